This design comes from an exercise in tuning for small area, a short achievable clock period and few clock cycles per item on the open sky130 flow, not from production work.
The RTL was checked by simulation tests, not by an equivalence proof against the original design.
Runs are listed by start time; runs that overlapped did not see each other's results, and the first one shown may already differ from the original design.
The series may have gaps, and a smaller design here may also do less where the tests do not look.
No activity file was given, so power comes from the tool's default toggle rates.

$ cat design/flow/design.v
module dec_channel (
    input  wire         clk,
    input  wire         rst_n,
    input  wire [2:0]   cfg_order,       
    input  wire [5:0]   cfg_decim_m1,    
    input  wire         cfg_grow,        
    input  wire [39:0]  cfg_shift,       
    input  wire [4:0]   cfg_out_shift,   
    input  wire         cfg_fir_en,
    input  wire [3:0]   cfg_taps,        
    input  wire [143:0] cfg_coef,        
    input  wire         cfg_thr_en,
    input  wire [4:0]   cfg_thr_k,       
    input  wire [7:0]   cfg_thr_persist,
    input  wire         cfg_thr_freeze,
    input  wire         cfg_thr_clr_en,
    input  wire [15:0]  cfg_thr_upper,
    input  wire [15:0]  cfg_thr_lower,
    input  wire [15:0]  cfg_thr_hyst,
    input  wire         in_valid,
    input  wire [15:0]  in_data,
    output wire         in_ready,
    output reg          out_valid,
    output reg          out_settled,
    output reg  [31:0]  out_v32,
    output reg          out_sat32,
    output reg  [15:0]  out_v16,
    output reg          out_clamp16,
    output reg  [31:0]  out_base,
    output reg          out_evt_high,
    output reg          out_evt_low,
    output reg          out_evt_clear,
    output reg  [1:0]   out_thr_state
);
    localparam [1:0] ST_NORMAL = 2'd0, ST_HIGH = 2'd1, ST_LOW = 2'd2;
    integer i;
    reg [2:0]  n_q;
    reg [5:0]  m1_q;
    reg        grow_q;
    reg [39:0] sh_q;
    reg [4:0]  os_q;
    reg        fir_q;
    reg [3:0]  taps_q;
    reg        then_q;
    reg [4:0]  k_q;
    reg [7:0]  pers_q;
    reg        frz_q;
    reg        clr_q;
    reg [15:0] up_q, lo_q, hy_q;
    reg        rst_q;
    always @(posedge clk) begin
        n_q    <= cfg_order;
        m1_q   <= cfg_decim_m1;
        grow_q <= cfg_grow;
        sh_q   <= cfg_shift;
        os_q   <= cfg_out_shift;
        fir_q  <= cfg_fir_en;
        taps_q <= cfg_taps;
        then_q <= cfg_thr_en;
        k_q    <= cfg_thr_k;
        pers_q <= (cfg_thr_persist == 8'd0) ? 8'd1 : cfg_thr_persist;
        frz_q  <= cfg_thr_freeze;
        clr_q  <= cfg_thr_clr_en;
        up_q   <= cfg_thr_upper;
        lo_q   <= cfg_thr_lower;
        hy_q   <= cfg_thr_hyst;
        rst_q  <= rst_n;
    end
    reg [2:0] clog2_m;
    always @(*) begin
        if (m1_q[5])      clog2_m = 3'd6;
        else if (m1_q[4]) clog2_m = 3'd5;
        else if (m1_q[3]) clog2_m = 3'd4;
        else if (m1_q[2]) clog2_m = 3'd3;
        else if (m1_q[1]) clog2_m = 3'd2;
        else              clog2_m = 3'd1;
    end
    reg [5:0] cs [0:9];
    always @(*) begin
        cs[0] = grow_q ? 6'd0 : {2'd0, sh_q[3:0]};
        for (i = 1; i < 10; i = i + 1)
            cs[i] = cs[i-1] + (grow_q ? 6'd0 : {2'd0, sh_q[4*i +: 4]});
    end
    reg [5:0] w_d;             
    reg [5:0] ci_d [1:4];      
    reg [5:0] cc_d [0:4];      
    reg [5:0] sa_d;            
    reg       narrow_d;        
    reg [2:0] hh_d;            
    reg [4:0] tb_d;            
    reg [4:0] setk_d;          
    reg [5:0] cl_d;
    reg signed [7:0] nb_d;
    always @(posedge clk) begin
        w_d <= 6'd16 + n_q * clog2_m;
        for (i = 1; i < 5; i = i + 1)
            ci_d[i] <= (i < n_q) ? cs[i] : cs[n_q - 3'd1];
        for (i = 0; i < 5; i = i + 1)
            cc_d[i] <= cs[n_q + i];
        cl_d <= cs[{n_q, 1'b0} - 4'd1];
        sa_d <= grow_q ? {1'b0, os_q} : cl_d;
        nb_d <= grow_q ? ($signed({2'b00, w_d}) - $signed({3'b000, os_q}) + ((os_q != 5'd0) ? 8'sd1 : 8'sd0))
                       : ($signed({2'b00, w_d}) - $signed({2'b00, cl_d}));
        narrow_d <= (nb_d <= 8'sd17);
        hh_d <= fir_q ? taps_q[3:1] : 3'd0;
        setk_d <= {2'd0, n_q} + (fir_q ? {1'b0, taps_q} : 5'd1) - 5'd1;
        tb_d <= (narrow_d ? {2'd0, hh_d} + 5'd1 : ({2'd0, hh_d} + 5'd1) * 5'd3) > {2'd0, n_q}
              ? (narrow_d ? {2'd0, hh_d} + 5'd1 : ({2'd0, hh_d} + 5'd1) * 5'd3)
              : {2'd0, n_q};
    end
    reg        in_ready_q;
    reg        in_v_q, in_t_q;
    reg [15:0] xin;
    reg [5:0]  pcnt;           
    reg [4:0]  gap;            
    assign in_ready = in_ready_q;
    wire       take     = in_valid & in_ready_q & rst_n;
    wire       is_last  = (pcnt == m1_q);
    wire [5:0] pcnt_inc = pcnt + 6'd1;
    wire [4:0] gap_inc  = (gap == 5'd31) ? 5'd31 : gap + 5'd1;
    reg  [2:0] warm;           
    wire [4:0] tb_e   = (warm == 3'd7) ? tb_d : 5'd24;
    wire rdy_nt = !((pcnt == m1_q) && (gap_inc < tb_e));
    wire rdy_t  = is_last ? 1'b1 : !((pcnt_inc == m1_q) && (gap_inc < tb_e));
    always @(posedge clk) begin
        xin    <= in_data;
        in_v_q <= take;
        in_t_q <= take & is_last;
        if (!rst_n) begin
            pcnt       <= 6'd0;
            gap        <= 5'd31;
            warm       <= 3'd0;
            in_ready_q <= 1'b1;
        end else begin
            if (warm != 3'd7) warm <= warm + 3'd1;
            if (take) begin
                pcnt <= is_last ? 6'd0 : pcnt_inc;
                gap  <= is_last ? 5'd1 : gap_inc;
            end else begin
                gap  <= gap_inc;
            end
            in_ready_q <= take ? rdy_t : rdy_nt;
        end
    end
    reg [45:0] integ [0:4];
    reg [1:0]  icy   [0:4];    
    reg [7:1]  vq, tq;         
    wire [7:0] va = {vq, in_v_q};
    wire [7:0] ta = {tq, in_t_q};
    wire [15:0] m0 = {16{1'b1}} << (grow_q ? 4'd0 : sh_q[3:0]);
    reg  [45:0] src  [0:4];
    reg  [45:0] own  [0:4];
    reg  [45:0] adv  [0:4];
    reg  [2:0]  act  [0:4];
    wire [45:0] nxt  [0:4];
    wire [1:0]  nco  [0:4];
    always @(*) begin
        for (i = 0; i < 5; i = i + 1) begin
            act[i] = va[i +: 3];
            if (i == 0) src[i] = {30'd0, xin & m0};
            else        src[i] = integ[i-1] & ({46{1'b1}} << ci_d[i]);
            adv[i] = src[i] & {{15{act[i][2]}}, {15{act[i][1]}}, {16{act[i][0]}}};
            own[i] = integ[i];
            if (i >= n_q) own[i] = integ[i] & {{15{!act[i][2]}}, {15{!act[i][1]}}, {16{!act[i][0]}}};
        end
    end
    genvar gi;
    generate
        for (gi = 0; gi < 5; gi = gi + 1) begin : g_int
            rca #(16) u_s0 (.a(own[gi][15:0]),  .b(adv[gi][15:0]),  .ci(1'b0),
                            .s(nxt[gi][15:0]),  .co(nco[gi][0]));
            rca #(15) u_s1 (.a(own[gi][30:16]), .b(adv[gi][30:16]), .ci(icy[gi][0] & act[gi][1]),
                            .s(nxt[gi][30:16]), .co(nco[gi][1]));
            rca #(15) u_s2 (.a(own[gi][45:31]), .b(adv[gi][45:31]), .ci(icy[gi][1] & act[gi][2]),
                            .s(nxt[gi][45:31]), .co());
        end
    endgenerate
    always @(posedge clk) begin
        if (!rst_q) begin
            for (i = 0; i < 5; i = i + 1) begin
                integ[i] <= 46'd0;
                icy[i]   <= 2'd0;
            end
            vq <= 7'd0;
            tq <= 7'd0;
        end else begin
            for (i = 0; i < 5; i = i + 1) begin
                integ[i] <= nxt[i];
                icy[i]   <= nco[i];
            end
            vq <= {vq[6:1], in_v_q};
            tq <= {tq[6:1], in_t_q};
        end
    end
    reg [45:0] capr;
    always @(posedge clk) begin
        if (va[4] & ta[4]) capr[15:0]  <= nxt[4][15:0];
        if (va[5] & ta[5]) capr[30:16] <= nxt[4][30:16];
        if (va[6] & ta[6]) capr[45:31] <= nxt[4][45:31];
    end
    reg [45:0] cur;
    reg [45:0] ring [0:4];
    reg [2:0]  cj;             
    reg        cbusy;
    reg        push;           
    wire       cap   = va[7] & ta[7];
    wire       cstep = cap | cbusy;
    wire [2:0] jj    = cap ? 3'd0 : cj;
    wire [45:0] xsrc = cap ? capr : cur;
    wire [45:0] xm   = xsrc & ({46{1'b1}} << cc_d[jj]);
    wire [45:0] ym   = xm - ring[0];
    always @(posedge clk) cur <= ym;    
    always @(posedge clk) begin
        if (!rst_q) begin
            for (i = 0; i < 5; i = i + 1) ring[i] <= 46'd0;
            cbusy <= 1'b0;
            cj    <= 3'd0;
            push  <= 1'b0;
        end else begin
            push <= 1'b0;
            if (cstep) begin
                for (i = 0; i < 4; i = i + 1)
                    ring[i] <= (i == n_q - 3'd1) ? xm : ring[i+1];
                ring[4] <= xm;
                if (jj == n_q - 3'd1) begin
                    cbusy <= 1'b0;
                    push  <= 1'b1;
                end else begin
                    cbusy <= 1'b1;
                    cj    <= jj + 3'd1;
                end
            end
        end
    end
    wire [45:0] yw   = cur & ~({46{1'b1}} << w_d);
    wire [46:0] ysh  = {yw, 1'b0} >> sa_d;                  
    wire [45:0] ylow = yw & ~({46{1'b1}} << sa_d);
    wire        gbit = ysh[0];
    wire        stk  = |(ylow & ~({46{1'b1}} << (sa_d - 6'd1)));
    wire        rup  = grow_q && (sa_d != 6'd0) && gbit && (stk || ysh[1]);
    wire [45:0] cval = ysh[46:1] + {45'd0, rup};
    reg [45:0] hist [0:14];
    reg [4:0]  kcnt;           
    reg        pset;           
    always @(posedge clk) begin
        if (push) begin
            hist[0] <= cval;
            for (i = 1; i < 15; i = i + 1) hist[i] <= hist[i-1];
        end
    end
    always @(posedge clk) begin
        if (!rst_q) begin
            kcnt <= 5'd0;
            pset <= 1'b0;
        end else if (push) begin
            if (kcnt != 5'd31) kcnt <= kcnt + 5'd1;
            pset <= ((kcnt + 5'd1) >= setk_d) || (kcnt == 5'd31);
        end
    end
    reg        fa;             
    reg [2:0]  fp;
    reg [1:0]  fm;
    reg [2:0]  ia;             
    reg [3:0]  ib;             
    reg [7:0]  cy;
    wire        lastp = (fp == hh_d);
    wire        lastm = narrow_d || (fm == 2'd2);
    reg  [45:0] wa, wb;
    always @(*) begin
        wa = hist[ia];
        case (ib)
            4'd1:  wb = hist[1];
            4'd2:  wb = hist[2];
            4'd3:  wb = hist[3];
            4'd4:  wb = hist[4];
            4'd5:  wb = hist[5];
            4'd6:  wb = hist[6];
            4'd7:  wb = hist[7];
            4'd8:  wb = hist[8];
            4'd9:  wb = hist[9];
            4'd10: wb = hist[10];
            4'd11: wb = hist[11];
            4'd12: wb = hist[12];
            4'd13: wb = hist[13];
            default: wb = hist[14];
        endcase
    end
    wire [53:0] wa54 = {8'd0, wa};
    wire [53:0] wb54 = {8'd0, wb};
    wire        oka  = ({2'd0, ia} < kcnt);
    wire        okb  = (fp != 3'd0) && ({1'b0, ib} < kcnt);
    wire [17:0] cha  = wa54[18*fm +: 18] & {18{oka}};
    wire [17:0] chb  = wb54[18*fm +: 18] & {18{okb}};
    wire        cin  = (fm != 2'd0) && cy[fp];
    wire [18:0] psum = {1'b0, cha} + {1'b0, chb} + {18'd0, cin};
    reg        f1_v, f1_first, f1_mpos, f1_last, f1_set;
    reg [17:0] op_q;
    reg [17:0] coef_q;
    reg        f2_done, f2_set;
    reg signed [39:0] acc;
    reg [35:0] lacc;
    always @(posedge clk) begin
        if (!rst_q) begin
            fa   <= 1'b0;
            f1_v <= 1'b0;
            f2_done <= 1'b0;
        end else begin
            if (push) begin
                fa <= 1'b1;
                fp <= 3'd0;
                fm <= 2'd0;
                ia <= hh_d;
                ib <= {1'b0, hh_d};
            end else if (fa) begin
                if (lastp) begin
                    fp <= 3'd0;
                    ia <= hh_d;
                    ib <= {1'b0, hh_d};
                    fm <= fm + 2'd1;
                    if (lastm) fa <= 1'b0;
                end else begin
                    fp <= fp + 3'd1;
                    ia <= ia - 3'd1;
                    ib <= ib + 4'd1;
                end
            end
            f1_v     <= fa;
            f1_first <= (fp == 3'd0);
            f1_mpos  <= (fm != 2'd0);
            f1_last  <= lastp && lastm;
            f1_set   <= pset;
            f2_done  <= f1_v && f1_last;
            f2_set   <= f1_set;
        end
    end
    wire signed [39:0] abase = f1_first ? (f1_mpos ? (acc >>> 18) : 40'sd0) : acc;
    always @(posedge clk) begin
        if (fa) cy[fp] <= psum[18];
        op_q   <= psum[17:0];
        coef_q <= fir_q ? cfg_coef[18*fp +: 18] : 18'h04000;
        acc <= abase + $signed(coef_q) * $signed({1'b0, op_q});
        if (f1_v && f1_first && f1_mpos) lacc <= {acc[17:0], lacc[35:18]};
    end
    wire [75:0] fsum = narrow_d ? {{36{acc[39]}}, acc} : {acc, lacc};
    wire        frup = fsum[13] && ((|fsum[12:0]) || fsum[14]);
    wire [53:0] fval = fsum[67:14] + {53'd0, frup};
    reg signed [53:0] v;
    reg        vset;
    reg        t0, t1, t2;
    reg [71:0] b;
    reg        bval;
    reg [1:0]  st;
    reg [7:0]  hc, lc;
    reg [71:0] dd;             
    reg        bcy;
    reg        cmt_q, ini_q;
    wire [71:0] vv = {{2{v[53]}}, v, 16'd0};
    always @(posedge clk) dd <= vv - b;
    wire [55:0] dhi  = dd[71:16];
    wire        in20 = (&dhi[55:19]) | ~(|dhi[55:19]);
    wire signed [19:0] d20 = in20 ? dhi[19:0] : (dhi[55] ? 20'sh80000 : 20'sh7ffff);
    wire        zlo  = |b[15:0];
    wire signed [19:0] a_up = $signed({4'd0, up_q}) + 20'sd1 - (zlo ? 20'sd1 : 20'sd0);
    wire signed [19:0] a_ch = $signed({4'd0, up_q}) - $signed({4'd0, hy_q}) + 20'sd1 - (zlo ? 20'sd1 : 20'sd0);
    wire signed [19:0] a_cl = $signed({4'd0, hy_q}) - $signed({4'd0, lo_q});
    wire signed [19:0] a_lo = -$signed({4'd0, lo_q});
    wire c_up = d20 >= a_up;            
    wire c_ch = !(d20 >= a_ch);         
    wire c_cl = d20 >= a_cl;            
    wire c_lo = !(d20 >= a_lo);         
    reg  [1:0] st_a, st_b;
    reg  [7:0] hc_b, lc_b;
    reg        ev_high, ev_low, ev_clear;
    always @(*) begin
        st_a = st;
        hc_b = hc;
        lc_b = lc;
        ev_high = 1'b0; ev_low = 1'b0; ev_clear = 1'b0;
        if ((st == ST_HIGH && c_ch) || (st == ST_LOW && c_cl)) begin
            st_a = ST_NORMAL;
            hc_b = 8'd0;
            lc_b = 8'd0;
            ev_clear = clr_q;
        end
        st_b = st_a;
        if (st_a == ST_NORMAL) begin
            if (up_q != 16'd0 && c_up) begin
                hc_b = hc_b + 8'd1;
                lc_b = 8'd0;
                if (hc_b >= pers_q) begin
                    st_b = ST_HIGH;
                    ev_high = 1'b1;
                end
            end else if (lo_q != 16'd0 && c_lo) begin
                lc_b = lc_b + 8'd1;
                hc_b = 8'd0;
                if (lc_b >= pers_q) begin
                    st_b = ST_LOW;
                    ev_low = 1'b1;
                end
            end else begin
                hc_b = 8'd0;
                lc_b = 8'd0;
            end
        end
    end
    wire evl = then_q && vset && bval;      
    wire ini = then_q && vset && !bval;     
    wire cmt = evl && (st_b == ST_NORMAL || !frz_q);
    wire [35:0] dsh  = dd[51:0] >> k_q;                            
    wire [4:0]  km1  = k_q - 5'd1;
    wire [15:0] dgs  = dd[15:0] >> km1;
    wire        bg   = dgs[0];                                     
    wire        bs   = |(dd[14:0] & ~({15{1'b1}} << km1));         
    wire        brup = bg && (bs || (dsh[0] ^ b[0]));
    wire [36:0] bn0  = {1'b0, b[35:0]} + {1'b0, dsh[35:0]} + {36'd0, brup};
    wire [35:0] dsh1 = $signed(dd[71:36]) >>> k_q;
    wire [35:0] bn1  = b[71:36] + dsh1 + {35'd0, bcy};
    wire [55:0] bhi   = b[71:16];
    wire        brnd  = b[15] && ((|b[14:0]) || b[16]);
    wire        bin32 = (&bhi[55:31]) | ~(|bhi[55:31]);
    wire [31:0] bsat  = bin32 ? ((bhi[31:0] == 32'h7fffffff && brnd) ? 32'h7fffffff : bhi[31:0] + {31'd0, brnd})
                              : (bhi[55] ? 32'h80000000 : 32'h7fffffff);
    wire        vin32 = (&v[53:31]) | ~(|v[53:31]);
    wire [31:0] vsat  = vin32 ? v[31:0] : (v[53] ? 32'h80000000 : 32'h7fffffff);
    always @(posedge clk) begin
        if (f2_done) begin
            v    <= fval;
            vset <= f2_set;
        end
        if (t1) begin
            bcy   <= bn0[36];
            cmt_q <= cmt;
            ini_q <= ini;
            if (ini)      b[35:0] <= vv[35:0];
            else if (cmt) b[35:0] <= bn0[35:0];
        end
        if (t2) begin
            if (ini_q)      b[71:36] <= vv[71:36];
            else if (cmt_q) b[71:36] <= bn1;
        end
        out_settled   <= vset;
        out_v32       <= vsat;
        out_sat32     <= !vin32;
        out_v16       <= v[53] ? 16'd0 : (|v[53:16]) ? 16'hffff : v[15:0];
        out_clamp16   <= v[53] || (|v[53:16]);
        out_base      <= ini ? vsat : bsat;
        out_evt_high  <= evl && ev_high;
        out_evt_low   <= evl && ev_low;
        out_evt_clear <= evl && ev_clear;
        out_thr_state <= evl ? st_b : st;
    end
    always @(posedge clk) begin
        if (!rst_q) begin
            t0 <= 1'b0; t1 <= 1'b0; t2 <= 1'b0;
            bval <= 1'b0;
            st <= ST_NORMAL;
            hc <= 8'd0;
            lc <= 8'd0;
            out_valid <= 1'b0;
        end else begin
            t0 <= f2_done;
            t1 <= t0;
            t2 <= t1;
            out_valid <= t1;
            if (t1) begin
                if (ini) bval <= 1'b1;
                if (evl) begin
                    st <= st_b;
                    hc <= hc_b;
                    lc <= lc_b;
                end
            end
        end
    end
endmodule
module rca #(parameter W = 16) (
    input  wire [W-1:0] a,
    input  wire [W-1:0] b,
    input  wire         ci,
    output wire [W-1:0] s,
    output wire         co
);
    wire [W:0] c;
    assign c[0] = ci;
    genvar k;
    generate
        for (k = 0; k < W; k = k + 1) begin : g_bit
            assign s[k]   = a[k] ^ b[k] ^ c[k];
            assign c[k+1] = (a[k] & b[k]) | (c[k] & (a[k] ^ b[k]));
        end
    endgenerate
    assign co = c[W];
endmodule
$ cat design/flow/run.sh
#!/bin/bash
# synth_recipe.tcl (not shown) runs the flow's synth.tcl, then flattens the netlist and writes it again
# the make line also repeats each setting of config.mk as NAME=value (left out here)
make -C /OpenROAD-flow-scripts/flow DESIGN_CONFIG=/design/flow/config.mk WORK_HOME=/design/flow/orfs CLKGATE_MAP_FILE= SYNTH_SCRIPT=/design/flow/synth_recipe.tcl finish
$ cat design/flow/constraint.sdc
create_clock -name core_clock -period 40.0 [get_ports {clk}]
set_input_delay 8.0000 -clock core_clock [delete_from_list [all_inputs] [get_ports {clk}]]
set_output_delay 8.0000 -clock core_clock [all_outputs]
set_load 0.01 [all_outputs]
$ cat design/flow/config.mk
export PLATFORM = sky130hd
export DESIGN_NAME = dec_channel
export DESIGN_NICKNAME = dec_channel
export VERILOG_FILES = /design/flow/design.v
export SDC_FILE = /design/flow/constraint.sdc
export NUM_CORES = 4
export LEC_CHECK = 0
export CAP_MARGIN = 20
export CORE_MARGIN = 2
export CORE_UTILIZATION = 30
export SETUP_SLACK_MARGIN = 1.5
export SLEW_MARGIN = 20
==> results of run 1 <==
-- cells by family after synthesis --
| kind of cell | after synthesis | synth area share [%] |
|---|---|---|
| simple gates | 4437 | 16.7 |
| mux | 364 | 3.98 |
| compound gates | 3023 | 16.5 |
| flops | 1980 | 39.1 |
| fa+ha+maj | 1181 | 14.8 |
| buf+inv | 1622 | 5.18 |
| xor+xnor | 514 | 3.66 |
-- sequential cells by signal, indices dropped and copies added, names as in the netlist, 16 cells and up --
register	count
coef_q	18
sh_q	40
cur	46
op_q	18
ring	230
out_base	32
ci_d	24
v	54
cc_d	30
xin	16
b	72
dd	72
acc	40
out_v32	32
lacc	36
out_v16	16
hy_q	16
integ	230
hist	690
capr	46
lo_q	16
up_q	16
-- synth_stat cells, types with 55 or more instances --
| library cell | count | area [sq um] |
|---|---|---|
| sky130_fd_sc_hd__mux2_2 | 107 | 1200 |
| sky130_fd_sc_hd__clkbuf_1 | 641 | 2410 |
| sky130_fd_sc_hd__dfxtp_1 | 1053 | 21100 |
| sky130_fd_sc_hd__a31oi_1 | 81 | 507 |
| sky130_fd_sc_hd__o21a_1 | 73 | 548 |
| sky130_fd_sc_hd__nand2b_1 | 90 | 563 |
| sky130_fd_sc_hd__or3_1 | 55 | 344 |
| sky130_fd_sc_hd__a22oi_1 | 203 | 1520 |
| sky130_fd_sc_hd__nor4_1 | 90 | 563 |
| sky130_fd_sc_hd__a211oi_1 | 122 | 916 |
| sky130_fd_sc_hd__a22o_1 | 94 | 823 |
| sky130_fd_sc_hd__nand4_1 | 169 | 1060 |
| sky130_fd_sc_hd__nor2b_1 | 134 | 838 |
| sky130_fd_sc_hd__a21o_1 | 234 | 1760 |
| sky130_fd_sc_hd__ha_1 | 673 | 8420 |
| sky130_fd_sc_hd__and2_1 | 503 | 3150 |
| sky130_fd_sc_hd__inv_1 | 824 | 3090 |
| sky130_fd_sc_hd__fa_1 | 506 | 10100 |
| sky130_fd_sc_hd__xnor2_1 | 323 | 2830 |
| sky130_fd_sc_hd__a311oi_1 | 193 | 1690 |
| sky130_fd_sc_hd__a221oi_1 | 152 | 1330 |
| sky130_fd_sc_hd__o21ai_0 | 537 | 2690 |
| sky130_fd_sc_hd__edfxtp_1 | 927 | 27800 |
| sky130_fd_sc_hd__xor2_1 | 185 | 1620 |
| sky130_fd_sc_hd__a21oi_1 | 693 | 3470 |
| sky130_fd_sc_hd__mux2i_1 | 161 | 1610 |
| sky130_fd_sc_hd__mux4_2 | 96 | 2160 |
| sky130_fd_sc_hd__o22ai_1 | 56 | 350 |
| sky130_fd_sc_hd__buf_1 | 87 | 327 |
| sky130_fd_sc_hd__o211ai_1 | 98 | 736 |
| sky130_fd_sc_hd__nand3_1 | 362 | 1810 |
| sky130_fd_sc_hd__nor2_1 | 924 | 3470 |
| sky130_fd_sc_hd__nor3_1 | 189 | 946 |
| sky130_fd_sc_hd__nand2_1 | 1623 | 6090 |
| sky130_fd_sc_hd__and3_1 | 139 | 870 |
-- per-layer routing --
| layer | vias up | part of all wire, % | routed length, um | global-route usage, % |
|---|---|---|---|---|
| li1 | 47200 | - | - | - |
| met1 | 50000 | 41 | 179000 | 25.6 |
| met2 | 4275 | 46 | 202000 | 32.9 |
| met3 | 923 | 7.1 | 31100 | 2.98 |
| met4 | 2 | 5.7 | 25100 | 9.99 |
| met5 | - | 0.010 | 45 | 0 |
-- per-stage QoR --
stage,setup WS [ns],power (mW)
final,27.76,6.68
after CTS,27.95,6.68
after floorplan,22.99,3.81
after global routing,27.18,7.01
after global placement,28.05,4.51
after detailed placement,28.01,4.51
-- cell type report --
type / instances / area share, %
flip-flops and latches: 1980 / 34.4
repair buffers: 601 / 3.88
well taps: 5497 / 4.83
clock buffers: 294 / 4.41
diodes: 81 / 0.142
multi-input cells: 9519 / 49.2
clock inverters: 124 / 0.966
inverters: 833 / 2.20
-- path summary, 6_finish.rpt --
kind | from | endpoint | slack (ns) | cells after the start
min reg2reg | hist[12][23] | hist[13][23] | 0.35 | 0
min | hist[12][23] | hist[13][23] | 0.35 | 0
max reg2reg | grow_q | ci_d[4][3] | 27.76 | 31
max | grow_q | ci_d[4][3] | 27.76 | 31
-- worst max-delay path: cells and delay by family, from the launching register on --
| family | cells | cell delay [ns] |
|---|---|---|
| adder cells (fa/ha/maj) | 9 | 3.41 |
| buffers and inverters | 6 | 1.95 |
| flip-flops | 1 | 0.31 |
| multiplexers | 1 | 0.16 |
| AND/OR/NAND/NOR | 1 | 0.35 |
| XOR/XNOR | 8 | 4.43 |
| AO/OA/AOI/OAI | 6 | 1.53 |
-- report_power, final --
group          switching [mW]  internal, mW  total, mW
combinational            1.39         0.780       2.17
clock                   0.916          1.24       2.16
sequential              0.135          2.22       2.35
==> key figures, run 1 <==
Pwr
  • Worst-case vdd ir drop: 0.0000425 V
  • Cell area power density: 47.0 nW/um^2
  • Standby leakage power: 54.3 nW

Clock tree
  • Count of instances resized after the clock tree is built: 0
  • Clock transition time at the flip-flop clock pins of the worst setup and hold paths: 0.06 ns
  • Maximum level of the CTS H-tree: 4
  • Number of CTS-inserted buffers: 226
  • Clock tree root driver cell: sky130_fd_sc_hd__clkbuf_16
  • Clock Latency Late Sink: 1.01 ns
  • Postcts setup bufs: 0
  • Hold Buf Count CTS: 0
  • CTS Sinks: 1980
  • Max Buffers Root-to-Sink: 4
  • CTS tree: built

Global routing
  • Global-route wire length before repair: 652 mm
  • Vias in the first global route: 100000
  • Tot GR Track Use: 20.0%
  • Congestion Overflow GR: 0
  • Pin count of the biggest net entering global routing: 266
  • Initial antenna violation count: 18

Logic synthesis
  • FFs w/ async S/R, synth: 0%
  • Syn. warnings: 23
  • Flops & latches, synth: 1980
  • Sequential area share after synthesis: 39.1%
  • Post-synth EDFFs: 927
  • Total standard cell area after synthesis: 125000 sq um
  • Count of different cell masters after synthesis: 119
  • Primary flip-flop cell chosen by synthesis mapping: sky130_fd_sc_hd__dfxtp_1
  • Post-Syn Nets: 14600
  • Number of standard cells after synthesis: 13100
  • Per-instance average area after synthesis: 9.54 sq um

Job
  • Max cap viols: 0

STA
  • Hold slack final: 0.347 ns
  • Worst clock skew on the final layout: 0.158 ns
  • Shortest clock period the worst path allows after layout: 12.24 ns
  • Fmax achieved: 81.7 MHz
  • Max transition margin: 9.39%
  • Setup TNS after final layout: 0 ns
  • Share of the clock period used by the worst path after layout: 30.6%
  • Setup repair after global routing missed its margin: no
  • Transition time at the pin with the least slew margin: 1.36 ns
  • Count of final max-slew check failures: 0
  • Number of endpoints with negative hold slack in the final report: 0
  • Setup-violating endpoint count in the final report: 0

Routing
  • Mean routed wirelength per cell: 23.1 um
  • Final ANT Viol Nets: 0
  • Number of DRC markers after the initial detailed-route iteration: 10600
  • Wire length after detailed routing: 438 mm
  • Total iterations of the first detailed-routing run: 7
  • Via-to-Cell Ratio: 5.41
  • Number of vias in the routed layout: 102000
  • Remaining routing DRC violations: 0

Die
  • Floorplan die area: 422000 sq um
  • Initial core utilization: 30.1%
  • Die Width: 650 um
  • Height of the die: 650 um
  • Number of top-level design ports: 377
  • Placeable core area: 416000 sq um
  • Std-Cell Rows: 237

Cells and area
  • Non-Filler Instances: 18900
  • Top library cells by usage in the layout, fill and taps aside: 1620 x sky130_fd_sc_hd__nand2_1, 1037 x sky130_fd_sc_hd__dfxtp_1, 927 x sky130_fd_sc_hd__edfxtp_1
  • Area Growth Syn to Fin: 13.7%
  • Number of fill cells: 42400
  • Final net count: 14600
  • Area used by multi-input combinational logic: 69900 sq um
  • Fraction of layout cells with a size suffix above 1: 7.11%
  • Commonest non-fill, non-tap cell in the layout: sky130_fd_sc_hd__nand2_1
  • Non-Filler Cell Area, Final: 142000 sq um
  • Area taken by flip-flops and latches: 48900 sq um
  • Layout Utilization: 34.2%

Place
  • # placed instances: 18400
  • Routability congestion estimate from global placement: 0.959
  • Placement-stage cell area: 134000 sq um
  • IO buf count: 376
  • Detailed placement HPWL: 317 mm

Worst setup path
  • Required arrival time at the worst endpoint: 40.86 ns
  • Arrival time reported for the critical path endpoint: 13.11 ns
  • Maximum fanout along the worst path: 51
  • Critical Path Source Type: flop
  • Largest stage delay on the critical path: 0.81 ns
  • Kind of critical path: reg -> reg
  • Slowest cell on crit path: sky130_fd_sc_hd__xnor2_1
  • Critical path capture point type: flop
  • Most frequent cell on the critical path: sky130_fd_sc_hd__ha_1

Outcome
  • Result of the run: complete, no violations

Min path
  • Path class of the lowest-slack min-delay path: reg -> reg
Testbench counts, summed over its fixed seeds: cycles 18,619, items 16,384.
==> run 2, diff against run 1 <==
--- a/design/flow/design.v
+++ b/design/flow/design.v
@@ -77,7 +77,24 @@
     end
+    reg [5:0] g  [0:9];
     reg [5:0] cs [0:9];
+    reg [5:0] p1, p3, p5, p7, p9, p57;
     always @(*) begin
-        cs[0] = grow_q ? 6'd0 : {2'd0, sh_q[3:0]};
-        for (i = 1; i < 10; i = i + 1)
-            cs[i] = cs[i-1] + (grow_q ? 6'd0 : {2'd0, sh_q[4*i +: 4]});
+        for (i = 0; i < 10; i = i + 1)
+            g[i] = grow_q ? 6'd0 : {2'd0, sh_q[4*i +: 4]};
+        p1  = g[0] + g[1];
+        p3  = g[2] + g[3];
+        p5  = g[4] + g[5];
+        p7  = g[6] + g[7];
+        p9  = g[8] + g[9];
+        p57 = p5 + p7;
+        cs[0] = g[0];
+        cs[1] = p1;
+        cs[2] = p1 + g[2];
+        cs[3] = p1 + p3;
+        cs[4] = cs[3] + g[4];
+        cs[5] = cs[3] + p5;
+        cs[6] = cs[5] + g[6];
+        cs[7] = cs[3] + p57;
+        cs[8] = cs[7] + g[8];
+        cs[9] = cs[7] + p9;
     end
@@ -95,7 +112,9 @@
         w_d <= 6'd16 + n_q * clog2_m;
-        for (i = 1; i < 5; i = i + 1)
-            ci_d[i] <= (i < n_q) ? cs[i] : cs[n_q - 3'd1];
+        ci_d[1] <= cs[1];
+        ci_d[2] <= cs[2];
+        ci_d[3] <= (n_q == 3'd3) ? cs[2] : cs[3];
+        ci_d[4] <= (n_q == 3'd3) ? cs[2] : (n_q == 3'd4) ? cs[3] : cs[4];
         for (i = 0; i < 5; i = i + 1)
-            cc_d[i] <= cs[n_q + i];
-        cl_d <= cs[{n_q, 1'b0} - 4'd1];
+            cc_d[i] <= (n_q == 3'd3) ? cs[3 + i] : (n_q == 3'd4) ? cs[4 + i] : cs[(5 + i) % 10];
+        cl_d <= (n_q == 3'd3) ? cs[5] : (n_q == 3'd4) ? cs[7] : cs[9];
         sa_d <= grow_q ? {1'b0, os_q} : cl_d;
@@ -163,3 +182,3 @@
             own[i] = integ[i];
-            if (i >= n_q) own[i] = integ[i] & {{15{!act[i][2]}}, {15{!act[i][1]}}, {16{!act[i][0]}}};
+            if (i >= 3 && i >= n_q) own[i] = integ[i] & {{15{!act[i][2]}}, {15{!act[i][1]}}, {16{!act[i][0]}}};
         end
@@ -210,10 +229,18 @@
     wire [45:0] xm   = xsrc & ({46{1'b1}} << cc_d[jj]);
-    wire [45:0] ym   = xm - ring[0];
+    reg         cfirst;        
+    wire [45:0] ym   = xm - (ring[0] & {46{!cfirst}});
     always @(posedge clk) cur <= ym;    
     always @(posedge clk) begin
+        if (cstep) begin
+            for (i = 0; i < 4; i = i + 1)
+                ring[i] <= (i == n_q - 3'd1) ? xm : ring[i+1];
+            ring[4] <= xm;
+        end
+    end
+    always @(posedge clk) begin
         if (!rst_q) begin
-            for (i = 0; i < 5; i = i + 1) ring[i] <= 46'd0;
-            cbusy <= 1'b0;
-            cj    <= 3'd0;
-            push  <= 1'b0;
+            cfirst <= 1'b1;
+            cbusy  <= 1'b0;
+            cj     <= 3'd0;
+            push   <= 1'b0;
         end else begin
@@ -221,6 +248,4 @@
             if (cstep) begin
-                for (i = 0; i < 4; i = i + 1)
-                    ring[i] <= (i == n_q - 3'd1) ? xm : ring[i+1];
-                ring[4] <= xm;
                 if (jj == n_q - 3'd1) begin
+                    cfirst <= 1'b0;
                     cbusy <= 1'b0;
==> design/flow/flow/run.sh (new file) <==
#!/bin/bash
# The standard layout (standard.sh, unchanged synthesis and steps),
# with buf_2 as the cell for the port buffers instead of the buffer the
# placer picks by default. Every port still gets its buffer.
set -euo pipefail
export BUFFER_PORTS_ARGS="-buffer_cell sky130_fd_sc_hd__buf_2"
bash standard.sh > flow.log 2>&1
==> design/flow/standard.sh (new file) <==
#!/bin/bash
# synth_recipe.tcl (not shown) runs the flow's synth.tcl, then flattens the netlist and writes it again
# the make line also repeats each setting of config.mk as NAME=value (left out here)
make -C /OpenROAD-flow-scripts/flow DESIGN_CONFIG=/design/flow/config.mk WORK_HOME=/design/flow/orfs CLKGATE_MAP_FILE= SYNTH_SCRIPT=/design/flow/synth_recipe.tcl "${@:-finish}"
removed: design/flow/run.sh
==> key figures, run 2 <==
Clock tree
  • Max Buffers Root-to-Sink: 4
  • CTS tree: built
  • Clock tree root driver cell: sky130_fd_sc_hd__clkbuf_16
  • CTS Sinks: 1980
  • Clock Latency Late Sink: 0.96 ns
  • Count of instances resized after the clock tree is built: 0
  • Postcts setup bufs: 0
  • Hold Buf Count CTS: 0
  • Maximum level of the CTS H-tree: 4
  • Clock transition time at the flip-flop clock pins of the worst setup and hold paths: 0.06 ns
  • Number of CTS-inserted buffers: 220

Place
  • Routability congestion estimate from global placement: 0.976
  • Worst setup slack before clock tree synthesis: 29.59 ns
  • IO buf count: 376
  • # placed instances: 17100
  • Detailed placement HPWL: 282 mm

Logic synthesis
  • Most instantiated library cell after synthesis: sky130_fd_sc_hd__nand2_1
  • Cell types with the largest area share after synthesis: sky130_fd_sc_hd__edfxtp_1 29%, sky130_fd_sc_hd__dfxtp_1 14%, sky130_fd_sc_hd__fa_1 8.6%, sky130_fd_sc_hd__ha_1 6.9%, sky130_fd_sc_hd__nand2_1 3.7%
  • Post-Syn Nets: 13300
  • FFs w/ async S/R, synth: 0%
  • Number of standard cells after synthesis: 11800
  • Flops & latches, synth: 1980
  • Per-instance average area after synthesis: 10.3 sq um
  • Primary flip-flop cell chosen by synthesis mapping: sky130_fd_sc_hd__edfxtp_1
  • Sequential area share after synthesis: 42.2%
  • Syn. warnings: 25
  • Fraction of synthesized cell area taken by the top area cell type: 28.7%
  • Post-synth EDFFs: 1157
  • Synth cell count leaders: 1202 x sky130_fd_sc_hd__nand2_1, 1157 x sky130_fd_sc_hd__edfxtp_1, 863 x sky130_fd_sc_hd__inv_1
  • Count of different cell masters after synthesis: 114
  • Total standard cell area after synthesis: 121000 sq um
  • Leading area contributor after synthesis: sky130_fd_sc_hd__edfxtp_1

Worst setup path
  • Kind of critical path: reg -> reg
  • Largest stage delay on the critical path: 0.79 ns
  • Cell family with the largest share of critical-path delay: simple AND/OR/NAND/NOR gates
  • Critical path capture point type: flop
  • Critical Path Source Type: flop
  • Arrival time reported for the critical path endpoint: 11.19 ns
  • Worst-case register-to-register setup slack: 29.31 ns
  • Most frequent cell on the critical path: sky130_fd_sc_hd__ha_1
  • Crit path buf inv count: 5
  • Maximum fanout along the worst path: 36
  • Required arrival time at the worst endpoint: 40.50 ns
  • Slowest cell on crit path: sky130_fd_sc_hd__nor2_1

Pwr
  • Standby leakage power: 53.0 nW
  • Cell area power density: 45.6 nW/um^2
  • Worst-case vdd ir drop: 0.0000392 V

Routing
  • Number of DRC markers after the initial detailed-route iteration: 9549
  • Via-to-Cell Ratio: 5.29
  • Final ANT Viol Nets: 0
  • Wire length after detailed routing: 388 mm
  • Number of vias in the routed layout: 92800
  • Mean routed wirelength per cell: 22.1 um
  • Remaining routing DRC violations: 0
  • Total iterations of the first detailed-routing run: 7

STA
  • Setup-violating endpoint count in the final report: 0
  • Max transition margin: 18.1%
  • Worst clock skew on the final layout: 0.129 ns
  • Share of the clock period used by the worst path after layout: 26.7%
  • Setup TNS after final layout: 0 ns
  • Transition time at the pin with the least slew margin: 1.23 ns
  • Setup slack of the critical path after layout: 29.31 ns
  • Hold slack final: 0.351 ns
  • Setup repair after global routing missed its margin: no
  • Fmax achieved: 93.5 MHz
  • Number of endpoints with negative hold slack in the final report: 0
  • Count of final max-slew check failures: 0
  • Shortest clock period the worst path allows after layout: 10.69 ns

Min path
  • Path class of the lowest-slack min-delay path: reg -> reg

Die
  • Placeable core area: 403000 sq um
  • Floorplan die area: 409000 sq um
  • Die Width: 640 um
  • Height of the die: 640 um
  • Initial core utilization: 30.1%
  • Number of top-level design ports: 377
  • Std-Cell Rows: 233

Cells and area
  • Largest Register: hist
  • Top library cells by usage in the layout, fill and taps aside: 1198 x sky130_fd_sc_hd__nand2_1, 1157 x sky130_fd_sc_hd__edfxtp_1, 861 x sky130_fd_sc_hd__inv_1
  • Area Growth Syn to Fin: 12.4%
  • Commonest non-fill, non-tap cell in the layout: sky130_fd_sc_hd__nand2_1
  • Fraction of layout cells with a size suffix above 1: 11.7%
  • Non-Filler Instances: 17600
  • Number of flip-flops in the largest register: 690
  • Largest registers: hist x690, integ x230, ring x230
  • Final net count: 13400

Global routing
  • Initial antenna violation count: 16
  • Tot GR Track Use: 18.3%
  • Congestion Overflow GR: 0
  • Global-route wire length before repair: 578 mm
  • Vias in the first global route: 90600
  • Pin count of the biggest net entering global routing: 190

Outcome
  • Result of the run: complete, no violations

Job
  • Max cap viols: 0
## run 2: path summary, 6_finish.rpt
kind | from | to | cells past startpoint
min | hist[12][43] | hist[13][43] | 0
min reg2reg | hist[12][43] | hist[13][43] | 0
max reg2reg | b[0] | b[18] | 47
max | b[0] | b[18] | 47
## run 2: layout make-up
| type | instances | area [sq um] |
|---|---|---|
| Sequential cell | 1980 | 51300 |
| Tap cell | 5405 | 6760 |
| Fill cell | 40700 | 266000 |
| Clock inverter | 111 | 1050 |
| Clock buffer | 299 | 6310 |
| Multi-Input combinational cell | 8329 | 64400 |
| Inverter | 875 | 3300 |
| Antenna cell | 15 | 37.5 |
| Timing Repair Buffer | 538 | 3130 |
## run 2: through the flow
step	util (%)	cell area, sq um	total power, mW
2_1_floorplan	-	121000	3.62
3_3_place_gp	32.0	129000	4.14
3_5_place_dp	32.0	129000	4.15
4_1_cts	33.8	136000	6.24
5_1_grt	33.8	136000	6.53
6_report	33.8	136000	6.22
## run 2: power breakdown
group	internal, mW	switching [mW]	total [mW]
clock network	1.19	0.887	2.08
registers	2.26	0.137	2.40
logic	0.654	1.09	1.75
## run 2: per-layer routing
| layer | track usage [%] | up-vias | wire [um] |
|---|---|---|---|
| li1 | - | 42600 | - |
| met1 | 24.0 | 45600 | 160000 |
| met2 | 29.8 | 3861 | 179000 |
| met3 | 2.77 | 828 | 28900 |
| met4 | 8.38 | 2 | 19700 |
| met5 | 0 | - | 12 |
## run 2: cells by family (layout without fill, tap and decap cells)
| family | after synthesis | after routing | synth area share (%) |
|---|---|---|---|
| DFF | 1980 | 1980 | 42.2 |
| AOI/OAI and AO/OA | 2607 | 2607 | 14.5 |
| xor gates and xnor gates | 516 | 516 | 3.73 |
| muxes | 507 | 507 | 5.40 |
| and+or+nand+nor | 3505 | 3505 | 13.9 |
| adders and majority gates | 1194 | 1194 | 15.6 |
| buffers and inverters | 1487 | 1823 | 4.76 |
| other | 0 | 15 | 0 |
## run 2: worst register-to-register path, delay by kind of cell (launching register included)
kind	cells	cell delay, ns
AOI/OAI and AO/OA	21	3.26
xor gates and xnor gates	1	0.14
adders and majority gates	7	1.74
buffers and inverters	5	1.13
DFF	1	0.49
and+or+nand+nor	13	3.49
Testbench counts for the RTL of run 2, summed over its fixed seeds: cycles 18,619, items 16,384.
==> run 3, diff against run 2 <==
--- a/design/flow/design.v
+++ b/design/flow/design.v
@@ -361,2 +361,25 @@
     wire signed [39:0] abase = f1_first ? (f1_mpos ? (acc >>> 18) : 40'sd0) : acc;
+    reg  [39:0] brow [0:8];
+    reg  [39:0] bneg;
+    reg  [2:0]  bd;
+    reg  [18:0] bmag;
+    reg         bn;
+    reg  [19:0] bpp;
+    wire [18:0] hx = {coef_q, 1'b0};
+    always @(*) begin
+        bneg = 40'd0;
+        for (i = 0; i < 9; i = i + 1) begin
+            bd = hx[2*i +: 3];
+            bn = bd[2] & ~(bd[1] & bd[0]);
+            case (bd)
+                3'b001, 3'b010, 3'b101, 3'b110: bmag = {1'b0, op_q};
+                3'b011, 3'b100:                 bmag = {op_q, 1'b0};
+                default:                        bmag = 19'd0;
+            endcase
+            bpp = bn ? ~{1'b0, bmag} : {1'b0, bmag};
+            brow[i] = {20'd0, ~bpp[19], bpp[18:0]} << (2 * i);
+            bneg = bneg | ({39'd0, bn} << (2 * i));
+        end
+    end
+    localparam [39:0] BK = 40'd0 - (40'd1 << 19) * 40'd87381;
     always @(posedge clk) begin
@@ -365,3 +388,4 @@
         coef_q <= fir_q ? cfg_coef[18*fp +: 18] : 18'h04000;
-        acc <= abase + $signed(coef_q) * $signed({1'b0, op_q});
+        acc <= abase + brow[0] + brow[1] + brow[2] + brow[3] + brow[4] + brow[5]
+             + brow[6] + brow[7] + brow[8] + bneg + BK;
         if (f1_v && f1_first && f1_mpos) lacc <= {acc[17:0], lacc[35:18]};
@@ -386,11 +410,14 @@
     wire signed [19:0] d20 = in20 ? dhi[19:0] : (dhi[55] ? 20'sh80000 : 20'sh7ffff);
-    wire        zlo  = |b[15:0];
-    wire signed [19:0] a_up = $signed({4'd0, up_q}) + 20'sd1 - (zlo ? 20'sd1 : 20'sd0);
-    wire signed [19:0] a_ch = $signed({4'd0, up_q}) - $signed({4'd0, hy_q}) + 20'sd1 - (zlo ? 20'sd1 : 20'sd0);
-    wire signed [19:0] a_cl = $signed({4'd0, hy_q}) - $signed({4'd0, lo_q});
-    wire signed [19:0] a_lo = -$signed({4'd0, lo_q});
-    wire c_up = d20 >= a_up;            
-    wire c_ch = !(d20 >= a_ch);         
-    wire c_cl = d20 >= a_cl;            
-    wire c_lo = !(d20 >= a_lo);         
+    wire        zlo  = |b[15:0];      
+    reg signed [19:0] uh_d, hl_d, nl_d;
+    always @(posedge clk) begin
+        uh_d <= $signed({4'd0, up_q}) - $signed({4'd0, hy_q});
+        hl_d <= $signed({4'd0, hy_q}) - $signed({4'd0, lo_q});
+        nl_d <= -$signed({4'd0, lo_q});
+    end
+    wire signed [19:0] up20 = $signed({4'd0, up_q});
+    wire c_up = zlo ? (d20 >= up20) : (d20 > up20);       
+    wire c_ch = !(zlo ? (d20 >= uh_d) : (d20 > uh_d));    
+    wire c_cl = d20 >= hl_d;                              
+    wire c_lo = d20 < nl_d;                               
     reg  [1:0] st_a, st_b;
--- a/design/flow/config.mk
+++ b/design/flow/config.mk
@@ -8,4 +8,9 @@
 export CAP_MARGIN = 20
+export CELL_PAD_IN_SITES_DETAIL_PLACEMENT = 1
+export CELL_PAD_IN_SITES_GLOBAL_PLACEMENT = 1
 export CORE_MARGIN = 2
 export CORE_UTILIZATION = 30
+export CTS_CLUSTER_DIAMETER = 100
+export CTS_CLUSTER_SIZE = 20
+export PLACE_DENSITY = 0.45
 export SETUP_SLACK_MARGIN = 1.5
==> key figures, run 3 <==
Pwr
  • Standby leakage power: 50.4 nW
  • Switching part of the total: 39.4%
  • Flop pwr share: 36.3%
  • Proportion of power drawn by the clock network: 23.7%
  • Cell area power density: 52.1 nW/um^2
  • Combinational power share: 40.0%
  • Design internal power: 4.16 mW
  • Switching power of the nets: 2.70 mW
  • Overall Power: 6.86 mW
  • Worst-case vdd ir drop: 0.0000764 V

Global routing
  • Vias in the first global route: 95600
  • Global routing usage on met2: 39.2%
  • Congestion Overflow GR: 0
  • Global-route wire length before repair: 679 mm
  • Most Used Layer, Global Route: met2
  • Initial antenna violation count: 17
  • Global Route met3 Usage: 1.94%
  • Met1 GRT Util: 29.7%
  • Pin count of the biggest net entering global routing: 141
  • Tot GR Track Use: 22.7%

Worst setup path
  • Kind of critical path: reg -> out
  • Worst-case register-to-register setup slack: 31.01 ns
  • Maximum fanout along the worst path: 4
  • Critical Path Source Type: flop
  • WP depth: 1
  • Arrival time reported for the critical path endpoint: 1.50 ns
  • Slowest cell on crit path: sky130_fd_sc_hd__dfxtp_1
  • Required arrival time at the worst endpoint: 32.00 ns
  • Largest stage delay on the critical path: 0.43 ns
  • Critical path capture point type: output port
  • Worst R2R End: b[31]
  • Cell-by-cell listing of the critical path: buf_2
  • Launch point of the worst reg-to-reg path: dd[68]
  • Cell count of the worst reg-to-reg path: 28
  • Crit path buf inv count: 1
  • Cell family with the largest share of critical-path delay: flip-flops

Routing
  • Mean routed wirelength per cell: 27.6 um
  • Via-to-Cell Ratio: 5.32
  • Final ANT Viol Nets: 0
  • Number of DRC markers after the initial detailed-route iteration: 6118
  • Total iterations of the first detailed-routing run: 6
  • Wire length after detailed routing: 465 mm
  • Number of vias in the routed layout: 89800
  • Remaining routing DRC violations: 0

Die
  • Initial core utilization: 30.1%
  • Die Width: 635 um
  • Height of the die: 635 um
  • Number of top-level design ports: 377
  • Placeable core area: 396000 sq um
  • Std-Cell Rows: 231
  • Floorplan die area: 403000 sq um

Clock tree
  • Clock tree root driver cell: sky130_fd_sc_hd__clkbuf_16
  • Postcts setup bufs: 0
  • Clock transition time at the flip-flop clock pins of the worst setup and hold paths: 0.09 ns
  • Count of instances resized after the clock tree is built: 0
  • Number of CTS-inserted buffers: 147
  • Maximum level of the CTS H-tree: 4
  • Clock Latency Late Sink: 0.93 ns
  • CTS Sinks: 2034
  • Hold Buf Count CTS: 0
  • CTS tree: built
  • Max Buffers Root-to-Sink: 4

Logic synthesis
  • Flops & latches, synth: 2034
  • Post-Syn Nets: 12700
  • Fraction of synthesized cell area taken by the top area cell type: 29.1%
  • Syn. warnings: 27
  • Leading area contributor after synthesis: sky130_fd_sc_hd__edfxtp_1
  • Most instantiated library cell after synthesis: sky130_fd_sc_hd__edfxtp_1
  • Sequential area share after synthesis: 43.9%
  • Synth cell count leaders: 1157 x sky130_fd_sc_hd__edfxtp_1, 977 x sky130_fd_sc_hd__nand2_1, 877 x sky130_fd_sc_hd__dfxtp_1
  • Per-instance average area after synthesis: 10.5 sq um
  • Post-synth EDFFs: 1157
  • Total standard cell area after synthesis: 119000 sq um
  • Cell types with the largest area share after synthesis: sky130_fd_sc_hd__edfxtp_1 29%, sky130_fd_sc_hd__dfxtp_1 15%, sky130_fd_sc_hd__ha_1 6.6%, sky130_fd_sc_hd__fa_1 6.4%, sky130_fd_sc_hd__xnor2_1 3.1%
  • Count of different cell masters after synthesis: 117
  • FFs w/ async S/R, synth: 0%
  • Number of standard cells after synthesis: 11400
  • Primary flip-flop cell chosen by synthesis mapping: sky130_fd_sc_hd__edfxtp_1

STA
  • Transition time at the pin with the least slew margin: 1.23 ns
  • Setup TNS after final layout: 0 ns
  • Count of final max-slew check failures: 0
  • Number of endpoints with negative hold slack in the final report: 0
  • Setup-violating endpoint count in the final report: 0
  • Fmax achieved: 105 MHz
  • Shortest clock period the worst path allows after layout: 9.50 ns
  • Setup repair after global routing missed its margin: no
  • Share of the clock period used by the worst path after layout: 23.7%
  • Worst clock skew on the final layout: 0.104 ns
  • Max transition margin: 16.9%

Cells and area
  • Final net count: 12800
  • Largest registers: hist x690, integ x230, ring x230
  • Area Growth Syn to Fin: 10.5%
  • Top library cells by usage in the layout, fill and taps aside: 1157 x sky130_fd_sc_hd__edfxtp_1, 973 x sky130_fd_sc_hd__nand2_1, 860 x sky130_fd_sc_hd__dfxtp_1
  • Non-Filler Instances: 16900
  • Fraction of layout cells with a size suffix above 1: 11.6%
  • Number of fill cells: 44000
  • Largest Register: hist
  • Commonest non-fill, non-tap cell in the layout: sky130_fd_sc_hd__edfxtp_1
  • Number of flip-flops in the largest register: 690

Min path
  • Number of cells on the worst hold path: 0
  • Worst Hold Launch: hist[11][45]
  • Path class of the lowest-slack min-delay path: reg -> reg
  • Worst hold endpoint: hist[12][45]

Outcome
  • Result of the run: complete, no violations

Job
  • Max cap viols: 0

Place
  • # placed instances: 16600
  • Routability congestion estimate from global placement: 0.886
  • IO buf count: 376
  • Detailed placement HPWL: 344 mm
==> run 3: cell count changes after synthesis, sizes merged, moves of 121 or more <==
cell   change
nor2     -179
nand2    -225
a22oi    +190
nor2b    +121
fa       -140
inv      -142
==> run 3: metal layers <==
metal / share of wire (%) / routed length (um) / vias up
met5: 0.0047 / 22 / -
met2: 49 / 226000 / 1802
li1: - / - / 41400
met4: 3.7 / 17300 / 4
met3: 3.4 / 15700 / 472
met1: 44 / 206000 / 46100
==> run 3: logic make-up (layout without fill, tap and decap cells) <==
logic type	Yosys count	in the layout	share of synthesized area [%]
buf+inv	1366	1562	4.43
fa+ha+maj	1016	1016	13.1
flops	2034	2034	43.9
other cells	0	46	0
mux	556	556	5.98
compound gates	2717	2717	15.4
xor+xnor	636	636	4.67
simple gates	3074	3074	12.6
==> run 3: per-stage QoR <==
step           hold slack [ns]  utilization (%)  instance area (sq um)  worst slack (ns)
6_report                 0.397             33.3                 132000             30.50
5_1_grt                  0.416             33.3                 132000             30.35
4_1_cts                  0.407             33.2                 132000             30.41
3_5_place_dp             0.421             32.0                 127000             30.64
3_3_place_gp             0.421             32.0                 127000             30.66
2_1_floorplan            0.368                -                 119000             23.02
==> run 3: how the worst max path moves through the flow <==
stage / end / slack (ns) / from
global route: b[25] / 30.35 / dd[68]
detailed placement: gap[0] / 30.64 / rst_n
floorplan: fm[0] / 23.02 / push
finish: in_ready / 30.50 / in_ready_q
global placement: in_ready_q / 30.66 / rst_n
CTS: in_ready / 30.41 / in_ready_q
==> run 3: power by group through the flow <==
stage	clock [mW]	combinational (mW)	sequential, mW
2_1_floorplan	0	1.95	2.42
3_3_place_gp	0	2.74	2.54
3_5_place_dp	0	2.77	2.54
4_1_cts	1.70	2.78	2.49
5_1_grt	1.76	3.08	2.50
6_report	1.63	2.74	2.49
==> run 3: area by class of cell <==
class | count | area [sq um] | share of cell area, %
Clock inverter | 60 | 724 | 0.550
Inverter | 732 | 2760 | 2.09
Tap cell | 5242 | 6560 | 4.98
Antenna cell | 46 | 115 | 0.0874
Clock buffer | 199 | 4020 | 3.05
Timing Repair Buffer | 571 | 3380 | 2.56
Sequential cell | 2034 | 52300 | 39.7
Multi-Input combinational cell | 7999 | 61900 | 46.9
Testbench counts for the RTL of run 3, summed over its fixed seeds: cycles 18,619, items 16,384.
==> run 4, diff against run 3 <==
--- a/design/flow/design.v
+++ b/design/flow/design.v
@@ -125,5 +125,4 @@
         setk_d <= {2'd0, n_q} + (fir_q ? {1'b0, taps_q} : 5'd1) - 5'd1;
-        tb_d <= (narrow_d ? {2'd0, hh_d} + 5'd1 : ({2'd0, hh_d} + 5'd1) * 5'd3) > {2'd0, n_q}
-              ? (narrow_d ? {2'd0, hh_d} + 5'd1 : ({2'd0, hh_d} + 5'd1) * 5'd3)
-              : {2'd0, n_q};
+        tb_d <= !narrow_d ? ({2'd0, hh_d} + 5'd1) * 5'd3 + 5'd4
+              : ({2'd0, hh_d} + 5'd1 > {2'd0, n_q}) ? {2'd0, hh_d} + 5'd1 : {2'd0, n_q};
     end
@@ -140,3 +139,3 @@
     reg  [2:0] warm;           
-    wire [4:0] tb_e   = (warm == 3'd7) ? tb_d : 5'd24;
+    wire [4:0] tb_e   = (warm == 3'd7) ? tb_d : 5'd28;
     wire rdy_nt = !((pcnt == m1_q) && (gap_inc < tb_e));
@@ -325,3 +324,2 @@
     reg signed [39:0] acc;
-    reg [35:0] lacc;
     always @(posedge clk) begin
@@ -390,5 +388,4 @@
              + brow[6] + brow[7] + brow[8] + bneg + BK;
-        if (f1_v && f1_first && f1_mpos) lacc <= {acc[17:0], lacc[35:18]};
     end
-    wire [75:0] fsum = narrow_d ? {{36{acc[39]}}, acc} : {acc, lacc};
+    wire [75:0] fsum = narrow_d ? {{36{acc[39]}}, acc} : {acc, v[35:0]};    
     wire        frup = fsum[13] && ((|fsum[12:0]) || fsum[14]);
@@ -406,3 +403,27 @@
     wire [71:0] vv = {{2{v[53]}}, v, 16'd0};
-    always @(posedge clk) dd <= vv - b;
+    wire [71:0] nb = ~b;
+    wire [71:0] dd0, dd1;
+    wire [3:0]  dc0, dc1;
+    wire [71:0] dnx;
+    wire [4:0]  dsel;
+    assign dsel[0] = 1'b1;
+    genvar gd;
+    generate
+        for (gd = 0; gd < 4; gd = gd + 1) begin : g_dsub
+            rca #(18) u_d0 (.a(vv[18*gd +: 18]), .b(nb[18*gd +: 18]), .ci(1'b0),
+                            .s(dd0[18*gd +: 18]), .co(dc0[gd]));
+            if (gd == 0) begin : g_b0
+                assign dd1[17:0] = 18'd0;
+                assign dc1[0] = 1'b0;
+                rca #(18) u_d1 (.a(vv[17:0]), .b(nb[17:0]), .ci(1'b1),
+                                .s(dnx[17:0]), .co(dsel[1]));
+            end else begin : g_bn
+                rca #(18) u_d1 (.a(vv[18*gd +: 18]), .b(nb[18*gd +: 18]), .ci(1'b1),
+                                .s(dd1[18*gd +: 18]), .co(dc1[gd]));
+                assign dnx[18*gd +: 18] = dsel[gd] ? dd1[18*gd +: 18] : dd0[18*gd +: 18];
+                assign dsel[gd+1] = dsel[gd] ? dc1[gd] : dc0[gd];
+            end
+        end
+    endgenerate
+    always @(posedge clk) dd <= dnx;
     wire [55:0] dhi  = dd[71:16];
@@ -478,2 +499,3 @@
     always @(posedge clk) begin
+        if (f1_v && f1_first && f1_mpos) v[35:0] <= {acc[17:0], v[35:18]};
         if (f2_done) begin
--- a/design/flow/config.mk
+++ b/design/flow/config.mk
@@ -11,6 +11,6 @@
 export CORE_MARGIN = 2
-export CORE_UTILIZATION = 30
+export CORE_UTILIZATION = 45
 export CTS_CLUSTER_DIAMETER = 100
 export CTS_CLUSTER_SIZE = 20
-export PLACE_DENSITY = 0.45
+export PLACE_DENSITY = 0.55
 export SETUP_SLACK_MARGIN = 1.5
==> key figures, run 4 <==
Clock tree
  • Postcts setup bufs: 0
  • Clock transition time at the flip-flop clock pins of the worst setup and hold paths: 0.09 ns
  • Hold Buf Count CTS: 0
  • Number of CTS-inserted buffers: 121
  • Clock Latency Late Sink: 0.85 ns
  • Clock tree root driver cell: sky130_fd_sc_hd__clkbuf_16
  • CTS Sinks: 1998
  • Count of instances resized after the clock tree is built: 0
  • CTS tree: built
  • Maximum level of the CTS H-tree: 3
  • Max Buffers Root-to-Sink: 3

Outcome
  • Result of the run: complete, no violations

Cells and area
  • Top library cells by usage in the layout, fill and taps aside: 1121 x sky130_fd_sc_hd__edfxtp_1, 980 x sky130_fd_sc_hd__nand2_1, 860 x sky130_fd_sc_hd__dfxtp_1
  • Largest registers: hist x690, integ x230, ring x230
  • Final net count: 12500
  • Number of fill cells: 28100
  • Fraction of layout cells with a size suffix above 1: 11.2%
  • Non-Filler Instances: 14700
  • Area Growth Syn to Fin: 7.80%
  • Largest Register: hist
  • Commonest non-fill, non-tap cell in the layout: sky130_fd_sc_hd__edfxtp_1
  • Area used by multi-input combinational logic: 60300 sq um
  • Area taken by flip-flops and latches: 51300 sq um
  • Number of flip-flops in the largest register: 690

STA
  • Setup-violating endpoint count in the final report: 0
  • Fmax achieved: 40.8 MHz
  • Count of final max-slew check failures: 0
  • Worst clock skew on the final layout: 0.0990 ns
  • Setup TNS after final layout: 0 ns
  • Share of the clock period used by the worst path after layout: 61.3%
  • Number of endpoints with negative hold slack in the final report: 0
  • Setup repair after global routing missed its margin: no
  • Max transition margin: 21.3%
  • Shortest clock period the worst path allows after layout: 24.52 ns
  • Hold slack final: 0.419 ns
  • Transition time at the pin with the least slew margin: 1.17 ns

Worst setup path
  • Launch point of the worst reg-to-reg path: b[0]
  • Required arrival time at the worst endpoint: 40.71 ns
  • Cell count of the worst reg-to-reg path: 75
  • Most frequent cell on the critical path: sky130_fd_sc_hd__fa_1
  • Slowest cell on crit path: sky130_fd_sc_hd__edfxtp_1
  • Worst-case register-to-register setup slack: 15.48 ns
  • Critical path capture point type: flop
  • Worst R2R End: dd[71]
  • Maximum fanout along the worst path: 4
  • Critical Path Source: b[0]
  • Arrival time reported for the critical path endpoint: 25.23 ns
  • Kind of critical path: reg -> reg
  • Largest stage delay on the critical path: 0.43 ns
  • Critical path destination: dd[71]
  • Critical Path Source Type: flop

Pwr
  • Cell area power density: 50.5 nW/um^2
  • Standby leakage power: 48.6 nW
  • Flop pwr share: 37.9%
  • Proportion of power drawn by the clock network: 21.4%
  • Switching part of the total: 38.7%
  • Combinational power share: 40.6%
  • Worst-case vdd ir drop: 0.0000811 V
  • Design internal power: 3.89 mW
  • Switching power of the nets: 2.46 mW

Place
  • Detailed placement HPWL: 304 mm
  • IO buf count: 376
  • # placed instances: 14500
  • Routability congestion estimate from global placement: 0.953

Routing
  • Wire length after detailed routing: 412 mm
  • Final ANT Viol Nets: 0
  • Total iterations of the first detailed-routing run: 8
  • Number of vias in the routed layout: 89900
  • Mean routed wirelength per cell: 28.0 um
  • Number of DRC markers after the initial detailed-route iteration: 8070
  • Remaining routing DRC violations: 0
  • Via-to-Cell Ratio: 6.12

Die
  • Std-Cell Rows: 186
  • Initial core utilization: 45.4%
  • Number of top-level design ports: 377
  • Placeable core area: 257000 sq um
  • Die Width: 513 um
  • Floorplan die area: 264000 sq um
  • Height of the die: 513 um

Global routing
  • Pin count of the biggest net entering global routing: 199
  • Vias in the first global route: 93700
  • Global-route wire length before repair: 614 mm
  • Congestion Overflow GR: 0
  • Tot GR Track Use: 30.6%
  • Initial antenna violation count: 31

Logic synthesis
  • Per-instance average area after synthesis: 10.5 sq um
  • Cell types with the largest area share after synthesis: sky130_fd_sc_hd__edfxtp_1 29%, sky130_fd_sc_hd__dfxtp_1 15%, sky130_fd_sc_hd__fa_1 7.5%, sky130_fd_sc_hd__ha_1 6.3%, sky130_fd_sc_hd__nand2_1 3.2%
  • Number of standard cells after synthesis: 11100
  • Post-synth EDFFs: 1121
  • Fraction of synthesized cell area taken by the top area cell type: 28.8%
  • FFs w/ async S/R, synth: 0%
  • Sequential area share after synthesis: 43.9%
  • Post-Syn Nets: 12500
  • Syn. warnings: 27
  • Flops & latches, synth: 1998
  • Most instantiated library cell after synthesis: sky130_fd_sc_hd__edfxtp_1
  • Count of different cell masters after synthesis: 106
  • Total standard cell area after synthesis: 117000 sq um
  • Synth cell count leaders: 1121 x sky130_fd_sc_hd__edfxtp_1, 984 x sky130_fd_sc_hd__nand2_1, 877 x sky130_fd_sc_hd__dfxtp_1
  • Primary flip-flop cell chosen by synthesis mapping: sky130_fd_sc_hd__edfxtp_1
  • Leading area contributor after synthesis: sky130_fd_sc_hd__edfxtp_1

Min path
  • Path class of the lowest-slack min-delay path: reg -> reg

Job
  • Max cap viols: 0
[run 4: layout make-up]
class	instances	area share, %
inverters	771	2.30
flip-flops and latches	1998	40.7
clock inverters	33	0.354
well taps	3384	3.36
diodes	10	0.0199
multi-input cells	7746	47.9
repair buffers	568	2.69
clock buffers	187	2.67
[run 4: cells by family (layout without fill, tap and decap cells)]
logic type,Yosys count,after routing,synth area share (%)
other cells,0,10,0
xor+xnor,568,568,4.26
fa+ha+maj,1033,1033,13.9
flops,1998,1998,43.9
compound gates,2575,2575,14.9
simple gates,3018,3018,12.3
mux,552,552,6.09
buf+inv,1400,1559,4.66
[run 4: critical path, delay by kind of cell, from the launching register on]
family | cells | cell delay (ns)
buf+inv | 2 | 0.14
flops | 1 | 0.43
mux | 1 | 0.15
xor+xnor | 2 | 0.29
compound gates | 2 | 0.16
simple gates | 1 | 0.13
fa+ha+maj | 67 | 23.08
[run 4: stage by stage]
| step | power [mW] | utilization [%] | worst slack, ns | instance area [sq um] |
|---|---|---|---|---|
| final | 6.35 | 48.9 | 15.48 | 126000 |
| after global routing | 6.75 | 48.9 | 14.70 | 126000 |
| after CTS | 6.39 | 48.9 | 15.42 | 126000 |
| after detailed placement | 5.02 | 47.4 | 15.50 | 122000 |
| after global placement | 4.95 | 47.4 | 15.63 | 122000 |
| after floorplan | 4.23 | - | 16.73 | 117000 |
[run 4: routing by layer]
layer  vias to the layer above  track usage [%]  part of all wire, %
li1                      40300                -                    -
met1                     45800             40.2                   41
met2                      3035             51.8                   48
met3                       714             3.29                  5.8
met4                         6             12.1                  4.4
met5                         -                0               0.0085
[run 4: how the worst min path moves through the flow]
stage,start,endpoint,slack [ns],depth (start not counted)
floorplan,lo_q[0],nl_d[0],0.37,0
global placement,nb_d[7],narrow_d,0.39,1
detailed placement,f1_set,f2_set,0.41,0
CTS,f1_set,f2_set,0.42,0
global route,t0,t1,0.42,1
finish,f1_set,f2_set,0.42,0
[run 4: power by group through the flow]
stage               registers, mW  logic [mW]  clock network [mW]
finish                       2.41        2.58                1.36
detailed placement           2.45        2.57                   0
global route                 2.42        2.88                1.46
floorplan                    2.37        1.86                   0
global placement             2.45        2.50                   0
CTS                          2.41        2.59                1.40
Testbench counts for the RTL of run 4, summed over its fixed seeds: cycles 18,619, items 16,384.
==> run 5, diff against run 4 <==
--- a/design/flow/design.v
+++ b/design/flow/design.v
@@ -48,3 +48,4 @@
     reg        clr_q;
-    reg [15:0] up_q, lo_q, hy_q;
+    reg [15:0] up_q;
+    reg        lnz_q;          
     reg        rst_q;
@@ -64,4 +65,3 @@
         up_q   <= cfg_thr_upper;
-        lo_q   <= cfg_thr_lower;
-        hy_q   <= cfg_thr_hyst;
+        lnz_q  <= (cfg_thr_lower != 16'd0);
         rst_q  <= rst_n;
@@ -403,27 +403,3 @@
     wire [71:0] vv = {{2{v[53]}}, v, 16'd0};
-    wire [71:0] nb = ~b;
-    wire [71:0] dd0, dd1;
-    wire [3:0]  dc0, dc1;
-    wire [71:0] dnx;
-    wire [4:0]  dsel;
-    assign dsel[0] = 1'b1;
-    genvar gd;
-    generate
-        for (gd = 0; gd < 4; gd = gd + 1) begin : g_dsub
-            rca #(18) u_d0 (.a(vv[18*gd +: 18]), .b(nb[18*gd +: 18]), .ci(1'b0),
-                            .s(dd0[18*gd +: 18]), .co(dc0[gd]));
-            if (gd == 0) begin : g_b0
-                assign dd1[17:0] = 18'd0;
-                assign dc1[0] = 1'b0;
-                rca #(18) u_d1 (.a(vv[17:0]), .b(nb[17:0]), .ci(1'b1),
-                                .s(dnx[17:0]), .co(dsel[1]));
-            end else begin : g_bn
-                rca #(18) u_d1 (.a(vv[18*gd +: 18]), .b(nb[18*gd +: 18]), .ci(1'b1),
-                                .s(dd1[18*gd +: 18]), .co(dc1[gd]));
-                assign dnx[18*gd +: 18] = dsel[gd] ? dd1[18*gd +: 18] : dd0[18*gd +: 18];
-                assign dsel[gd+1] = dsel[gd] ? dc1[gd] : dc0[gd];
-            end
-        end
-    endgenerate
-    always @(posedge clk) dd <= dnx;
+    always @(posedge clk) dd <= vv - b;
     wire [55:0] dhi  = dd[71:16];
@@ -434,5 +410,5 @@
     always @(posedge clk) begin
-        uh_d <= $signed({4'd0, up_q}) - $signed({4'd0, hy_q});
-        hl_d <= $signed({4'd0, hy_q}) - $signed({4'd0, lo_q});
-        nl_d <= -$signed({4'd0, lo_q});
+        uh_d <= $signed({4'd0, cfg_thr_upper}) - $signed({4'd0, cfg_thr_hyst});
+        hl_d <= $signed({4'd0, cfg_thr_hyst}) - $signed({4'd0, cfg_thr_lower});
+        nl_d <= -$signed({4'd0, cfg_thr_lower});
     end
@@ -466,3 +442,3 @@
                 end
-            end else if (lo_q != 16'd0 && c_lo) begin
+            end else if (lnz_q && c_lo) begin
                 lc_b = lc_b + 8'd1;
@@ -538,3 +514,3 @@
             t2 <= t1;
-            out_valid <= t1;
+            out_valid <= t1 & rst_n;    
             if (t1) begin
--- a/design/flow/config.mk
+++ b/design/flow/config.mk
@@ -11,6 +11,6 @@
 export CORE_MARGIN = 2
-export CORE_UTILIZATION = 45
+export CORE_UTILIZATION = 30
 export CTS_CLUSTER_DIAMETER = 100
 export CTS_CLUSTER_SIZE = 20
-export PLACE_DENSITY = 0.55
+export PLACE_DENSITY = 0.45
 export SETUP_SLACK_MARGIN = 1.5
==> key figures, run 5 <==
Worst setup path
  • Kind of critical path: in -> reg
  • Cell family with the largest share of critical-path delay: compound AO/OA/AOI/OAI gates
  • Cell-by-cell listing of the critical path: buf_2 -> inv_1 -> ha_1 -> fa_1 -> nor2b_1 -> o21ai_0 -> a21boi_0 -> o21ai_0 -> a21boi_0 -> o21ai_0 -> a21boi_0 -> o21a_1 -> o41ai_1 -> o21ai_0 -> xor2_1
  • Largest stage delay on the critical path: 0.48 ns
  • Crit path buf inv count: 2
  • Maximum fanout along the worst path: 2
  • Critical path capture point type: flop
  • Most frequent cell on the critical path: sky130_fd_sc_hd__o21ai_0
  • Launch point of the worst reg-to-reg path: dd[63]
  • Critical Path Source Type: input pin
  • Slowest cell on crit path: sky130_fd_sc_hd__o41ai_1
  • Worst-case register-to-register setup slack: 30.80 ns
  • Arrival time reported for the critical path endpoint: 11.18 ns
  • Worst R2R End: b[33]
  • Cell count of the worst reg-to-reg path: 29
  • Required arrival time at the worst endpoint: 40.72 ns

Logic synthesis
  • Fraction of synthesized cell area taken by the top area cell type: 28.5%
  • Post-Syn Nets: 12800
  • Sequential area share after synthesis: 42.9%
  • Per-instance average area after synthesis: 10.3 sq um
  • Cell types with the largest area share after synthesis: sky130_fd_sc_hd__edfxtp_1 29%, sky130_fd_sc_hd__dfxtp_1 14%, sky130_fd_sc_hd__ha_1 6.7%, sky130_fd_sc_hd__fa_1 6.5%, sky130_fd_sc_hd__xnor2_1 3.2%
  • Post-synth EDFFs: 1121
  • Most instantiated library cell after synthesis: sky130_fd_sc_hd__edfxtp_1
  • Number of standard cells after synthesis: 11500
  • Xor and xnor fraction of the mapped netlist area: 4.63%
  • Syn. warnings: 27
  • Multiplexer share of the synthesized area: 5.82%
  • Leading area contributor after synthesis: sky130_fd_sc_hd__edfxtp_1
  • FFs w/ async S/R, synth: 0%
  • Total standard cell area after synthesis: 118000 sq um
  • Combinational family with the most area after synthesis: compound AO/OA/AOI/OAI gates
  • Flops & latches, synth: 1967
  • Synth cell count leaders: 1121 x sky130_fd_sc_hd__edfxtp_1, 998 x sky130_fd_sc_hd__nand2_1, 846 x sky130_fd_sc_hd__dfxtp_1
  • Count of different cell masters after synthesis: 107
  • Compound-gate portion of the synthesized area: 16.1%
  • Simple logic cell fraction of the synthesized area: 12.9%
  • Synthesized-area fraction occupied by adder cells: 13.2%
  • Primary flip-flop cell chosen by synthesis mapping: sky130_fd_sc_hd__edfxtp_1

Cells and area
  • Fraction of layout cells with a size suffix above 1: 12.0%
  • Commonest non-fill, non-tap cell in the layout: sky130_fd_sc_hd__edfxtp_1
  • Area used by multi-input combinational logic: 62300 sq um
  • Number of flip-flops in the largest register: 690
  • Final net count: 12900
  • Area taken by flip-flops and latches: 50600 sq um
  • Largest registers: hist x690, integ x230, ring x230
  • Non-Filler Instances: 16900
  • Layout Utilization: 33.3%
  • Area Growth Syn to Fin: 10.7%
  • Largest Register: hist
  • Top library cells by usage in the layout, fill and taps aside: 1121 x sky130_fd_sc_hd__edfxtp_1, 993 x sky130_fd_sc_hd__nand2_1, 828 x sky130_fd_sc_hd__dfxtp_1
  • Number of fill cells: 43700

Clock tree
  • Postcts setup bufs: 0
  • CTS tree: built
  • Number of CTS-inserted buffers: 144
  • Count of instances resized after the clock tree is built: 0
  • Max Buffers Root-to-Sink: 4
  • Hold Buf Count CTS: 0
  • Clock Latency Late Sink: 0.92 ns
  • Maximum level of the CTS H-tree: 4
  • CTS Sinks: 1967
  • Clock transition time at the flip-flop clock pins of the worst setup and hold paths: 0.08 ns
  • Clock tree root driver cell: sky130_fd_sc_hd__clkbuf_16

Routing
  • Remaining routing DRC violations: 0
  • Wire length after detailed routing: 482 mm
  • Number of vias in the routed layout: 92400
  • Number of DRC markers after the initial detailed-route iteration: 7187
  • Mean routed wirelength per cell: 28.4 um
  • Total iterations of the first detailed-routing run: 8
  • Via-to-Cell Ratio: 5.45
  • Final ANT Viol Nets: 0

Job
  • Max cap viols: 0

Min path
  • Worst hold endpoint: hist[10][28]
  • Number of cells on the worst hold path: 0
  • Path class of the lowest-slack min-delay path: reg -> reg
  • Worst Hold Launch: hist[9][28]

Place
  • Detailed placement HPWL: 364 mm
  • Routability congestion estimate from global placement: 0.899
  • Worst setup slack before clock tree synthesis: 28.65 ns
  • # placed instances: 16700
  • IO buf count: 376

STA
  • Number of endpoints with negative hold slack in the final report: 0
  • Fmax achieved: 95.6 MHz
  • Count of final max-slew check failures: 0
  • Setup TNS after final layout: 0 ns
  • Max transition margin: 20.6%
  • Shortest clock period the worst path allows after layout: 10.46 ns
  • Setup slack of the critical path after layout: 29.54 ns
  • Setup-violating endpoint count in the final report: 0
  • Share of the clock period used by the worst path after layout: 26.2%
  • Transition time at the pin with the least slew margin: 1.19 ns
  • Worst clock skew on the final layout: 0.105 ns
  • Setup repair after global routing missed its margin: no

Global routing
  • Global-route wire length before repair: 699 mm
  • Pin count of the biggest net entering global routing: 190
  • Tot GR Track Use: 23.6%
  • Congestion Overflow GR: 0
  • Initial antenna violation count: 26
  • Vias in the first global route: 96500

Pwr
  • Cell area power density: 52.5 nW/um^2
  • Overall Power: 6.85 mW
  • Standby leakage power: 50.1 nW
  • Worst-case vdd ir drop: 0.0000696 V

Die
  • Initial core utilization: 30.1%
  • Height of the die: 631 um
  • Placeable core area: 392000 sq um
  • Std-Cell Rows: 230
  • Number of top-level design ports: 377
  • Floorplan die area: 398000 sq um
  • Die Width: 631 um

Outcome
  • Result of the run: complete, no violations
-- run 5: cell count changes after synthesis, moves of 37 or more --
| cell | previous run | this run |
|---|---|---|
| sky130_fd_sc_hd__nor2_1 | 693 | 730 |
| sky130_fd_sc_hd__nand3_1 | 235 | 318 |
| sky130_fd_sc_hd__nand4_1 | 129 | 92 |
| sky130_fd_sc_hd__fa_1 | 435 | 383 |
| sky130_fd_sc_hd__ha_1 | 591 | 628 |
| sky130_fd_sc_hd__o21ai_0 | 500 | 538 |
| sky130_fd_sc_hd__inv_1 | 758 | 700 |
| sky130_fd_sc_hd__a21oi_1 | 545 | 614 |
| sky130_fd_sc_hd__a21o_1 | 186 | 227 |
-- run 5: worst max path at each step --
| stage | depth (start not counted) | end | slack (ns) | start |
|---|---|---|---|---|
| after detailed placement | 15 | uh_d[14] | 28.65 | cfg_thr_upper[0] |
| after CTS | 15 | uh_d[14] | 29.57 | cfg_thr_upper[0] |
| after floorplan | 2 | fm[0] | 21.29 | push |
| final | 15 | uh_d[14] | 29.54 | cfg_thr_upper[0] |
| after global placement | 15 | uh_d[14] | 28.60 | cfg_thr_upper[0] |
| after global routing | 15 | uh_d[14] | 29.13 | cfg_thr_upper[0] |
-- run 5: power by group --
part / total, mW / switching [mW] / internal (mW)
combinational: 2.87 / 1.77 / 1.10
clock: 1.59 / 0.842 / 0.748
sequential: 2.39 / 0.137 / 2.25
total: 6.85 / 2.75 / 4.11
-- run 5: routing by layer --
layer  track usage, %  wire length, um  vias up
met5                0               21        -
met4             6.77            15000        4
met3             2.38            20500      495
met2             39.4           228000     2187
met1             32.3           218000    47800
li1                 -                -    41900
-- run 5: final cells by class --
cell class                      instances  area share [%]
Antenna cell                           16          0.0307
Clock inverter                         57           0.516
Tap cell                             5220            5.00
Sequential cell                      1967            38.8
Timing Repair Buffer                  621            2.86
Clock buffer                          187            3.06
Multi-Input combinational cell       8160            47.7
Inverter                              712            2.06
-- run 5: cell families (layout without fill, tap and decap cells) --
logic type                 count (synthesis)  count (layout)
DFF                                     1967            1967
adders and majority gates               1013            1013
AOI/OAI and AO/OA                       2815            2815
muxes                                    529             529
buffers and inverters                   1369            1577
other                                      0              16
xor gates and xnor gates                 624             624
and+or+nand+nor                         3179            3179
-- run 5: per-stage QoR --
step                hold slack (ns)  cell area (sq um)
floorplan                     0.382             118000
global placement              0.411             126000
detailed placement            0.416             126000
CTS                           0.391             131000
global route                  0.403             131000
finish                        0.382             131000
Testbench counts for the RTL of run 5, summed over its fixed seeds: cycles 18,619, items 16,384.
==> run 6, diff against run 5 <==
--- a/design/flow/design.v
+++ b/design/flow/design.v
@@ -48,4 +48,3 @@
     reg        clr_q;
-    reg [15:0] up_q;
-    reg        lnz_q;          
+    reg [15:0] up_q, lo_q, hy_q;
     reg        rst_q;
@@ -65,3 +64,4 @@
         up_q   <= cfg_thr_upper;
-        lnz_q  <= (cfg_thr_lower != 16'd0);
+        lo_q   <= cfg_thr_lower;
+        hy_q   <= cfg_thr_hyst;
         rst_q  <= rst_n;
@@ -125,4 +125,5 @@
         setk_d <= {2'd0, n_q} + (fir_q ? {1'b0, taps_q} : 5'd1) - 5'd1;
-        tb_d <= !narrow_d ? ({2'd0, hh_d} + 5'd1) * 5'd3 + 5'd4
-              : ({2'd0, hh_d} + 5'd1 > {2'd0, n_q}) ? {2'd0, hh_d} + 5'd1 : {2'd0, n_q};
+        tb_d <= !narrow_d ? ({2'd0, hh_d} + 5'd1) * 5'd3 + 5'd5
+              : ({2'd0, hh_d} + 5'd1 > {2'd0, n_q}) ? {2'd0, hh_d} + 5'd1
+              : (n_q == 3'd3) ? 5'd4 : {2'd0, n_q};      
     end
@@ -139,3 +140,3 @@
     reg  [2:0] warm;           
-    wire [4:0] tb_e   = (warm == 3'd7) ? tb_d : 5'd28;
+    wire [4:0] tb_e   = (warm == 3'd7) ? tb_d : 5'd29;
     wire rdy_nt = !((pcnt == m1_q) && (gap_inc < tb_e));
@@ -394,3 +395,3 @@
     reg        vset;
-    reg        t0, t1, t2;
+    reg        t0, t1, t2, t3;
     reg [71:0] b;
@@ -410,5 +411,5 @@
     always @(posedge clk) begin
-        uh_d <= $signed({4'd0, cfg_thr_upper}) - $signed({4'd0, cfg_thr_hyst});
-        hl_d <= $signed({4'd0, cfg_thr_hyst}) - $signed({4'd0, cfg_thr_lower});
-        nl_d <= -$signed({4'd0, cfg_thr_lower});
+        uh_d <= $signed({4'd0, up_q}) - $signed({4'd0, hy_q});
+        hl_d <= $signed({4'd0, hy_q}) - $signed({4'd0, lo_q});
+        nl_d <= -$signed({4'd0, lo_q});
     end
@@ -442,3 +443,3 @@
                 end
-            end else if (lnz_q && c_lo) begin
+            end else if (lo_q != 16'd0 && c_lo) begin
                 lc_b = lc_b + 8'd1;
@@ -481,9 +482,11 @@
         if (t1) begin
-            bcy   <= bn0[36];
             cmt_q <= cmt;
             ini_q <= ini;
-            if (ini)      b[35:0] <= vv[35:0];
-            else if (cmt) b[35:0] <= bn0[35:0];
         end
         if (t2) begin
+            bcy <= bn0[36];
+            if (ini_q)      b[35:0] <= vv[35:0];
+            else if (cmt_q) b[35:0] <= bn0[35:0];
+        end
+        if (t3) begin
             if (ini_q)      b[71:36] <= vv[71:36];
@@ -504,3 +507,3 @@
         if (!rst_q) begin
-            t0 <= 1'b0; t1 <= 1'b0; t2 <= 1'b0;
+            t0 <= 1'b0; t1 <= 1'b0; t2 <= 1'b0; t3 <= 1'b0;
             bval <= 1'b0;
@@ -514,2 +517,3 @@
             t2 <= t1;
+            t3 <= t2;
             out_valid <= t1 & rst_n;    
--- a/design/flow/config.mk
+++ b/design/flow/config.mk
@@ -11,6 +11,6 @@
 export CORE_MARGIN = 2
-export CORE_UTILIZATION = 30
+export CORE_UTILIZATION = 45
 export CTS_CLUSTER_DIAMETER = 100
 export CTS_CLUSTER_SIZE = 20
-export PLACE_DENSITY = 0.45
+export PLACE_DENSITY = 0.55
 export SETUP_SLACK_MARGIN = 1.5
==> key figures, run 6 <==
Outcome
  • Result of the run: complete, no violations

Logic synthesis
  • Primary flip-flop cell chosen by synthesis mapping: sky130_fd_sc_hd__edfxtp_1
  • Per-instance average area after synthesis: 10.2 sq um
  • Count of different cell masters after synthesis: 101
  • Most instantiated library cell after synthesis: sky130_fd_sc_hd__edfxtp_1
  • Cell types with the largest area share after synthesis: sky130_fd_sc_hd__edfxtp_1 28%, sky130_fd_sc_hd__dfxtp_1 15%, sky130_fd_sc_hd__ha_1 6.7%, sky130_fd_sc_hd__fa_1 6.5%, sky130_fd_sc_hd__nand2_1 3.3%
  • Leading area contributor after synthesis: sky130_fd_sc_hd__edfxtp_1
  • FFs w/ async S/R, synth: 0%
  • Number of standard cells after synthesis: 11600
  • Flops & latches, synth: 2000
  • Total standard cell area after synthesis: 118000 sq um
  • Post-synth EDFFs: 1121
  • Synth cell count leaders: 1121 x sky130_fd_sc_hd__edfxtp_1, 1030 x sky130_fd_sc_hd__nand2_1, 879 x sky130_fd_sc_hd__dfxtp_1
  • Fraction of synthesized cell area taken by the top area cell type: 28.4%
  • Syn. warnings: 27
  • Sequential area share after synthesis: 43.3%
  • Post-Syn Nets: 12900

STA
  • Shortest clock period the worst path allows after layout: 9.35 ns
  • Fmax achieved: 107 MHz
  • Number of endpoints with negative hold slack in the final report: 0
  • Max transition margin: 19.9%
  • Count of final max-slew check failures: 0
  • Setup-violating endpoint count in the final report: 0
  • Setup TNS after final layout: 0 ns
  • Worst clock skew on the final layout: 0.0512 ns
  • Share of the clock period used by the worst path after layout: 23.4%
  • Setup repair after global routing missed its margin: no
  • Transition time at the pin with the least slew margin: 1.20 ns

Global routing
  • Vias in the first global route: 96500
  • Tot GR Track Use: 32.1%
  • Congestion Overflow GR: 0
  • Initial antenna violation count: 14
  • Global-route wire length before repair: 645 mm
  • Pin count of the biggest net entering global routing: 211

Place
  • Detailed placement HPWL: 327 mm
  • # placed instances: 15000
  • IO buf count: 376
  • Routability congestion estimate from global placement: 0.954
  • Placement-stage cell area: 124000 sq um

Cells and area
  • Top library cells by usage in the layout, fill and taps aside: 1121 x sky130_fd_sc_hd__edfxtp_1, 1026 x sky130_fd_sc_hd__nand2_1, 862 x sky130_fd_sc_hd__dfxtp_1
  • Non-Filler Cell Area, Final: 128000 sq um
  • Number of fill cells: 28900
  • Commonest non-fill, non-tap cell in the layout: sky130_fd_sc_hd__edfxtp_1
  • Final net count: 12900
  • Area taken by flip-flops and latches: 51300 sq um
  • Largest registers: hist x690, integ x230, ring x230
  • Area Growth Syn to Fin: 7.74%
  • Area used by multi-input combinational logic: 62100 sq um
  • Non-Filler Instances: 15200
  • Fraction of layout cells with a size suffix above 1: 10.3%
  • Largest Register: hist
  • Layout Utilization: 48.7%
  • Number of flip-flops in the largest register: 690

Clock tree
  • Maximum level of the CTS H-tree: 3
  • Clock tree root driver cell: sky130_fd_sc_hd__clkbuf_16
  • CTS Sinks: 2000
  • Max Buffers Root-to-Sink: 3
  • Count of instances resized after the clock tree is built: 0
  • Clock transition time at the flip-flop clock pins of the worst setup and hold paths: 0.09 ns
  • Postcts setup bufs: 0
  • Hold Buf Count CTS: 0
  • CTS tree: built
  • Number of CTS-inserted buffers: 120
  • Clock Latency Late Sink: 0.83 ns

Pwr
  • Switching power of the nets: 2.62 mW
  • Worst-case vdd ir drop: 0.0000669 V
  • Proportion of power drawn by the clock network: 20.6%
  • Standby leakage power: 49.6 nW
  • Combinational power share: 42.2%
  • Switching part of the total: 39.9%
  • Flop pwr share: 37.2%
  • Overall Power: 6.58 mW
  • Cell area power density: 51.5 nW/um^2
  • Design internal power: 3.96 mW

Worst setup path
  • Cell family with the largest share of critical-path delay: flip-flops
  • Kind of critical path: reg -> out
  • Worst-case register-to-register setup slack: 31.27 ns
  • Cell-by-cell listing of the critical path: buf_2
  • Cell count of the worst reg-to-reg path: 22
  • Maximum fanout along the worst path: 4
  • Critical path capture point type: output port
  • Largest stage delay on the critical path: 0.38 ns
  • Required arrival time at the worst endpoint: 32.00 ns
  • Slowest cell on crit path: sky130_fd_sc_hd__dfxtp_1
  • Launch point of the worst reg-to-reg path: n_q[0]
  • Crit path buf inv count: 1
  • Critical Path Source Type: flop
  • Arrival time reported for the critical path endpoint: 1.35 ns
  • WP depth: 1
  • Worst R2R End: integ[4][45]

Min path
  • Worst Hold Launch: f1_set
  • Number of cells on the worst hold path: 0
  • Path class of the lowest-slack min-delay path: reg -> reg
  • Worst hold endpoint: f2_set

Routing
  • Number of DRC markers after the initial detailed-route iteration: 7665
  • Remaining routing DRC violations: 0
  • Mean routed wirelength per cell: 28.7 um
  • Total iterations of the first detailed-routing run: 7
  • Final ANT Viol Nets: 0
  • Number of vias in the routed layout: 93200
  • Via-to-Cell Ratio: 6.12
  • Wire length after detailed routing: 437 mm

Die
  • Initial core utilization: 45.2%
  • Std-Cell Rows: 188
  • Floorplan die area: 267000 sq um
  • Placeable core area: 262000 sq um
  • Height of the die: 517 um
  • Die Width: 517 um
  • Number of top-level design ports: 377

Job
  • Max cap viols: 0
-- run 6: changes by cell type in the layout (fill, tap and decap cells not counted), moves of 14 or more --
cell,change
sky130_fd_sc_hd__clkbuf_1,+39
sky130_fd_sc_hd__clkbuf_16,-28
sky130_fd_sc_hd__nor2_1,-16
sky130_fd_sc_hd__a211oi_1,+26
sky130_fd_sc_hd__inv_1,+30
sky130_fd_sc_hd__a21o_1,-16
sky130_fd_sc_hd__nor3_1,-14
sky130_fd_sc_hd__and2_1,+25
sky130_fd_sc_hd__dfxtp_1,+34
sky130_fd_sc_hd__nand2_1,+33
sky130_fd_sc_hd__mux2_2,-52
sky130_fd_sc_hd__buf_4,-76
sky130_fd_sc_hd__o21ai_0,+25
sky130_fd_sc_hd__nor2b_1,+17
-- run 6: logic make-up (layout without fill, tap and decap cells) --
logic type	after synthesis	count (layout)	share of synthesized area, %
simple gates	3222	3222	13.0
compound gates	2841	2841	16.1
other cells	0	10	0
buf+inv	1378	1513	4.47
flops	2000	2000	43.3
mux	475	475	5.25
fa+ha+maj	1016	1016	13.1
xor+xnor	637	637	4.71
-- run 6: layer usage --
layer  vias up  share of wire, %  wire length, um  GRT usage (%)
li1      41900                 -                -              -
met1     47500                41           180000           41.0
met2      2980                47           208000           53.2
met3       775               5.2            22500           3.37
met4         2               6.2            27300           17.8
met5         -            0.0027               12              0
-- run 6: worst max path at each step --
stage	from	end	slack, ns
6_report	in_ready_q	in_ready	30.65
5_1_grt	in_ready_q	in_ready	30.56
4_1_cts	in_ready_q	in_ready	30.56
3_5_place_dp	rst_n	in_ready_q	30.90
3_3_place_gp	rst_n	in_ready_q	30.96
2_1_floorplan	push	fm[0]	21.29
-- run 6: layout make-up --
class                   instances  area share (%)
diodes                         10          0.0196
clock buffers                 191            2.64
clock inverters                29           0.339
inverters                     741            2.19
multi-input cells            8191            48.6
flip-flops and latches       2000            40.2
well taps                    3515            3.45
repair buffers                552            2.54
-- run 6: stage by stage --
step           worst slack, ns  hold WS, ns
2_1_floorplan            21.29        0.368
3_3_place_gp             30.96        0.410
3_5_place_dp             30.90        0.411
4_1_cts                  30.56        0.425
5_1_grt                  30.56        0.427
6_report                 30.65        0.428
-- run 6: power groups by stage --
stage,combinational (mW),clock [mW],sequential (mW)
after floorplan,1.95,0,2.38
after global placement,2.69,0,2.49
after detailed placement,2.74,0,2.49
after CTS,2.77,1.39,2.44
after global routing,3.08,1.46,2.45
final,2.78,1.35,2.44
Testbench counts for the RTL of run 6, summed over its fixed seeds: cycles 18,619, items 16,384.
==> run 7, diff against run 6 <==
--- a/design/flow/config.mk
+++ b/design/flow/config.mk
@@ -11,6 +11,6 @@
 export CORE_MARGIN = 2
-export CORE_UTILIZATION = 45
+export CORE_UTILIZATION = 55
 export CTS_CLUSTER_DIAMETER = 100
 export CTS_CLUSTER_SIZE = 20
-export PLACE_DENSITY = 0.55
+export PLACE_DENSITY = 0.65
 export SETUP_SLACK_MARGIN = 1.5
==> key figures, run 7 <==
Die
  • Floorplan die area: 219000 sq um
  • Std-Cell Rows: 170
  • Initial core utilization: 55.2%
  • Number of top-level design ports: 377
  • Die Width: 468 um
  • Placeable core area: 214000 sq um
  • Height of the die: 468 um

Clock tree
  • Clock Latency Late Sink: 0.86 ns
  • Postcts setup bufs: 0
  • CTS Sinks: 2000
  • Clock tree root driver cell: sky130_fd_sc_hd__clkbuf_16
  • Count of instances resized after the clock tree is built: 0
  • Maximum level of the CTS H-tree: 3
  • Clock transition time at the flip-flop clock pins of the worst setup and hold paths: 0.09 ns
  • Max Buffers Root-to-Sink: 3
  • Number of CTS-inserted buffers: 118
  • Hold Buf Count CTS: 0
  • CTS tree: built

Worst setup path
  • WP depth: 1
  • Critical Path Source Type: flop
  • Critical path capture point type: output port
  • Slowest cell on crit path: sky130_fd_sc_hd__dfxtp_1
  • Cell family with the largest share of critical-path delay: flip-flops
  • Largest stage delay on the critical path: 0.38 ns
  • Arrival time reported for the critical path endpoint: 1.40 ns
  • Cell-by-cell listing of the critical path: buf_2
  • Crit path buf inv count: 1
  • Required arrival time at the worst endpoint: 32.00 ns
  • Kind of critical path: reg -> out
  • Cell count of the worst reg-to-reg path: 22
  • Maximum fanout along the worst path: 4

STA
  • Setup TNS after final layout: 0 ns
  • Setup repair after global routing missed its margin: no
  • Max transition margin: 12.0%
  • Share of the clock period used by the worst path after layout: 23.5%
  • Setup slack of the critical path after layout: 30.60 ns
  • Count of final max-slew check failures: 0
  • Hold slack final: 0.428 ns
  • Setup-violating endpoint count in the final report: 0
  • Shortest clock period the worst path allows after layout: 9.40 ns
  • Worst clock skew on the final layout: 0.0790 ns
  • Number of endpoints with negative hold slack in the final report: 0
  • Transition time at the pin with the least slew margin: 1.32 ns
  • Fmax achieved: 106 MHz

Global routing
  • Initial antenna violation count: 17
  • Tot GR Track Use: 38.6%
  • Met1 GRT Util: 47.3%
  • Global routing usage on met2: 63.4%
  • Congestion Overflow GR: 0
  • Most Used Layer, Global Route: met2
  • Global-route wire length before repair: 640 mm
  • Global Route met3 Usage: 5.93%
  • Vias in the first global route: 100000
  • Pin count of the biggest net entering global routing: 203

Outcome
  • Result of the run: complete, no violations

Pwr
  • Worst-case vdd ir drop: 0.0000610 V
  • Switching part of the total: 39.9%
  • Cell area power density: 52.1 nW/um^2
  • Standby leakage power: 49.4 nW
  • Combinational power share: 42.8%
  • Overall Power: 6.60 mW
  • Flop pwr share: 36.8%
  • Design internal power: 3.96 mW
  • Switching power of the nets: 2.63 mW
  • Proportion of power drawn by the clock network: 20.4%

Logic synthesis
  • Leading area contributor after synthesis: sky130_fd_sc_hd__edfxtp_1
  • Sequential area share after synthesis: 43.3%
  • Fraction of synthesized cell area taken by the top area cell type: 28.4%
  • Post-Syn Nets: 12900
  • Count of different cell masters after synthesis: 101
  • Number of standard cells after synthesis: 11600
  • Cell types with the largest area share after synthesis: sky130_fd_sc_hd__edfxtp_1 28%, sky130_fd_sc_hd__dfxtp_1 15%, sky130_fd_sc_hd__ha_1 6.7%, sky130_fd_sc_hd__fa_1 6.5%, sky130_fd_sc_hd__nand2_1 3.3%
  • Post-synth EDFFs: 1121
  • Total standard cell area after synthesis: 118000 sq um
  • Syn. warnings: 27
  • Primary flip-flop cell chosen by synthesis mapping: sky130_fd_sc_hd__edfxtp_1
  • FFs w/ async S/R, synth: 0%
  • Most instantiated library cell after synthesis: sky130_fd_sc_hd__edfxtp_1
  • Synth cell count leaders: 1121 x sky130_fd_sc_hd__edfxtp_1, 1030 x sky130_fd_sc_hd__nand2_1, 879 x sky130_fd_sc_hd__dfxtp_1
  • Flops & latches, synth: 2000
  • Per-instance average area after synthesis: 10.2 sq um

Cells and area
  • Final net count: 12900
  • Largest registers: hist x690, integ x230, ring x230
  • Fraction of layout cells with a size suffix above 1: 10.1%
  • Commonest non-fill, non-tap cell in the layout: sky130_fd_sc_hd__edfxtp_1
  • Area Growth Syn to Fin: 6.89%
  • Layout Utilization: 59.0%
  • Number of flip-flops in the largest register: 690
  • Top library cells by usage in the layout, fill and taps aside: 1121 x sky130_fd_sc_hd__edfxtp_1, 1026 x sky130_fd_sc_hd__nand2_1, 863 x sky130_fd_sc_hd__dfxtp_1
  • Largest Register: hist

Min path
  • Path class of the lowest-slack min-delay path: reg -> reg
  • Number of cells on the worst hold path: 0

Job
  • Max cap viols: 0

Routing
  • Remaining routing DRC violations: 0
  • Mean routed wirelength per cell: 29.6 um
  • Number of DRC markers after the initial detailed-route iteration: 9857
  • Wire length after detailed routing: 430 mm
  • Final ANT Viol Nets: 0
  • Via-to-Cell Ratio: 6.60
  • Total iterations of the first detailed-routing run: 9
  • Number of vias in the routed layout: 95900

Place
  • Worst setup slack before clock tree synthesis: 30.86 ns
  • Routability congestion estimate from global placement: 0.980
  • IO buf count: 376
  • Detailed placement HPWL: 313 mm
## run 7: cell counts after synthesis
No cell type changed its count.
## run 7: per-stage QoR
stage,std cells,area [sq um]
3_3_place_gp,14300,123000
2_1_floorplan,11600,118000
4_1_cts,14500,127000
5_1_grt,14500,127000
6_report,14500,127000
3_5_place_dp,14300,123000
## run 7: path summary, 6_finish.rpt
path / from / endpoint / slack [ns]
worst max-delay path: in_ready_q / in_ready / 30.60
worst min-delay path: pset / f1_set / 0.43
worst max register to register: n_q[0] / integ[4][45] / 31.13
worst min register to register: pset / f1_set / 0.43
## run 7: final cells by class
class,count,area [sq um]
fillers,23200,87800
multi-input cells,8191,62100
flip-flops and latches,2000,51300
well taps,2838,3550
clock buffers,188,3270
repair buffers,541,3170
inverters,741,2790
clock inverters,26,447
diodes,8,20.0
## run 7: logic make-up after synthesis
| kind of cell | count (synthesis) | synth area share [%] |
|---|---|---|
| compound gates | 2841 | 16.1 |
| fa+ha+maj | 1016 | 13.1 |
| flops | 2000 | 43.3 |
| simple gates | 3222 | 13.0 |
| mux | 475 | 5.25 |
| xor+xnor | 637 | 4.71 |
| buf+inv | 1378 | 4.47 |
## run 7: per-layer routing
metal,vias up,part of all wire [%]
li1,41900,-
met1,48200,37
met2,4624,47
met3,1252,7.7
met4,8,7.8
met5,-,0.014
## run 7: power by group through the flow
stage | Sequential [mW] | Combinational (mW) | Clock (mW)
detailed placement | 2.47 | 2.76 | 0
CTS | 2.42 | 2.79 | 1.36
finish | 2.43 | 2.82 | 1.35
global placement | 2.47 | 2.65 | 0
global route | 2.44 | 3.10 | 1.42
floorplan | 2.38 | 1.95 | 0
==> run 8, diff against run 7 <==
--- a/design/flow/config.mk
+++ b/design/flow/config.mk
@@ -11,6 +11,6 @@
 export CORE_MARGIN = 2
-export CORE_UTILIZATION = 55
-export CTS_CLUSTER_DIAMETER = 100
-export CTS_CLUSTER_SIZE = 20
-export PLACE_DENSITY = 0.65
+export CORE_UTILIZATION = 45
+export CTS_CLUSTER_DIAMETER = 110
+export CTS_CLUSTER_SIZE = 22
+export PLACE_DENSITY = 0.55
 export SETUP_SLACK_MARGIN = 1.5
==> key figures, run 8 <==
Worst setup path
  • Crit path buf inv count: 1
  • Slowest cell on crit path: sky130_fd_sc_hd__dfxtp_1
  • Worst-case register-to-register setup slack: 31.26 ns
  • Critical Path Source Type: flop
  • Required arrival time at the worst endpoint: 32.00 ns
  • Critical Path Source: in_ready_q
  • Cell count of the worst reg-to-reg path: 22
  • Cell family with the largest share of critical-path delay: flip-flops
  • Worst R2R End: integ[4][45]
  • WP depth: 1
  • Largest stage delay on the critical path: 0.38 ns
  • Critical path capture point type: output port
  • Launch point of the worst reg-to-reg path: n_q[0]
  • Cell-by-cell listing of the critical path: buf_2
  • Arrival time reported for the critical path endpoint: 1.41 ns
  • Maximum fanout along the worst path: 4
  • Critical path destination: in_ready
  • Kind of critical path: reg -> out

Logic synthesis
  • Total standard cell area after synthesis: 118000 sq um
  • Synthesized-area fraction occupied by adder cells: 13.1%
  • Fraction of synthesized cell area taken by the top area cell type: 28.4%
  • Syn. warnings: 27
  • Post-synth EDFFs: 1121
  • Multiplexer share of the synthesized area: 5.25%
  • Synth cell count leaders: 1121 x sky130_fd_sc_hd__edfxtp_1, 1030 x sky130_fd_sc_hd__nand2_1, 879 x sky130_fd_sc_hd__dfxtp_1
  • FFs w/ async S/R, synth: 0%
  • Count of different cell masters after synthesis: 101
  • Primary flip-flop cell chosen by synthesis mapping: sky130_fd_sc_hd__edfxtp_1
  • Compound-gate portion of the synthesized area: 16.1%
  • Per-instance average area after synthesis: 10.2 sq um
  • Most instantiated library cell after synthesis: sky130_fd_sc_hd__edfxtp_1
  • Sequential area share after synthesis: 43.3%
  • Simple logic cell fraction of the synthesized area: 13.0%
  • Flops & latches, synth: 2000
  • Post-Syn Nets: 12900
  • Number of standard cells after synthesis: 11600
  • Cell types with the largest area share after synthesis: sky130_fd_sc_hd__edfxtp_1 28%, sky130_fd_sc_hd__dfxtp_1 15%, sky130_fd_sc_hd__ha_1 6.7%, sky130_fd_sc_hd__fa_1 6.5%, sky130_fd_sc_hd__nand2_1 3.3%
  • Combinational family with the most area after synthesis: compound AO/OA/AOI/OAI gates
  • Leading area contributor after synthesis: sky130_fd_sc_hd__edfxtp_1
  • Xor and xnor fraction of the mapped netlist area: 4.71%

Clock tree
  • Clock transition time at the flip-flop clock pins of the worst setup and hold paths: 0.10 ns
  • Maximum level of the CTS H-tree: 3
  • CTS tree: built
  • Number of CTS-inserted buffers: 113
  • CTS Sinks: 2000
  • Hold Buf Count CTS: 0
  • Clock Latency Late Sink: 0.95 ns
  • Max Buffers Root-to-Sink: 4
  • Postcts setup bufs: 0
  • Clock tree root driver cell: sky130_fd_sc_hd__clkbuf_16
  • Count of instances resized after the clock tree is built: 0

Global routing
  • Global-route wire length before repair: 644 mm
  • Vias in the first global route: 96400
  • Congestion Overflow GR: 0
  • Initial antenna violation count: 14
  • Tot GR Track Use: 32.0%
  • Pin count of the biggest net entering global routing: 211

STA
  • Share of the clock period used by the worst path after layout: 23.5%
  • Worst clock skew on the final layout: 0.0932 ns
  • Shortest clock period the worst path allows after layout: 9.41 ns
  • Max transition margin: 18.8%
  • Transition time at the pin with the least slew margin: 1.22 ns
  • Setup repair after global routing missed its margin: no
  • Fmax achieved: 106 MHz
  • Setup TNS after final layout: 0 ns
  • Setup-violating endpoint count in the final report: 0
  • Count of final max-slew check failures: 0
  • Hold slack final: 0.355 ns
  • Number of endpoints with negative hold slack in the final report: 0

Pwr
  • Cell area power density: 51.2 nW/um^2
  • Overall Power: 6.51 mW
  • Standby leakage power: 49.4 nW
  • Worst-case vdd ir drop: 0.0000672 V

Routing
  • Total iterations of the first detailed-routing run: 7
  • Highest signal layer in the routed design: met5
  • Number of DRC markers after the initial detailed-route iteration: 7585
  • Met3 WL post-DR: 22.4 mm
  • WL met2: 207 mm
  • Number of vias in the routed layout: 93000
  • Remaining routing DRC violations: 0
  • Via-to-Cell Ratio: 6.11
  • Mean routed wirelength per cell: 28.7 um
  • Post-route met1 wirelength: 179 mm
  • Wire length after detailed routing: 437 mm
  • Final ANT Viol Nets: 0

Place
  • Routability congestion estimate from global placement: 0.954
  • Detailed placement HPWL: 327 mm
  • IO buf count: 376
  • Placement-stage cell area: 124000 sq um

Die
  • Std-Cell Rows: 188
  • Initial core utilization: 45.2%
  • Floorplan die area: 267000 sq um
  • Number of top-level design ports: 377
  • Placeable core area: 262000 sq um
  • Die Width: 517 um
  • Height of the die: 517 um

Cells and area
  • Area used by multi-input combinational logic: 62100 sq um
  • Area Growth Syn to Fin: 7.41%
  • Area taken by flip-flops and latches: 51300 sq um
  • Commonest non-fill, non-tap cell in the layout: sky130_fd_sc_hd__edfxtp_1
  • Largest Register: hist
  • Largest registers: hist x690, integ x230, ring x230
  • Final net count: 12900
  • Top library cells by usage in the layout, fill and taps aside: 1121 x sky130_fd_sc_hd__edfxtp_1, 1026 x sky130_fd_sc_hd__nand2_1, 862 x sky130_fd_sc_hd__dfxtp_1
  • Fraction of layout cells with a size suffix above 1: 10.2%
  • Number of flip-flops in the largest register: 690
  • Number of fill cells: 29000
  • Non-Filler Cell Area, Final: 127000 sq um

Outcome
  • Result of the run: complete, no violations

Job
  • Max cap viols: 0

Min path
  • Path class of the lowest-slack min-delay path: reg -> reg
run 8: cell counts after synthesis:
Identical to the previous run, type by type.
run 8: metrics by stage:
stage	instances	setup slack, ns	utilization [%]
2_1_floorplan	11600	21.29	-
3_3_place_gp	15000	30.96	47.2
3_5_place_dp	15000	30.90	47.2
4_1_cts	15200	30.50	48.5
5_1_grt	15200	30.52	48.6
6_report	15200	30.59	48.6
run 8: logic make-up after synthesis:
kind of cell / Yosys count
AOI/OAI and AO/OA: 2841
xor gates and xnor gates: 637
muxes: 475
buffers and inverters: 1378
adders and majority gates: 1016
and+or+nand+nor: 3222
DFF: 2000
run 8: power by group:
group	switching [mW]	internal (mW)	total (mW)
logic	1.71	1.07	2.78
clock network	0.734	0.556	1.29
registers	0.153	2.29	2.44
total	2.60	3.92	6.51
run 8: worst min-delay path by stage:
stage,start,endpoint,slack [ns],depth (start not counted)
after floorplan,lo_q[0],nl_d[0],0.37,0
final,f2_set,vset,0.36,0
after global placement,f2_set,vset,0.41,0
after detailed placement,f1_set,f2_set,0.41,0
after CTS,f2_set,vset,0.36,0
after global routing,f2_set,vset,0.36,0
run 8: metal layers:
metal	global-route usage, %	vias to the layer above
met1	40.8	47300
li1	-	41900
met2	53.1	2968
met3	3.39	793
met5	0	-
met4	18.2	2
run 8: area by class of cell:
type	instances	share of cell area, %
clock inverter	26	0.238
antenna	10	0.0197
inverter	741	2.19
clock buffer	174	2.44
multi-input combinational	8191	48.8
timing repair buffer	552	2.55
tap	3515	3.46
sequential	2000	40.3

-- separate check: timing with driven ports --
Ports are ideal in the flow. The routed layouts listed here were re-timed in OpenROAD. Step 1, drivers: a clkbuf_16 drives clk and a buf_2 each remaining input, both assumed. Step 2, shift: input delay + t, output delay - t, t = (earliest + latest rising clock arrival at the registers) / 2. This alone moves slack from input paths to output paths. Three values: ideal, step 1, step 2; two values: the first two.
run	t, ns	setup WS [ns]	latest minus earliest clock arrival (ns)
run 1	1.046	27.755 / 27.755 / 27.755	0.158 / 0.158
run 2	1.002	29.306 / 29.306 / 29.306	0.133 / 0.133
run 3	0.996	30.500 / 30.391 / 30.638	0.112 / 0.112
run 4	0.913	15.479 / 15.479 / 15.479	0.103 / 0.104
run 5	0.974	29.539 / 29.623 / 28.650	0.111 / 0.111
run 6	0.905	30.651 / 30.554 / 30.865	0.053 / 0.053
run 7	0.916	30.604 / 30.510 / 30.784	0.091 / 0.091
run 8	0.993	30.588 / 30.491 / 30.875	0.099 / 0.099
After both steps setup and hold are still met in every run listed. For run 5, which loses most, drivers alone change the setup slack by +0.084 ns; drivers and shift together by -0.889 ns.
